Background: an optimization exercise with open tools, aiming at small area, a short achievable clock period and few clock cycles per item. Do not read the settings as production practice. At most, simulation tests tie the RTL to the original design; equivalence was not proved. The runs stand in the order in which they began. Some may have run side by side, so a run need not build on the results above it, and the first need not be the original design. Not every run is shown, and edits may drop behaviour that the tests do not exercise. Only the layout flow was run in run 1; the RTL was not checked for function there. Power is estimated from default activity; no workload was simulated.

<file path="flow/run.sh">
#!/bin/bash
# synth_recipe.tcl (not shown) runs the flow's synth.tcl, then flattens the netlist and writes it again
# the make line also repeats each setting of config.mk as NAME=value (left out here)
make -C /OpenROAD-flow-scripts/flow DESIGN_CONFIG=/design/flow/config.mk WORK_HOME=/design/flow/orfs CLKGATE_MAP_FILE= SYNTH_SCRIPT=/design/flow/synth_recipe.tcl finish
</file>
<file path="flow/config.mk">
export PLATFORM = sky130hd
export DESIGN_NAME = bsn_law
export DESIGN_NICKNAME = bsn_law
export VERILOG_FILES = /design/flow/design.v
export SDC_FILE = /design/flow/constraint.sdc
export NUM_CORES = 4
export LEC_CHECK = 0
export CAP_MARGIN = 20
export CORE_MARGIN = 2
export CORE_UTILIZATION = 40
export SLEW_MARGIN = 20
</file>
<file path="flow/constraint.sdc">
create_clock -name core_clock -period 25.0 [get_ports {clk}]
set_input_delay 5.0000 -clock core_clock [delete_from_list [all_inputs] [get_ports {clk}]]
set_output_delay 5.0000 -clock core_clock [all_outputs]
set_load 0.01 [all_outputs]
</file>
<file path="flow/design.v">
module bsn_law (
    input             clk,
    input             rst,
    input             start,
    input      [3:0]  law_type,
    input             manual,
    input             track_en,
    input      [31:0] track,
    input      [31:0] x0,
    input      [31:0] x1,
    input      [31:0] x2,
    input      [31:0] x3,
    input      [31:0] c0,
    input      [31:0] c1,
    input      [31:0] c2,
    input      [31:0] c3,
    input      [31:0] c4,
    input      [5:0]  sh0,
    input      [5:0]  sh1,
    input      [5:0]  sh2,
    input      [5:0]  sh3,
    input      [5:0]  sh4,
    input      [31:0] s0,
    input      [31:0] s1,
    input      [31:0] s2,
    input      [31:0] s3,
    input      [31:0] outhi,
    input      [31:0] outlo,
    input      [31:0] manval,
    output reg        done,
    output reg [31:0] outv,
    output reg [31:0] ns0,
    output reg [31:0] ns1,
    output reg [31:0] ns2,
    output reg [31:0] ns3,
    output reg        sat_acc,
    output reg        sat_out,
    output reg        lim_hi,
    output reg        lim_lo
);
    localparam [3:0] T_LEADLAG = 4'h2;
    localparam [3:0] T_FILTER2 = 4'h3;
    localparam [3:0] T_RATELIM = 4'h4;
    localparam [3:0] T_SUM     = 4'h6;
    localparam [1:0] S_IDLE = 2'd0;
    localparam [1:0] S_MAC  = 2'd1;
    localparam [1:0] S_FIN  = 2'd2;
    localparam signed [71:0] ACC_MAX = {1'b0, {71{1'b1}}};
    localparam signed [71:0] ACC_MIN = {1'b1, {71{1'b0}}};
    reg [1:0]  state;
    reg [2:0]  k;           
    reg signed [71:0] acc;
    reg        satf;
    reg [2:0] nterms;
    always @(*) begin
        case (law_type)
            T_LEADLAG: nterms = 3'd3;
            T_FILTER2: nterms = 3'd5;
            T_SUM:     nterms = 3'd4;
            default:   nterms = 3'd0;
        endcase
    end
    reg [31:0] opm;         
    reg [31:0] opc;         
    reg [5:0]  opsh;        
    reg        opneg;       
    always @(*) begin
        opneg = 1'b0;
        case (k)
            3'd0: begin opc = c0; opsh = sh0; end
            3'd1: begin opc = c1; opsh = sh1; end
            3'd2: begin opc = c2; opsh = sh2; end
            3'd3: begin opc = c3; opsh = sh3; end
            default: begin opc = c4; opsh = sh4; end
        endcase
        case (law_type)
            T_SUM: begin
                case (k)
                    3'd0: opm = x0;
                    3'd1: opm = x1;
                    3'd2: opm = x2;
                    default: opm = x3;
                endcase
            end
            default: begin   
                case (k)
                    3'd0: opm = x0;
                    3'd1: opm = s0;
                    3'd2: opm = s1;
                    3'd3: opm = s2;
                    default: opm = s3;
                endcase
                if (law_type == T_FILTER2 && (k == 3'd3 || k == 3'd4))
                    opneg = 1'b1;
            end
        endcase
    end
    wire signed [63:0] prod    = $signed(opm) * $signed(opc);
    wire signed [87:0] prod24  = {prod, 24'd0};
    wire signed [87:0] aligned = prod24 >>> opsh;
    wire signed [89:0] term    = opneg ? -$signed({{2{aligned[87]}}, aligned})
                                       :  $signed({{2{aligned[87]}}, aligned});
    wire signed [89:0] accsum  = $signed({{18{acc[71]}}, acc}) + term;
    wire acc_hi = accsum > $signed({{18{1'b0}}, ACC_MAX});
    wire acc_lo = accsum < $signed({{18{1'b1}}, ACC_MIN});
    wire signed [71:0] accnext = acc_hi ? ACC_MAX : acc_lo ? ACC_MIN : accsum[71:0];
    wire signed [33:0] rl_diff = $signed({{2{x0[31]}}, x0}) - $signed({{2{s0[31]}}, s0});
    wire signed [33:0] rl_rise = $signed({{2{c0[31]}}, c0});
    wire signed [33:0] rl_fall = -$signed({{2{c1[31]}}, c1});
    wire signed [33:0] rl_min  = (rl_diff > rl_rise) ? rl_rise : rl_diff;
    wire signed [33:0] rl_step = (rl_min < rl_fall) ? rl_fall : rl_min;
    wire signed [33:0] rl_sum  = $signed({{2{s0[31]}}, s0}) + rl_step;
    reg signed [73:0] u;
    always @(*) begin
        if (manual)
            u = $signed({{18{manval[31]}}, manval, 24'd0});
        else if (track_en)
            u = $signed({{18{track[31]}}, track, 24'd0});
        else if (law_type == T_RATELIM)
            u = $signed({{16{rl_sum[33]}}, rl_sum, 24'd0});
        else
            u = $signed({{2{acc[71]}}, acc});
    end
    wire signed [73:0] lo_u = $signed({{18{outlo[31]}}, outlo, 24'd0});
    wire signed [73:0] hi_u = $signed({{18{outhi[31]}}, outhi, 24'd0});
    wire signed [73:0] u_min = (u > hi_u) ? hi_u : u;
    wire signed [73:0] u_lim = (u_min < lo_u) ? lo_u : u_min;
    wire               limited = (u_lim != u);
    wire [49:0] q_floor = u_lim[73:24];
    wire        rnd_up  = u_lim[23] & ((|u_lim[22:0]) | q_floor[0]);
    wire [49:0] q_rnd   = q_floor + {49'd0, rnd_up};
    wire [31:0] out_m   = q_rnd[31:0];
    always @(posedge clk) begin
        if (rst) begin
            state <= S_IDLE;
            done  <= 1'b0;
        end else begin
            done <= 1'b0;
            case (state)
                S_IDLE: begin
                    if (start) begin
                        acc  <= 72'sd0;
                        satf <= 1'b0;
                        k    <= 3'd0;
                        if (!manual && nterms != 3'd0)
                            state <= S_MAC;
                        else
                            state <= S_FIN;
                    end
                end
                S_MAC: begin
                    acc  <= accnext;
                    satf <= satf | acc_hi | acc_lo;
                    k    <= k + 3'd1;
                    if (k == nterms - 3'd1)
                        state <= S_FIN;
                end
                default: begin   
                    outv    <= out_m;
                    sat_acc <= satf;
                    sat_out <= limited;
                    lim_hi  <= (out_m == outhi);
                    lim_lo  <= (out_m == outlo);
                    case (law_type)
                        T_LEADLAG: begin
                            ns0 <= x0;  ns1 <= out_m; ns2 <= 32'd0; ns3 <= 32'd0;
                        end
                        T_FILTER2: begin
                            ns0 <= x0;  ns1 <= s0;    ns2 <= out_m;
                            ns3 <= (track_en && !manual) ? out_m : s2;
                        end
                        T_RATELIM: begin
                            ns0 <= out_m; ns1 <= 32'd0; ns2 <= 32'd0; ns3 <= 32'd0;
                        end
                        default: begin
                            ns0 <= 32'd0; ns1 <= 32'd0; ns2 <= 32'd0; ns3 <= 32'd0;
                        end
                    endcase
                    done  <= 1'b1;
                    state <= S_IDLE;
                end
            endcase
        end
    end
endmodule
</file>
==> summary.txt, run 1 <==
Synthesis
  • Synthesized area per cell: slightly below 8 µm²
  • Yosys warning count: 1
  • Gate Count Post-Synth: 9919
  • Post-synthesis sequential area ratio: 9.26%
  • Synth Net Count: roughly 12000
  • Post-synth ARST share: 0%
  • Post-synthesis cell type count: about 110
  • Mapped cell area: between 0.07 and 0.08 mm²
  • #FFs+latches synth: roughly 240
  • EDFF count, synth: 240
  • Post-synth top flop: edfxtp_1

Hold path
  • Hold Crit Class: reg2reg

GRT
  • Grt ovf: 0
  • Initial antenna violation count: 69
  • Vias in the first global route: between 80000 and 90000
  • GRT Util Overall: approximately 44%
  • Global-route wire length before repair: 634000 µm
  • Largest net degree at the start of global routing: between 150 and 200

Detailed routing
  • Via count: 85500
  • DRC: 0
  • Initial DRC Count: ~12000
  • Final WL: between 400000 and 500000 µm
  • First-pass DRT Iterations: 13
  • Post-DR wirelength/cell: roughly 33 µm
  • Vias per cell: around 6.2
  • ANT nets after route: 0

Clock tree
  • CTS Buffer Depth: 3
  • H-tree depth: 1
  • Num CTS Buffers: 29
  • Clock transition at path regs: ~60 ps
  • CTS root buf: clkbuf_16
  • Worst-Skew Late Latency: around 650 ps
  • CTS sink cnt: 243
  • TritonCTS clock tree: built

Layout
  • Final Net Count: between 10000 and 15000
  • Fill cell count: approximately 19000
  • Register Area: ~0.0073 mm²
  • Post-Layout Cell Count: 13700
  • Share of post-route cells with drive strength above 1: between 10% and 20%
  • P&R area growth vs syn: 22.5%
  • Multi-input logic area: ~0.065 mm²
  • Final Util: roughly half

Die
  • Starting Density: 40.3%
  • Die Width: approximately 450 µm
  • Die area: between 0.15 and 0.2 mm²
  • I/O pin cnt: ~750
  • Core outline area: between 0.15 and 0.2 mm²
  • Rows: around 160
  • Chip height: 447 µm

Timing
  • Hold WS: around 470 ps
  • Least-Margin Pin Slew: roughly 1200 ps
  • Final Hold Viols: 0
  • Final worst slack: 707 ps
  • Final Cycle Share: between 90% and 100%
  • Min cycle time layout: 24290 ps
  • Worst relative slew slack: between 10% and 20%
  • Max Slew Vio Count: 0
  • Final clock skew: between 30 and 40 ps
  • Final setup violation count: 0
  • Fmax: roughly 40 MHz

Placement
  • Place WS: -169 ps
  • RePlAce Congestion: 1.11
  • # placed instances: 13600
  • Port buffer count: approximately 750
  • Detailed Place HPWL: 379000 µm

Critical path
  • CP most frequent cell: fa_1
  • CP required: 25370 ps
  • Crit path buffers/inverters: 13
  • Crit. End Element: flip-flop
  • Slowest stage delay, CP: ~840 ps
  • Worst path top cell family by delay: compound AO/OA/AOI/OAI gates
  • Crit Path Class: in2reg
  • Max stage delay cell, worst path: a21oi_1
  • CP Max Fanout: 44
  • CP startpoint kind: input pin
  • Worst path arrival time: about 25000 ps

Outcome
  • Status: complete, no violations

Job
  • Max-Cap Viols: 0
## synth_stat cells (all sizes together) (116+ instances only)
cell type	n	area share [%]
nand2	1257	6.0
inv	1414	6.8
edfxtp	240	9.2
ha	506	8.1
xnor2	281	3.1
a21oi	595	3.8
fa	1085	28
a31oi	116	0.92
xor2	133	1.5
clkbuf	456	2.2
a21o	174	1.7
o21ai	509	3.3
nand3	170	1.1
nor2	731	3.5
a211oi	143	1.4
nor3	193	1.2
and2	168	1.3
## final timing paths
path,cells past startpoint,endpoint,slack (ps),start
worst max register to register,62,acc[41]$_SDFFCE_PN0P_,3180,k[0]$_SDFFCE_PN0P_
worst min-delay path,0,sat_acc$_DFFE_PP_,470,satf$_SDFFCE_PN0P_
worst max-delay path,58,acc[41]$_SDFFCE_PN0P_,710,law_type[2]
worst min register to register,0,sat_acc$_DFFE_PP_,470,satf$_SDFFCE_PN0P_
## area by class of cell
class / count / area share, %
antenna: 50 / 0.130
clock buffer: 39 / 0.815
clock inverter: 12 / 0.172
inverter: 1417 / 5.53
multi-input combinational: 7689 / 67.4
sequential: 243 / 7.56
tap: 2624 / 3.42
timing repair buffer: 1632 / 15.0
## timing repair
action | CTS | global route
setup buffers | 0 | 6
hold buffers | 0 | 0
resized for setup | 0 | 30
endpoints found under the setup margin | 0 | 177
## per-layer routing
layer	up-vias	global-route usage [%]	wire length (µm)
met5	-	0	206
met1	42800	57.6	174000
met3	1073	12.9	54000
met4	32	27.6	35000
li1	36100	-	-
met2	5515	65.1	188000
## worst reg2reg max path: cells and delay by family, from the launching register on
family,cells,cell delay (ps)
adder cells (fa/ha/maj),11,5550
AND/OR/NAND/NOR,16,5480
AO/OA/AOI/OAI,18,5090
buffers and inverters,15,4400
flip-flops,1,600
XOR/XNOR,1,370
multiplexers,1,60
## sequential cells by signal (all words and copies together) (netlist names)
signal	count
acc	72
done	1
k	3
lim_hi	1
lim_lo	1
ns0	32
ns1	32
ns2	32
ns3	32
outv	32
sat_acc	1
sat_out	1
satf	1
state	2
## per-stage QoR
stage	TNS, ps	area [µm²]
floorplan	0	78500
global placement	0	94800
detailed placement	-415	94800
CTS	0	95800
global route	-226	96100
finish	0	96100
## layout by cell type (no fill, tap or decap), types with 72 or more instances in the layout
cell	instances
nor3_1	188
a21oi_1	587
edfxtp_1	240
nand3_1	168
a22o_1	76
o211ai_1	87
xor2_1	131
nand2_1	1252
and2_1	166
clkdlybuf4s50_1	740
mux2i_1	73
nand4_1	111
fa_1	1085
inv_1	1413
o21ai_0	469
a22oi_1	110
a21o_1	174
ha_1	504
nor2_1	720
nor4_1	72
a211oi_1	136
nor2b_1	90
xnor2_1	279
buf_4	863
## kinds of logic (layout without fill, tap and decap cells)
logic type / Yosys count / count (layout) / synth area share [%]
multiplexers: 113 / 113 / 1.58
adder cells (fa/ha/maj): 1591 / 1591 / 35.7
AND/OR/NAND/NOR: 3103 / 3103 / 18.2
XOR/XNOR: 416 / 416 / 4.69
buffers and inverters: 1987 / 3100 / 9.65
flip-flops: 243 / 243 / 9.26
AO/OA/AOI/OAI: 2466 / 2466 / 20.9
other: 0 / 50 / 0
Power of run 1 is left out: the tool's default activity adds up to more than one toggle a clock period on the data nets, which glitch-free logic cannot reach.
==> inputs of run 2 (changes only) <==
==> flow/design.v (replaced) <==
module bsn_law (
    input             clk,
    input             rst,
    input             start,
    input      [3:0]  law_type,
    input             manual,
    input             track_en,
    input      [31:0] track,
    input      [31:0] x0,
    input      [31:0] x1,
    input      [31:0] x2,
    input      [31:0] x3,
    input      [31:0] c0,
    input      [31:0] c1,
    input      [31:0] c2,
    input      [31:0] c3,
    input      [31:0] c4,
    input      [5:0]  sh0,
    input      [5:0]  sh1,
    input      [5:0]  sh2,
    input      [5:0]  sh3,
    input      [5:0]  sh4,
    input      [31:0] s0,
    input      [31:0] s1,
    input      [31:0] s2,
    input      [31:0] s3,
    input      [31:0] outhi,
    input      [31:0] outlo,
    input      [31:0] manval,
    output reg        done,
    output reg [31:0] outv,
    output reg [31:0] ns0,
    output reg [31:0] ns1,
    output reg [31:0] ns2,
    output reg [31:0] ns3,
    output            sat_acc,
    output            sat_out,
    output            lim_hi,
    output            lim_lo
);
    localparam [3:0] T_LEADLAG = 4'h2;
    localparam [3:0] T_FILTER2 = 4'h3;
    localparam [3:0] T_RATELIM = 4'h4;
    localparam [3:0] T_SUM     = 4'h6;
    localparam signed [71:0] ACC_MAX = {1'b0, {71{1'b1}}};
    localparam signed [71:0] ACC_MIN = {1'b1, {71{1'b0}}};
    wire is_ll  = (law_type == T_LEADLAG);
    wire is_f2  = (law_type == T_FILTER2);
    wire is_rl  = (law_type == T_RATELIM);
    wire is_sum = (law_type == T_SUM);
    wire tracking = track_en & ~manual;
    reg        busy;        
    reg [2:0]  k;           
    reg signed [71:0] acc;
    reg        satf;
    wire prodlaw = (is_ll | is_f2 | is_sum) & ~manual;
    wire [2:0] kk = busy ? k : 3'd0;
    wire last = (k == (is_ll ? 3'd2 : is_sum ? 3'd3 : 3'd4));
    reg [31:0] opm, opc;
    reg [5:0]  opsh;
    always @(*) begin
        case (kk)
            3'd0: begin opc = c0; opsh = sh0; opm = x0; end
            3'd1: begin opc = c1; opsh = sh1; opm = is_sum ? x1 : s0; end
            3'd2: begin opc = c2; opsh = sh2; opm = is_sum ? x2 : s1; end
            3'd3: begin opc = c3; opsh = sh3; opm = is_sum ? x3 : s2; end
            default: begin opc = c4; opsh = sh4; opm = s3; end
        endcase
    end
    wire opneg = is_f2 & (kk[2] | (kk[1] & kk[0]));    
    wire signed [63:0] prod = $signed(opm) * $signed(opc);
    wire signed [87:0] p88  = {prod, 24'd0};
    wire signed [87:0] al   = p88 >>> opsh;
    wire [72:0] a73 = al[72:0];
    wire [63:48] fits;
    genvar gi;
    generate
        for (gi = 48; gi < 64; gi = gi + 1) begin : g_fit
            assign fits[gi] = (prod[63:gi] == {(64-gi){prod[63]}});
        end
    endgenerate
    wire big = (opsh <= 6'd14) & ~fits[6'd48 + opsh];
    wire [73:0] t74  = {a73[72], a73} ^ {74{opneg}};
    wire [71:0] accin = busy ? acc : 72'd0;
    wire [73:0] sum74 = {{2{accin[71]}}, accin} + t74 + {73'd0, opneg};
    wire ovf   = ~((sum74[73:71] == 3'b000) | (sum74[73:71] == 3'b111));
    wire tneg  = prod[63] ^ opneg;
    wire s_pos = big ? ~tneg : (ovf & ~sum74[73]);
    wire s_neg = big ?  tneg : (ovf &  sum74[73]);
    wire [71:0] accnext = s_pos ? ACC_MAX : s_neg ? ACC_MIN : sum74[71:0];
    wire signed [33:0] rl_diff = $signed({{2{x0[31]}}, x0}) - $signed({{2{s0[31]}}, s0});
    wire signed [33:0] rl_rise = $signed({{2{c0[31]}}, c0});
    wire signed [33:0] rl_fall = -$signed({{2{c1[31]}}, c1});
    wire signed [33:0] rl_min  = (rl_diff > rl_rise) ? rl_rise : rl_diff;
    wire signed [33:0] rl_step = (rl_min < rl_fall) ? rl_fall : rl_min;
    wire signed [33:0] rl_sum  = $signed({{2{s0[31]}}, s0}) + rl_step;
    wire [47:0] ld_q = manual   ? {{16{manval[31]}}, manval} :
                       track_en ? {{16{track[31]}}, track} :
                                  {{14{rl_sum[33]}}, rl_sum};
    always @(posedge clk) begin
        if (rst) begin
            busy <= 1'b0;
            done <= 1'b0;
        end else begin
            done <= 1'b0;
            if (start) begin
                if (prodlaw) begin
                    busy <= 1'b1;
                end else begin
                    done <= 1'b1;
                end
            end else if (busy & last) begin
                busy <= 1'b0;
                done <= 1'b1;
            end
        end
    end
    always @(posedge clk) begin
        k <= kk + 3'd1;
        if (start & ~prodlaw) begin
            acc  <= {ld_q, 24'd0};
            satf <= 1'b0;
        end else begin
            if (busy & last & track_en)
                acc <= {{16{track[31]}}, track, 24'd0};
            else
                acc <= accnext;
            satf <= (busy & satf) | s_pos | s_neg;
        end
    end
    wire signed [47:0] uq = acc[71:24];
    wire        [23:0] uf = acc[23:0];
    wire signed [47:0] hi48 = {{16{outhi[31]}}, outhi};
    wire signed [47:0] lo48 = {{16{outlo[31]}}, outlo};
    wire gt_hi    = (uq > hi48) | ((uq == hi48) & (|uf));
    wire lt_lo    = (uq < lo48);
    wire eq_lo    = (uq == lo48) & ~(|uf);
    wire hi_lt_lo = ($signed(outhi) < $signed(outlo));
    wire sel_hi   = gt_hi & ~hi_lt_lo;
    wire sel_lo   = gt_hi ? hi_lt_lo : lt_lo;
    wire rnd_up   = uf[23] & ((|uf[22:0]) | uq[0]);
    wire [31:0] rv = uq[31:0] + {31'd0, rnd_up};
    assign sat_acc = satf;
    assign sat_out = sel_hi | (sel_lo & ~eq_lo);
    always @(*) begin
        outv = sel_lo ? outlo : sel_hi ? outhi : rv;
        ns0 = 32'd0; ns1 = 32'd0; ns2 = 32'd0; ns3 = 32'd0;
        if (is_ll) begin
            ns0 = x0; ns1 = outv;
        end else if (is_f2) begin
            ns0 = x0; ns1 = s0; ns2 = outv; ns3 = tracking ? outv : s2;
        end else if (is_rl) begin
            ns0 = outv;
        end
    end
    assign lim_hi = (outv == outhi);
    assign lim_lo = (outv == outlo);
endmodule
==> summary.txt, run 2 <==
Layout
  • Fin area: 0.0761 mm² (-21%)
  • P&R area growth vs syn: 15.5%
  • Biggest regs: acc (72), k (3)
  • Share of post-route cells with drive strength above 1: 4.85% (-6.0 points)
  • Commonest non-fill, non-tap cell in the layout: inv_1
  • Most flops, register: acc
  • Largest register FFs: 72 (unchanged)
  • Most frequent cells in the layout: inv_1, fa_1, nor2_1
  • Final Net Count: 11100 (-16%)

Critical path
  • Worst Reg2Reg Path Length in Cells: 56 (-9.7%)
  • R2R Path End: acc[60]$_DFF_P_
  • Worst path arrival time: 23210 ps (-1450 ps)
  • Reg2reg setup slack: 5920 ps (+2740 ps)
  • Max stage delay cell, worst path: fa_1
  • Crit. End Element: flip-flop
  • CP Max Fanout: 56 (+27%)
  • CP required: 25270 ps (-100 ps)
  • CP most frequent cell: fa_1
  • Crit Path Class: in2reg
  • R2r startpoint: busy$_SDFFE_PP0P_
  • Worst setup startpoint: law_type[2]
  • CP startpoint kind: input pin
  • Slowest stage delay, CP: 950 ps (+110 ps)

Synthesis
  • Mapped cell area: 0.0658 mm² (-16%)
  • Synthesized area per cell: 7.79 µm² (-1.5%)
  • Yosys warning count: 1 (unchanged)
  • Post-synthesis cell type count: 103 (-8.0%)
  • Top-count cell post-synth: inv_1
  • Area contributors post-synth: fa_1, ha_1, inv_1
  • #FFs+latches synth: 78 (-68%)
  • Synth top cells by count: inv_1, fa_1, nor2_1
  • Post-synthesis sequential area ratio: 2.37% (-6.9 points)
  • Post-synth top flop: dfxtp_1
  • EDFF count, synth: 0 (-100%)
  • Yosys top cell area share: 33.0% (+5.3 points)
  • Area leader, netlist: fa_1
  • Post-synth ARST share: 0% (unchanged)
  • Synth Net Count: 10600 (-12%)
  • Gate Count Post-Synth: 8451 (-15%)

Clock tree
  • Worst-Skew Late Latency: 380 ps (-270 ps)
  • TritonCTS clock tree: built
  • CTS sink cnt: 78 (-68%)
  • Post-CTS sizing: 0 (unchanged)
  • Hold-fix buffers at CTS: 0 (unchanged)
  • Postcts setup bufs: 0 (unchanged)
  • CTS root buf: clkbuf_16
  • CTS Buffer Depth: 2 (-1)
  • Num CTS Buffers: 9 (-69%)
  • H-tree depth: 3 (+2)
  • Clock transition at path regs: 80 ps (+20 ps)

Placement
  • Detailed Place HPWL: 300000 µm (-21%)
  • Port buffer count: 747 (unchanged)
  • Place WS: 2020 ps (+2190 ps)
  • Placed inst area: 0.0757 mm² (-20%)
  • RePlAce Congestion: 1.10 (-1.2%)

Die
  • Starting Density: 40.4% (+0.11 points)
  • Chip height: 410 µm (-8.3%)
  • Die area: 0.168 mm² (-16%)
  • I/O pin cnt: 748 (unchanged)
  • Rows: 148 (-8.6%)
  • Die Width: 410 µm (-8.3%)
  • Core outline area: 0.163 mm² (-16%)

Timing
  • RSZ-0062 raised after global routing: no
  • Final TNS setup: 0 ps (unchanged)
  • Min cycle time layout: 22940 ps (-1360 ps)
  • Final clock skew: 18.1 ps (-16.0 ps)
  • Max Slew Vio Count: 0 (unchanged)
  • Worst relative slew slack: 16.4% (-2.2 points)
  • Fmax: 43.6 MHz (+5.9%)
  • Least-Margin Pin Slew: 1250 ps (+41.3 ps)
  • Final setup violation count: 0 (unchanged)
  • Final Hold Viols: 0 (unchanged)
  • Final worst slack: 2060 ps (+1360 ps)
  • Final Cycle Share: 91.7% (-5.4 points)

Outcome
  • Status: complete, no violations

Detailed routing
  • Vias per cell: 6.08 (-2.5%)
  • First-pass DRT Iterations: 8 (-5)
  • ANT nets after route: 0 (unchanged)
  • Post-DR wirelength/cell: 32.2 µm (-2.3%)
  • Initial DRC Count: 7726 (-35%)
  • Final WL: 357000 µm (-21%)
  • DRC: 0 (unchanged)
  • Via count: 67400 (-21%)

GRT
  • Global-route wire length before repair: 495000 µm (-22%)
  • Vias in the first global route: 65800 (-22%)
  • GRT Util Overall: 41.5% (-3.0 points)
  • Largest net degree at the start of global routing: 126 (-21%)
  • Grt ovf: 0 (unchanged)
  • Initial antenna violation count: 55 (-20%)

Job
  • Max-Cap Viols: 0 (unchanged)

Hold path
  • Hold Path Sink: satf$_SDFF_PP0_
  • Worst hold path stage count: 2 (+2)
  • Hold Crit Class: reg2reg
  • Hold Crit Start: satf$_SDFF_PP0_
==> run 2: cells by family (layout without fill, tap and decap cells) <==
kind of cell	Yosys count	after routing	synth area share [%]
buffers and inverters	1620	2044	9.33
AOI/OAI and AO/OA	1834	1834	18.4
DFF	78	78	2.37
xor gates and xnor gates	325	325	4.32
other	0	33	0
muxes	268	268	4.31
adders and majority gates	1609	1609	42.9
and+or+nand+nor	2717	2717	18.3
==> run 2: layout make-up <==
| type | count | area [µm²] |
|---|---|---|
| Sequential cell | 78 | 1560 |
| Clock buffer | 9 | 225 |
| Multi-Input combinational cell | 6753 | 58600 |
| Timing Repair Buffer | 893 | 8590 |
| Clock inverter | 7 | 63.8 |
| Antenna cell | 33 | 82.6 |
| Inverter | 1135 | 4270 |
| Tap cell | 2175 | 2720 |
| Fill cell | 16400 | 87100 |
==> run 2: worst max path at each step <==
stage	to	slack [ps]	depth (start not counted)
global route	acc[60]$_DFF_P_	970	54
detailed placement	acc[69]$_DFF_P_	2020	53
floorplan	acc[53]$_DFF_P_	4870	61
global placement	acc[60]$_DFF_P_	2350	53
finish	acc[60]$_DFF_P_	2060	53
CTS	acc[60]$_DFF_P_	2350	53
==> run 2: critical path, delay by kind of cell <==
kind | cells | cell delay [ps]
xor+xnor | 2 | 430
compound gates | 23 | 6000
fa+ha+maj | 10 | 5320
simple gates | 11 | 3480
mux | 1 | 490
buf+inv | 6 | 2350
==> run 2: routing by layer <==
layer / vias up / global-route usage (%) / wire, µm / share of wire (%)
li1: 28900 / - / - / -
met1: 33400 / 51.2 / 134000 / 37
met2: 4110 / 63.5 / 157000 / 44
met3: 944 / 9.41 / 34900 / 9.8
met4: 28 / 30.1 / 31300 / 8.8
met5: - / 0.546 / 301 / 0.084
==> run 2: stage by stage <==
stage | util (%) | hold WS (ps) | instances
2_1_floorplan | - | 456 | 8451
3_3_place_gp | 46.4 | 550 | 11000
3_5_place_dp | 46.4 | 566 | 11000
4_1_cts | 46.6 | 578 | 11000
5_1_grt | 46.6 | 595 | 11100
6_report | 46.6 | 566 | 11100
Testbench counts for the RTL of run 2, summed over its fixed seeds: cycles 52,398, items 12,000.
Power of run 2 is left out for the same reason.
## Run 3: large edit since run 2, in outline
flow/design.v: 158 -> 3302 lines; modules unchanged: 0
  bsn_law: edited, 158 -> 182 lines
  bsn_mul: new, 3120 lines, shown in part
==> module bsn_law as of run 3 <==
module bsn_law (
    input             clk,
    input             rst,
    input             start,
    input      [3:0]  law_type,
    input             manual,
    input             track_en,
    input      [31:0] track,
    input      [31:0] x0,
    input      [31:0] x1,
    input      [31:0] x2,
    input      [31:0] x3,
    input      [31:0] c0,
    input      [31:0] c1,
    input      [31:0] c2,
    input      [31:0] c3,
    input      [31:0] c4,
    input      [5:0]  sh0,
    input      [5:0]  sh1,
    input      [5:0]  sh2,
    input      [5:0]  sh3,
    input      [5:0]  sh4,
    input      [31:0] s0,
    input      [31:0] s1,
    input      [31:0] s2,
    input      [31:0] s3,
    input      [31:0] outhi,
    input      [31:0] outlo,
    input      [31:0] manval,
    output reg        done,
    output reg [31:0] outv,
    output reg [31:0] ns0,
    output reg [31:0] ns1,
    output reg [31:0] ns2,
    output reg [31:0] ns3,
    output            sat_acc,
    output            sat_out,
    output            lim_hi,
    output            lim_lo
);
    localparam [3:0] T_LEADLAG = 4'h2;
    localparam [3:0] T_FILTER2 = 4'h3;
    localparam [3:0] T_RATELIM = 4'h4;
    localparam [3:0] T_SUM     = 4'h6;
    localparam [71:0] ACC_MAX = {1'b0, {71{1'b1}}};
    localparam [71:0] ACC_MIN = {1'b1, {71{1'b0}}};
    wire is_ll  = (law_type == T_LEADLAG);
    wire is_f2  = (law_type == T_FILTER2);
    wire is_rl  = (law_type == T_RATELIM);
    wire is_sum = (law_type == T_SUM);
    wire prodlaw = (is_ll | is_f2 | is_sum) & ~manual;
    reg        r_ll, r_f2, r_rl, r_sum, r_trk;
    reg [31:0] r_hi, r_lo;
    reg        busy;        
    reg [2:0]  k;
    wire [2:0] kk    = busy ? k : 3'd0;
    wire       v1    = busy | (start & prodlaw);
    wire       last1 = busy & (k == (r_ll ? 3'd2 : r_sum ? 3'd3 : 3'd4));
    reg [31:0] opm, opc;
    reg [5:0]  opsh;
    always @(*) begin
        case (kk)
            3'd0: begin opc = c0; opsh = sh0; opm = x0; end
            3'd1: begin opc = c1; opsh = sh1; opm = r_sum ? x1 : s0; end
            3'd2: begin opc = c2; opsh = sh2; opm = r_sum ? x2 : s1; end
            3'd3: begin opc = c3; opsh = sh3; opm = r_sum ? x3 : s2; end
            default: begin opc = c4; opsh = sh4; opm = s3; end
        endcase
    end
    wire opneg = busy & r_f2 & (k[2] | (k[1] & k[0]));    
    wire [63:0] row0, row1;
    bsn_mul u_mul (.a(opm), .b(opc), .r0(row0), .r1(row1));
    reg [63:0] m_r0, m_r1;
    reg [5:0]  m_sh;
    reg        m_neg, m_first, m_last, m_v;
    reg [71:0] acc;
    reg [1:0]  sfl;         
    reg        satf;
    wire [71:0] accv = sfl[0] ? ACC_MAX : sfl[1] ? ACC_MIN : acc;
    wire [63:0] prod = m_r0 + m_r1;
    wire [87:0] p88  = {prod, 24'd0};
    wire [87:0] al   = $signed(p88) >>> m_sh;
    wire [72:0] a73  = al[72:0];
    wire [63:48] fits;
    genvar gi;
    generate
        for (gi = 48; gi < 64; gi = gi + 1) begin : g_fit
            assign fits[gi] = (prod[63:gi] == {(64-gi){prod[63]}});
        end
    endgenerate
    wire big = (m_sh <= 6'd14) & ~fits[6'd48 + m_sh];
    wire [73:0] t74   = {a73[72], a73} ^ {74{m_neg}};
    wire [71:0] accin = m_first ? 72'd0 : accv;
    wire [73:0] sum74 = {{2{accin[71]}}, accin} + t74 + {73'd0, m_neg};
    wire ovf   = ~((sum74[73:71] == 3'b000) | (sum74[73:71] == 3'b111));
    wire tneg  = prod[63] ^ m_neg;
    wire s_pos = big ? ~tneg : (ovf & ~sum74[73]);
    wire s_neg = big ?  tneg : (ovf &  sum74[73]);
    wire [34:0] x35  = {{3{x0[31]}}, x0};
    wire [34:0] s35  = {{3{s0[31]}}, s0};
    wire [34:0] c035 = {{3{c0[31]}}, c0};
    wire [34:0] c135 = {{3{c1[31]}}, c1};
    wire [34:0] d_gt = x35 - s35 - c035;       
    wire [34:0] d_lt = x35 - s35 + c135;       
    wire [34:0] r_lt = c035 + c135;            
    wire rl_gt  = ~d_gt[34] & (|d_gt);
    wire rl_lo  = rl_gt ? r_lt[34] : d_lt[34];
    wire [33:0] rl_up = {s0[31], s0[31], s0} + {c0[31], c0[31], c0};
    wire [33:0] rl_dn = {s0[31], s0[31], s0} - {c1[31], c1[31], c1};
    wire [33:0] rl_sum = rl_lo ? rl_dn : rl_gt ? rl_up : {x0[31], x0[31], x0};
    wire [47:0] ld_q = manual   ? {{16{manval[31]}}, manval} :
                       track_en ? {{16{track[31]}}, track} :
                                  {{14{rl_sum[33]}}, rl_sum};
    always @(posedge clk) begin
        if (rst) begin
            busy <= 1'b0;
            m_v  <= 1'b0;
            done <= 1'b0;
        end else begin
            busy <= (start & prodlaw) | (busy & ~last1);
            m_v  <= v1;
            done <= (start & ~prodlaw) | (m_v & m_last);
        end
    end
    always @(posedge clk) begin
        k <= kk + 3'd1;
        r_ll  <= is_ll;
        r_f2  <= is_f2;
        r_rl  <= is_rl;
        r_sum <= is_sum;
        r_trk <= track_en & ~manual;
        r_hi  <= outhi;
        r_lo  <= outlo;
        m_r0    <= row0;
        m_r1    <= row1;
        m_sh    <= opsh;
        m_neg   <= opneg;
        m_first <= ~busy;
        m_last  <= last1;
        if (start & ~prodlaw) begin
            acc  <= {ld_q, 24'd0};
            sfl  <= 2'b00;
            satf <= 1'b0;
        end else begin
            if (m_last & r_trk) begin
                acc <= {{16{track[31]}}, track, 24'd0};
                sfl <= 2'b00;
            end else begin
                acc <= sum74[71:0];
                sfl <= {s_neg, s_pos};
            end
            satf <= (~m_first & satf) | s_pos | s_neg;
        end
    end
    wire [47:0] uq = accv[71:24];
    wire [23:0] uf = accv[23:0];
    wire [47:0] hi48 = {{16{r_hi[31]}}, r_hi};
    wire [47:0] lo48 = {{16{r_lo[31]}}, r_lo};
    wire gt_hi    = ($signed(uq) > $signed(hi48)) | ((uq == hi48) & (|uf));
    wire lt_lo    = ($signed(uq) < $signed(lo48));
    wire eq_lo    = (uq == lo48) & ~(|uf);
    wire hi_lt_lo = ($signed(r_hi) < $signed(r_lo));
    wire sel_hi   = gt_hi & ~hi_lt_lo;
    wire sel_lo   = gt_hi ? hi_lt_lo : lt_lo;
    wire rnd_up   = uf[23] & ((|uf[22:0]) | uq[0]);
    wire [31:0] rv = uq[31:0] + {31'd0, rnd_up};
    assign sat_acc = satf;
    assign sat_out = sel_hi | (sel_lo & ~eq_lo);
    always @(*) begin
        outv = sel_lo ? r_lo : sel_hi ? r_hi : rv;
        ns0 = 32'd0; ns1 = 32'd0; ns2 = 32'd0; ns3 = 32'd0;
        if (r_ll) begin
            ns0 = x0; ns1 = outv;
        end else if (r_f2) begin
            ns0 = x0; ns1 = s0; ns2 = outv; ns3 = r_trk ? outv : s2;
        end else if (r_rl) begin
            ns0 = outv;
        end
    end
    assign lim_hi = sel_hi | (sel_lo ? (r_lo == r_hi) : (rv == r_hi));
    assign lim_lo = sel_lo | (sel_hi ? (r_hi == r_lo) : (rv == r_lo));
endmodule
==> module bsn_mul as of run 3, first 152 of 3120 lines <==
module bsn_mul (input [31:0] a, input [31:0] b, output [63:0] r0, output [63:0] r1);
wire pp1;
wire pp2;
wire pp3;
wire pp4;
wire pp5;
wire pp6;
wire pp7;
wire pp8;
wire pp9;
wire pp10;
wire pp11;
wire pp12;
wire pp13;
wire pp14;
wire pp15;
wire pp16;
wire pp17;
wire pp18;
wire pp19;
wire pp20;
wire pp21;
wire pp22;
wire pp23;
wire pp24;
wire pp25;
wire pp26;
wire pp27;
wire pp28;
wire pp29;
wire pp30;
wire pp31;
wire pp32;
wire pp33;
wire pp34;
wire pp35;
wire pp36;
wire pp37;
wire pp38;
wire pp39;
wire pp40;
wire pp41;
wire pp42;
wire pp43;
wire pp44;
wire pp45;
wire pp46;
wire pp47;
wire pp48;
wire pp49;
wire pp50;
wire pp51;
wire pp52;
wire pp53;
wire pp54;
wire pp55;
wire pp56;
wire pp57;
wire pp58;
wire pp59;
wire pp60;
wire pp61;
wire pp62;
wire pp63;
wire pp64;
wire pp65;
wire pp66;
wire pp67;
wire pp68;
wire pp69;
wire pp70;
wire pp71;
wire pp72;
wire pp73;
wire pp74;
wire pp75;
wire pp76;
wire pp77;
wire pp78;
wire pp79;
wire pp80;
wire pp81;
wire pp82;
wire pp83;
wire pp84;
wire pp85;
wire pp86;
wire pp87;
wire pp88;
wire pp89;
wire pp90;
wire pp91;
wire pp92;
wire pp93;
wire pp94;
wire pp95;
wire pp96;
wire pp97;
wire pp98;
wire pp99;
wire pp100;
wire pp101;
wire pp102;
wire pp103;
wire pp104;
wire pp105;
wire pp106;
wire pp107;
wire pp108;
wire pp109;
wire pp110;
wire pp111;
wire pp112;
wire pp113;
wire pp114;
wire pp115;
wire pp116;
wire pp117;
wire pp118;
wire pp119;
wire pp120;
wire pp121;
wire pp122;
wire pp123;
wire pp124;
wire pp125;
wire pp126;
wire pp127;
wire pp128;
wire pp129;
wire pp130;
wire pp131;
wire pp132;
wire pp133;
wire pp134;
wire pp135;
wire pp136;
wire pp137;
wire pp138;
wire pp139;
wire pp140;
wire pp141;
wire pp142;
wire pp143;
wire pp144;
wire pp145;
wire pp146;
wire pp147;
wire pp148;
wire pp149;
wire pp150;
wire pp151;
--- a/flow/config.mk
+++ b/flow/config.mk
@@ -5,7 +5,9 @@
 export SDC_FILE = /design/flow/constraint.sdc
 export NUM_CORES = 4
 export LEC_CHECK = 0
+export ABC_AREA = 1
 export CAP_MARGIN = 20
 export CORE_MARGIN = 2
 export CORE_UTILIZATION = 40
+export SETUP_SLACK_MARGIN = 5
 export SLEW_MARGIN = 20
==> summary.txt, run 3 <==
Timing
  • Least-Margin Pin Slew: 1370 ps (+119 ps)
  • RSZ-0062 raised after global routing: no
  • Final Cycle Share: 51.9% (-40 points)
  • Final TNS setup: 0 ps (unchanged)
  • Final Hold Viols: 0 (unchanged)
  • Hold WS: 457 ps (-110 ps)
  • Min cycle time layout: 12980 ps (-9960 ps)
  • Final setup violation count: 0 (unchanged)
  • Final clock skew: 52.2 ps (+34.1 ps)
  • Fmax: 77.0 MHz (+77%)
  • Worst relative slew slack: 7.81% (-8.6 points)
  • Max Slew Vio Count: 0 (unchanged)

Detailed routing
  • Initial DRC Count: 10200 (+31%)
  • DRC: 0 (unchanged)
  • ANT nets after route: 0 (unchanged)
  • Post-DR wirelength/cell: 31.8 µm (-1.4%)
  • Final WL: 375000 µm (+5.1%)
  • Via count: 73400 (+8.9%)
  • First-pass DRT Iterations: 9 (+1)
  • Vias per cell: 6.21 (+2.1%)

GRT
  • GRT Util Overall: 45.9% (+4.4 points)
  • Global-route wire length before repair: 520000 µm (+4.9%)
  • Grt met3 use: 17.5% (+8.1 points)
  • Vias in the first global route: 69500 (+5.6%)
  • Grt ovf: 0 (unchanged)
  • Largest net degree at the start of global routing: 84 (-33%)
  • GR Util met2: 66.8% (+3.3 points)
  • GR peak layer: met2
  • Initial antenna violation count: 46 (-16%)
  • GR met1 Demand/Resource: 58.5% (+7.3 points)

Die
  • Chip height: 397 µm (-3.1%)
  • Die Width: 397 µm (-3.1%)
  • Starting Density: 40.2% (-0.16 points)
  • I/O pin cnt: 748 (unchanged)
  • Die area: 0.158 mm² (-6.1%)
  • Rows: 144 (-2.7%)
  • Core outline area: 0.154 mm² (-5.8%)

Synthesis
  • Mapped cell area: 0.0618 mm² (-6.2%)
  • Yosys warning count: 1 (unchanged)
  • Synth top cells by count: nand2_1, inv_1, xor2_1
  • Area leader, netlist: fa_1
  • EDFF count, synth: 0 (unchanged)
  • Gate Count Post-Synth: 9281 (+9.8%)
  • Post-synthesis cell type count: 74 (-28%)
  • Yosys top cell area share: 14.1% (-19 points)
  • Post-synth ARST share: 0% (unchanged)
  • Area contributors post-synth: fa_1, xor2_1, nand2_1
  • Post-synthesis sequential area ratio: 9.23% (+6.9 points)
  • Top-count cell post-synth: nand2_1
  • Synthesized area per cell: 6.66 µm² (-15%)
  • Synth Net Count: 10800 (+1.7%)
  • Post-synth top flop: dfxtp_1
  • #FFs+latches synth: 285 (+270%)

Outcome
  • Status: complete, no violations

Critical path
  • CP startpoint kind: input pin
  • Crit. End Element: flip-flop
  • Crit Path Class: in2reg
  • CP required: 25480 ps (+210 ps)
  • Worst path arrival time: 13460 ps (-9750 ps)
  • Max stage delay cell, worst path: inv_1
  • Reg2reg setup slack: 16240 ps (+10320 ps)
  • CP Max Fanout: 49 (-13%)
  • CP most frequent cell: nand2_1
  • Slowest stage delay, CP: 580 ps (-370 ps)

Clock tree
  • Num CTS Buffers: 37 (+28)
  • TritonCTS clock tree: built
  • H-tree depth: 2 (-1)
  • Postcts setup bufs: 0 (unchanged)
  • CTS Buffer Depth: 3 (+1)
  • Hold-fix buffers at CTS: 0 (unchanged)
  • CTS sink cnt: 285 (+270%)
  • Worst-Skew Late Latency: 630 ps (+250 ps)
  • Post-CTS sizing: 0 (unchanged)
  • Clock transition at path regs: 70 ps (about the same)
  • CTS root buf: clkbuf_16

Pwr
  • Worst IR Drop VDD: 0.279 mV
  • Leakage: 33.9 nW
  • Power density cells: between 150 and 200 mW/mm²

Layout
  • Share of post-route cells with drive strength above 1: 4.85% (+0.0067 points)
  • Final Net Count: 11300 (+1.9%)
  • Most flops, register: acc
  • Largest register FFs: 72 (unchanged)
  • Post-Layout Cell Count: 11800 (+6.6%)
  • P&R area growth vs syn: 18.1%
  • Fill cell count: 16000 (-2.6%)
  • Final Util: 47.5% (+0.85 points)
  • Most frequent cells in the layout: nand2_1, inv_1, xor2_1
  • Commonest non-fill, non-tap cell in the layout: nand2_1
  • Biggest regs: acc (72), m_r0 (63), m_r1 (63)

Job
  • Max-Cap Viols: 0 (unchanged)

Placement
  • Port buffer count: 747 (unchanged)
  • Detailed Place HPWL: 302000 µm (+0.57%)
  • # placed instances: 11700 (+6.3%)
  • RePlAce Congestion: 1.11 (+1.0%)

Hold path
  • Hold Crit Class: reg2reg
==> run 3: cell count changes after synthesis, sizes merged, moves of 134 or more <==
cell | before | now
nand2 | 915 | 1802
xor2 | 113 | 765
fa | 1085 | 436
o22ai | 54 | 619
nor2 | 967 | 680
o21ai | 409 | 683
a21oi | 439 | 689
dfxtp | 78 | 285
nand3 | 165 | 369
a21o | 208 | 15
mux2i | 171 | 17
xnor2 | 212 | 78
==> run 3: area by class of cell <==
cell class	count	area [µm²]	area share, %
clock buffers	49	1050	1.44
clock inverters	18	193	0.264
inverters	1248	4690	6.43
flip-flops and latches	285	5720	7.84
well taps	2044	2560	3.50
repair buffers	900	8630	11.8
diodes	26	65.1	0.0892
multi-input cells	7249	50100	68.6
==> run 3: kinds of logic after synthesis <==
| family | Yosys count | synth area share (%) |
|---|---|---|
| AND/OR/NAND/NOR | 3042 | 20.3 |
| multiplexers | 17 | 0.275 |
| XOR/XNOR | 843 | 11.9 |
| flip-flops | 285 | 9.23 |
| adder cells (fa/ha/maj) | 963 | 24.8 |
| buffers and inverters | 1747 | 10.8 |
| AO/OA/AOI/OAI | 2384 | 22.7 |
==> run 3: per-stage QoR <==
| stage | cell area (µm²) | setup slack, ps | power, W |
|---|---|---|---|
| floorplan | 61800 | 14630 | 0.00651 |
| global placement | 71600 | 11860 | 0.00994 |
| detailed placement | 71600 | 11600 | 0.0101 |
| CTS | 72900 | 12250 | 0.0107 |
| global route | 72900 | 11430 | 0.0120 |
| finish | 73000 | 12020 | 0.0110 |
==> run 3: report_power, final <==
group / total (W) / internal (W) / switching [W]
clock network: 0.000573 / 0.000321 / 0.000252
logic: 0.00961 / 0.00336 / 0.00625
registers: 0.000827 / 0.000752 / 0.0000742
==> run 3: per-layer routing <==
layer  routed length (µm)  up-vias
met1               146000    34900
met5                  256        -
met4                25100       22
li1                     -    31900
met2               151000     5333
met3                52700     1237
==> run 3: path summary, 6_finish.rpt <==
check	startpoint	to	cells after the start
max reg2reg	busy$_SDFF_PP0_	m_r1[38]$_DFF_P_	27
max	x0[0]	acc[70]$_DFF_P_	39
min	m_v$_SDFF_PP0_	done$_SDFF_PP0_	2
min reg2reg	m_v$_SDFF_PP0_	done$_SDFF_PP0_	2
==> run 3: critical path: cells and delay by family <==
family / cells / cell delay [ps]
compound gates: 17 / 4290
simple gates: 13 / 1820
buf+inv: 5 / 1150
fa+ha+maj: 3 / 880
xor+xnor: 1 / 260
Testbench counts for the RTL of run 3, summed over its fixed seeds: cycles 61,512, items 12,000.
==> inputs of run 4 (changes only) <==
--- a/flow/design.v
+++ b/flow/design.v
@@ -74,9 +74,8 @@
     reg [5:0]  m_sh;
     reg        m_neg, m_first, m_last, m_v;
     reg [71:0] acc;
-    reg [1:0]  sfl;         
     reg        satf;
-    wire [71:0] accv = sfl[0] ? ACC_MAX : sfl[1] ? ACC_MIN : acc;
+    wire [71:0] accv = acc;
     wire [63:0] prod = m_r0 + m_r1;
     wire [87:0] p88  = {prod, 24'd0};
     wire [87:0] al   = $signed(p88) >>> m_sh;
@@ -96,18 +95,11 @@
     wire tneg  = prod[63] ^ m_neg;
     wire s_pos = big ? ~tneg : (ovf & ~sum74[73]);
     wire s_neg = big ?  tneg : (ovf &  sum74[73]);
-    wire [34:0] x35  = {{3{x0[31]}}, x0};
-    wire [34:0] s35  = {{3{s0[31]}}, s0};
-    wire [34:0] c035 = {{3{c0[31]}}, c0};
-    wire [34:0] c135 = {{3{c1[31]}}, c1};
-    wire [34:0] d_gt = x35 - s35 - c035;       
-    wire [34:0] d_lt = x35 - s35 + c135;       
-    wire [34:0] r_lt = c035 + c135;            
-    wire rl_gt  = ~d_gt[34] & (|d_gt);
-    wire rl_lo  = rl_gt ? r_lt[34] : d_lt[34];
-    wire [33:0] rl_up = {s0[31], s0[31], s0} + {c0[31], c0[31], c0};
-    wire [33:0] rl_dn = {s0[31], s0[31], s0} - {c1[31], c1[31], c1};
-    wire [33:0] rl_sum = rl_lo ? rl_dn : rl_gt ? rl_up : {x0[31], x0[31], x0};
+    wire signed [33:0] rl_up = $signed({s0[31], s0[31], s0}) + $signed({c0[31], c0[31], c0});
+    wire signed [33:0] rl_dn = $signed({s0[31], s0[31], s0}) - $signed({c1[31], c1[31], c1});
+    wire signed [33:0] rl_x  = $signed({x0[31], x0[31], x0});
+    wire signed [33:0] rl_mn = (rl_x > rl_up) ? rl_up : rl_x;
+    wire signed [33:0] rl_sum = (rl_mn < rl_dn) ? rl_dn : rl_mn;
     wire [47:0] ld_q = manual   ? {{16{manval[31]}}, manval} :
                        track_en ? {{16{track[31]}}, track} :
                                   {{14{rl_sum[33]}}, rl_sum};
@@ -139,16 +131,12 @@
         m_last  <= last1;
         if (start & ~prodlaw) begin
             acc  <= {ld_q, 24'd0};
-            sfl  <= 2'b00;
             satf <= 1'b0;
         end else begin
-            if (m_last & r_trk) begin
+            if (m_last & r_trk)
                 acc <= {{16{track[31]}}, track, 24'd0};
-                sfl <= 2'b00;
-            end else begin
-                acc <= sum74[71:0];
-                sfl <= {s_neg, s_pos};
-            end
+            else
+                acc <= s_pos ? ACC_MAX : s_neg ? ACC_MIN : sum74[71:0];
             satf <= (~m_first & satf) | s_pos | s_neg;
         end
     end
==> flow/flow/run.sh (new file) <==
#!/bin/bash
# Layout flow: the standard flow (standard synthesis included), with
# timing repair aimed at a larger setup slack margin and plain buffers on the
# ports instead of the delay cells buffer_ports picks by default. Each tool's
# output stays in ORFS's per-step logs under orfs/logs; make's own output goes
# to flow_make.log here.
set -euo pipefail
source "$(dirname "$0")/knobs.sh"
bash standard.sh SETUP_SLACK_MARGIN=${MARGIN} \
  "BUFFER_PORTS_ARGS=-buffer_cell ${PORT_BUF}" finish > flow_make.log 2>&1
==> flow/flow/knobs.sh (new file) <==
MARGIN=14
PORT_BUF=sky130_fd_sc_hd__buf_1
==> flow/standard.sh (new file) <==
#!/bin/bash
# synth_recipe.tcl (not shown) runs the flow's synth.tcl, then flattens the netlist and writes it again
# the make line also repeats each setting of config.mk as NAME=value (left out here)
make -C /OpenROAD-flow-scripts/flow DESIGN_CONFIG=/design/flow/config.mk WORK_HOME=/design/flow/orfs CLKGATE_MAP_FILE= SYNTH_SCRIPT=/design/flow/synth_recipe.tcl "${@:-finish}"
--- a/flow/config.mk
+++ b/flow/config.mk
@@ -8,6 +8,5 @@
 export ABC_AREA = 1
 export CAP_MARGIN = 20
 export CORE_MARGIN = 2
-export CORE_UTILIZATION = 40
-export SETUP_SLACK_MARGIN = 5
+export CORE_UTILIZATION = 45
 export SLEW_MARGIN = 20
removed: flow/run.sh
==> summary.txt, run 4 <==
Layout
  • Commonest non-fill, non-tap cell in the layout: nand2_1
  • Register Area: 0.00568 mm² (-0.70%)
  • Share of post-route cells with drive strength above 1: 7.14% (+2.3 points)
  • Largest register FFs: 72 (unchanged)
  • Fill cell count: 13300 (-17%)
  • Fin area: 0.0668 mm² (-8.4%)
  • Most frequent cells in the layout: nand2_1, inv_1, xor2_1
  • Final Net Count: 10900 (-3.2%)
  • Biggest regs: acc (72), m_r0 (63), m_r1 (63)
  • P&R area growth vs syn: 13.5%
  • Multi-input logic area: 0.0478 mm² (-4.5%)
  • Most flops, register: acc

Detailed routing
  • DRC: 0 (unchanged)
  • Post-DR wirelength/cell: 30.6 µm (-3.7%)
  • First-pass DRT Iterations: 14 (+5)
  • Via count: 71300 (-2.9%)
  • Vias per cell: 6.33 (+1.9%)
  • ANT nets after route: 0 (unchanged)
  • Final WL: 344000 µm (-8.3%)
  • Initial DRC Count: 10600 (+4.6%)

Timing
  • Final clock skew: 33.7 ps (-18.5 ps)
  • Least-Margin Pin Slew: 1300 ps (-65.4 ps)
  • Hold WS: 514 ps (+57.4 ps)
  • Max Slew Vio Count: 0 (unchanged)
  • Final TNS setup: 0 ps (unchanged)
  • Min cycle time layout: 11360 ps (-1620 ps)
  • Worst relative slew slack: 12.2% (+4.4 points)
  • Fmax: 88.0 MHz (+14%)
  • RSZ-0062 raised after global routing: yes
  • Final Cycle Share: 45.4% (-6.5 points)
  • Final Hold Viols: 0 (unchanged)
  • Final setup violation count: 0 (unchanged)

Die
  • Core outline area: 0.130 mm² (-16%)
  • I/O pin cnt: 748 (unchanged)
  • Chip height: 366 µm (-7.9%)
  • Rows: 132 (-8.3%)
  • Die Width: 366 µm (-7.9%)
  • Starting Density: 45.4% (+5.2 points)
  • Die area: 0.134 mm² (-15%)

Synthesis
  • Area leader, netlist: fa_1
  • Synth top cells by count: nand2_1, inv_1, xor2_1
  • Gate Count Post-Synth: 8904 (-4.1%)
  • Post-synthesis sequential area ratio: 9.62% (+0.39 points)
  • Yosys top cell area share: 14.8% (+0.63 points)
  • Area contributors post-synth: fa_1, xor2_1, nand2_1
  • Yosys warning count: 1 (unchanged)
  • Synthesized area per cell: 6.61 µm² (-0.66%)
  • Synth Net Count: 10400 (-4.1%)
  • EDFF count, synth: 0 (unchanged)
  • Post-synthesis cell type count: 65 (-12%)
  • Post-synth ARST share: 0% (unchanged)
  • Mapped cell area: 0.0589 mm² (-4.7%)
  • #FFs+latches synth: 283 (-0.70%)
  • Post-synth top flop: dfxtp_1
  • Top-count cell post-synth: nand2_1

Placement
  • Placed inst area: 0.0637 mm² (-11%)
  • RePlAce Congestion: 1.13 (+2.1%)
  • Port buffer count: 747 (unchanged)
  • Detailed Place HPWL: 273000 µm (-9.5%)

Clock tree
  • CTS sink cnt: 283 (-0.70%)
  • Worst-Skew Late Latency: 600 ps (-30 ps)
  • Clock transition at path regs: 60 ps (about the same)
  • Hold-fix buffers at CTS: 0 (unchanged)
  • Num CTS Buffers: 34 (-8.1%)
  • CTS Buffer Depth: 3 (unchanged)
  • TritonCTS clock tree: built
  • CTS root buf: clkbuf_16
  • H-tree depth: 2 (unchanged)

Critical path
  • Worst setup endpoint: acc[24]$_DFF_P_
  • R2r startpoint: m_r0[22]$_DFF_P_
  • Crit Path Class: in2reg
  • Slowest stage delay, CP: 420 ps (-160 ps)
  • Max stage delay cell, worst path: a2111oi_4
  • Crit. End Element: flip-flop
  • CP startpoint kind: input pin
  • Worst Reg2Reg Path Length in Cells: 45 (+67%)
  • Worst setup startpoint: s0[0]
  • R2R Path End: acc[26]$_DFF_P_
  • Reg2reg setup slack: 15330 ps (-910 ps)
  • CP Max Fanout: 5 (-90%)
  • CP required: 25520 ps (+40 ps)
  • Worst path arrival time: 11880 ps (-1580 ps)

GRT
  • Vias in the first global route: 67000 (-3.5%)
  • Grt ovf: 0 (unchanged)
  • Global-route wire length before repair: 481000 µm (-7.4%)
  • GRT Util Overall: 49.3% (+3.4 points)
  • Initial antenna violation count: 84 (+83%)
  • Largest net degree at the start of global routing: 72 (-14%)

Outcome
  • Status: complete, no violations

Hold path
  • Hold Crit Class: reg2reg

Job
  • Max-Cap Viols: 0 (unchanged)
[run 4: critical path: cells and delay by family]
kind | cells | cell delay (ps)
compound gates | 17 | 2840
simple gates | 14 | 1390
fa+ha+maj | 4 | 1060
buf+inv | 8 | 1090
xor+xnor | 2 | 480
[run 4: timing repair]
action	CTS	global route
pin swaps	35	77
endpoints found under the hold margin	0	0
setup buffers	44	42
endpoints found under the setup margin	116	210
resized for setup	139	125
gates cloned	6	4
[run 4: kinds of logic (layout without fill, tap and decap cells)]
kind of cell / count (synthesis) / in the layout / share of synthesized area [%]
simple gates: 2968 / 2972 / 20.8
compound gates: 2114 / 2115 / 20.8
flops: 283 / 283 / 9.62
mux: 17 / 17 / 0.289
xor+xnor: 817 / 817 / 12.2
fa+ha+maj: 896 / 896 / 24.6
other cells: 0 / 64 / 0
buf+inv: 1809 / 2354 / 11.7
[run 4: per-layer routing]
| metal | up-vias | track usage (%) | part of all wire (%) |
|---|---|---|---|
| met1 | 33500 | 60.0 | 37 |
| met3 | 1641 | 18.9 | 14 |
| met4 | 42 | 33.8 | 8.9 |
| met5 | - | 0 | 0.095 |
| met2 | 5564 | 71.4 | 41 |
| li1 | 30500 | - | - |
[run 4: area by class of cell]
type / instances / share of cell area, %
diodes: 64 / 0.240
clock buffers: 43 / 1.40
clock inverters: 18 / 0.322
inverters: 1313 / 7.46
multi-input cells: 6817 / 71.5
flip-flops and latches: 283 / 8.50
well taps: 1742 / 3.26
repair buffers: 976 / 7.17
repair inverters: 4 / 0.124
[run 4: stage by stage]
step	instances	utilization (%)	setup slack (ps)
after floorplan	8904	-	13900
after detailed placement	11000	49.2	10890
after CTS	11100	50.8	13760
after global placement	11000	49.2	10980
final	11300	51.5	13640
after global routing	11200	51.5	13380
[run 4: worst min-delay path by stage]
stage	from	to	slack [ps]	depth (start not counted)
floorplan	m_v$_SDFF_PP0_	done$_SDFF_PP0_	420	2
global placement	busy$_SDFF_PP0_	m_first$_DFF_P_	490	1
detailed placement	busy$_SDFF_PP0_	m_first$_DFF_P_	490	1
CTS	busy$_SDFF_PP0_	m_first$_DFF_P_	510	1
global route	busy$_SDFF_PP0_	m_first$_DFF_P_	550	1
finish	busy$_SDFF_PP0_	m_first$_DFF_P_	510	1
Testbench counts for the RTL of run 4, summed over its fixed seeds: cycles 61,512, items 12,000.
Power of run 4 is not shown: the default activity estimate is doubtful for this run.
==> inputs of run 5 (changes only) <==
--- a/flow/design.v
+++ b/flow/design.v
@@ -98,11 +98,13 @@
     wire signed [33:0] rl_up = $signed({s0[31], s0[31], s0}) + $signed({c0[31], c0[31], c0});
     wire signed [33:0] rl_dn = $signed({s0[31], s0[31], s0}) - $signed({c1[31], c1[31], c1});
     wire signed [33:0] rl_x  = $signed({x0[31], x0[31], x0});
-    wire signed [33:0] rl_mn = (rl_x > rl_up) ? rl_up : rl_x;
-    wire signed [33:0] rl_sum = (rl_mn < rl_dn) ? rl_dn : rl_mn;
-    wire [47:0] ld_q = manual   ? {{16{manval[31]}}, manval} :
-                       track_en ? {{16{track[31]}}, track} :
-                                  {{14{rl_sum[33]}}, rl_sum};
+    wire rl_gt  = (rl_x > rl_up);
+    wire rl_lox = (rl_x < rl_dn);
+    wire rl_lou = (rl_up < rl_dn);
+    wire rl_lo  = rl_gt ? rl_lou : rl_lox;
+    wire signed [33:0] rl_sum = rl_lo ? rl_dn : rl_gt ? rl_up : rl_x;
+    wire        ld_rl = ~manual & ~track_en;
+    wire [47:0] ld_mt = manual ? {{16{manval[31]}}, manval} : {{16{track[31]}}, track};
     always @(posedge clk) begin
         if (rst) begin
             busy <= 1'b0;
@@ -129,8 +131,11 @@
         m_neg   <= opneg;
         m_first <= ~busy;
         m_last  <= last1;
-        if (start & ~prodlaw) begin
-            acc  <= {ld_q, 24'd0};
+        if (start & ~prodlaw & ld_rl) begin
+            acc  <= {{14{rl_sum[33]}}, rl_sum, 24'd0};
+            satf <= 1'b0;
+        end else if (start & ~prodlaw) begin
+            acc  <= {ld_mt, 24'd0};
             satf <= 1'b0;
         end else begin
             if (m_last & r_trk)
==> summary.txt, run 5 <==
Layout
  • Share of post-route cells with drive strength above 1: 5.17% (-2.0 points)
  • Biggest regs: acc (72), m_r0 (63), m_r1 (63)
  • Commonest non-fill, non-tap cell in the layout: nand2_1
  • Largest register FFs: 72 (unchanged)
  • Final Net Count: 10800 (-0.90%)
  • Most flops, register: acc
  • P&R area growth vs syn: 11.0%
  • Most frequent cells in the layout: nand2_1, inv_1, xor2_1

Clock tree
  • Worst-Skew Late Latency: 610 ps (about the same)
  • Clock transition at path regs: 60 ps (about the same)
  • H-tree depth: 2 (unchanged)
  • TritonCTS clock tree: built
  • CTS Buffer Depth: 3 (unchanged)
  • CTS root buf: clkbuf_16
  • Num CTS Buffers: 35 (+2.9%)
  • CTS sink cnt: 283 (unchanged)

Detailed routing
  • Initial DRC Count: 10700 (+0.72%)
  • Via count: 70200 (-1.5%)
  • Vias per cell: 6.31 (-0.24%)
  • ANT nets after route: 0 (unchanged)
  • Final WL: 342000 µm (-0.51%)
  • Post-DR wirelength/cell: 30.8 µm (+0.72%)
  • First-pass DRT Iterations: 10 (-4)
  • DRC: 0 (unchanged)

Die
  • Core outline area: 0.131 mm² (+1.0%)
  • I/O pin cnt: 748 (unchanged)
  • Die Width: 367 µm (+0.25%)
  • Starting Density: 45.2% (-0.23 points)
  • Rows: 133 (+0.76%)
  • Chip height: 367 µm (+0.25%)
  • Die area: 0.134 mm² (+0.50%)

Timing
  • RSZ-0062 raised after global routing: yes
  • Fmax: 90.2 MHz (+2.5%)
  • Final Hold Viols: 0 (unchanged)
  • Final setup violation count: 0 (unchanged)
  • Least-Margin Pin Slew: 1220 ps (-82.4 ps)
  • Worst relative slew slack: 18.1% (+5.9 points)
  • Final clock skew: 32.4 ps (-1.32 ps)
  • Final TNS setup: 0 ps (unchanged)
  • Max Slew Vio Count: 0 (unchanged)
  • Final Cycle Share: 44.3% (-1.1 points)
  • Final worst slack: 13910 ps (+273 ps)
  • Min cycle time layout: 11090 ps (-273 ps)

Critical path
  • CP Max Fanout: 2 (-3)
  • Worst path arrival time: 6090 ps (-5790 ps)
  • CP startpoint kind: input pin
  • CP required: 20000 ps (-5520 ps)
  • Crit Path Class: in2out
  • Crit. End Element: output port

Placement
  • Place WS: 12150 ps (+1260 ps)
  • Port buffer count: 747 (unchanged)
  • Detailed Place HPWL: 272000 µm (-0.26%)
  • RePlAce Congestion: 1.14 (+0.15%)

Synthesis
  • Yosys warning count: 1 (unchanged)
  • Post-synthesis cell type count: 69 (+6.2%)
  • Post-synth ARST share: 0% (unchanged)
  • Post-synthesis sequential area ratio: 9.57% (-0.048 points)
  • Synthesized area per cell: 6.68 µm² (+1.1%)
  • Synth top cells by count: nand2_1, inv_1, xor2_1
  • Yosys top cell area share: 14.7% (-0.074 points)
  • Post-synth top flop: dfxtp_1
  • EDFF count, synth: 0 (unchanged)
  • Synth Net Count: 10400 (-0.16%)
  • Top-count cell post-synth: nand2_1
  • Gate Count Post-Synth: 8855 (-0.55%)
  • Area contributors post-synth: fa_1, xor2_1, ha_1
  • Area leader, netlist: fa_1
  • Mapped cell area: 0.0592 mm² (+0.50%)
  • #FFs+latches synth: 283 (unchanged)

GRT
  • Largest net degree at the start of global routing: 90 (+25%)
  • Vias in the first global route: 65000 (-3.0%)
  • GRT Util Overall: 48.6% (-0.65 points)
  • Initial antenna violation count: 66 (-21%)
  • Grt ovf: 0 (unchanged)
  • Global-route wire length before repair: 474000 µm (-1.5%)

Hold path
  • Hold Crit Class: reg2reg

Job
  • Max-Cap Viols: 0 (unchanged)

Outcome
  • Status: complete, no violations
==> run 5: cell types whose count changed in the layout (fill, tap and decap cells not counted), moves of 15 or more <==
| cell | previous run | this run |
|---|---|---|
| a31oi_1 | 69 | 51 |
| a21oi_1 | 496 | 531 |
| buf_4 | 206 | 156 |
| nand2_1 | 1702 | 1572 |
| o21a_1 | 19 | 34 |
| nand2_2 | 58 | 32 |
| nor2_1 | 601 | 618 |
| ha_1 | 451 | 491 |
| diode_2 | 64 | 43 |
| o21ai_0 | 557 | 656 |
| buf_1 | 706 | 725 |
| inv_1 | 1263 | 1214 |
| or2_2 | 30 | 11 |
| o21ai_2 | 37 | 18 |
==> run 5: layout make-up <==
class	count	area, µm²
Inverter	1267	4810
Clock buffer	45	953
Clock inverter	18	241
Multi-Input combinational cell	6807	47700
Antenna cell	43	108
Tap cell	1755	2200
Fill cell	13700	65200
Sequential cell	283	5680
Timing Repair Buffer	905	4060
==> run 5: timing repair <==
action	in CTS	in global routing
resized for setup	49	46
setup buffers	12	7
setup endpoints to repair	99	143
hold buffers	0	0
gates cloned	0	1
pin swaps	0	4
==> run 5: final timing paths <==
check | startpoint | endpoint | slack (ps) | depth (start not counted)
hold reg to reg | k[0]$_DFF_P_ | m_neg$_DFF_P_ | 490 | 2
setup reg to reg | m_r1[39]$_DFF_P_ | acc[49]$_DFF_P_ | 15210 | 39
hold / removal | k[0]$_DFF_P_ | m_neg$_DFF_P_ | 490 | 2
setup / recovery | s2[22] | ns3[22] | 13910 | 4
==> run 5: worst max-delay path, stage by stage <==
cell and delay [ps]:
buf_1 330, o21ai_0 130, a21oi_1 380, buf_1 230
==> run 5: routing by layer <==
metal / share of wire (%) / GRT usage [%] / wire length, µm / vias to the layer above
met5: 0.16 / 0.142 / 542 / -
met4: 7.0 / 26.6 / 24100 / 40
met3: 15 / 18.9 / 50600 / 1192
met2: 40 / 70.2 / 138000 / 5357
met1: 38 / 61.8 / 130000 / 33300
li1: - / - / - / 30300
==> run 5: metrics by stage <==
step / instances / utilization [%] / cell area [µm²] / hold WS (ps)
floorplan: 8855 / - / 59200 / 423
global placement: 11000 / 48.8 / 63900 / 489
detailed placement: 11000 / 48.8 / 63900 / 503
CTS: 11100 / 49.9 / 65400 / 471
global route: 11100 / 50.1 / 65600 / 513
finish: 11100 / 50.2 / 65700 / 486
==> run 5: cells by family after synthesis <==
group / after synthesis / synth area share, %
xor+xnor: 823 / 12.2
fa+ha+maj: 928 / 25.1
flops: 283 / 9.57
buf+inv: 1766 / 11.3
mux: 19 / 0.321
simple gates: 2791 / 19.5
compound gates: 2245 / 22.0
Testbench counts for the RTL of run 5, summed over its fixed seeds: cycles 61,512, items 12,000.
Power of run 5 is not shown: the default activity estimate is doubtful for this run.
==> inputs of run 6 (changes only) <==
--- a/flow/config.mk
+++ b/flow/config.mk
@@ -8,5 +8,5 @@
 export ABC_AREA = 1
 export CAP_MARGIN = 20
 export CORE_MARGIN = 2
-export CORE_UTILIZATION = 45
+export CORE_UTILIZATION = 48
 export SLEW_MARGIN = 20
==> summary.txt, run 6 <==
Die
  • Die area: 0.126 mm² (-6.2%)
  • Rows: 128 (-3.8%)
  • Chip height: 355 µm (-3.1%)
  • Core outline area: 0.122 mm² (-6.8%)
  • Starting Density: 48.5% (+3.3 points)
  • I/O pin cnt: 748 (unchanged)
  • Die Width: 355 µm (-3.1%)

Synthesis
  • Largest family of logic cells by synthesized area: adder cells
  • Adder-cell area share of the yosys netlist: 25.1% (unchanged)
  • Synth Net Count: 10400 (unchanged)
  • Top-count cell post-synth: nand2_1
  • Mapped cell area: 0.0592 mm² (unchanged)
  • #FFs+latches synth: 283 (unchanged)
  • Compound-Gate Fraction of Synth Area: 22.0% (unchanged)
  • Post-synthesis simple-gate area fraction: 19.5% (unchanged)
  • Xor and xnor area share after synthesis: 12.2% (unchanged)
  • Post-synthesis cell type count: 69 (unchanged)
  • Post-synth top flop: dfxtp_1
  • Synth top cells by count: nand2_1, inv_1, xor2_1
  • Post-synthesis sequential area ratio: 9.57% (unchanged)
  • Yosys top cell area share: 14.7% (unchanged)
  • Area contributors post-synth: fa_1, xor2_1, ha_1
  • Mux share of post-synthesis cell area: 0.321% (unchanged)
  • Synthesized area per cell: 6.68 µm² (unchanged)
  • Gate Count Post-Synth: 8855 (unchanged)
  • Yosys warning count: 1 (unchanged)
  • Area leader, netlist: fa_1
  • Post-synth ARST share: 0% (unchanged)
  • EDFF count, synth: 0 (unchanged)

Detailed routing
  • First-pass DRT Iterations: 15 (+5)
  • Vias per cell: 6.50 (+2.9%)
  • Final WL: 345000 µm (+0.84%)
  • Via count: 71600 (+2.0%)
  • ANT nets after route: 0 (unchanged)
  • Initial DRC Count: 11900 (+11%)
  • Post-DR wirelength/cell: 31.3 µm (+1.7%)
  • DRC: 0 (unchanged)

Critical path
  • CP required: 25480 ps (+5480 ps)
  • R2R Path End: acc[49]$_DFF_P_
  • Worst Reg2Reg Path Length in Cells: 45 (+15%)
  • CP Max Fanout: 31 (+29)
  • Crit Path Class: in2reg
  • Worst setup endpoint: m_r1[29]$_DFF_P_
  • Crit. End Element: flip-flop
  • Worst path arrival time: 11520 ps (+5430 ps)
  • Worst setup startpoint: c3[5]
  • CP startpoint kind: input pin
  • R2r startpoint: m_r0[0]$_DFF_P_
  • Reg2reg setup slack: 14890 ps (-320 ps)

Layout
  • Most flops, register: acc
  • Final Net Count: 10800 (+0.046%)
  • Final Util: 53.7% (+3.6 points)
  • Most frequent cells in the layout: nand2_1, inv_1, xor2_1
  • Register Area: 0.00568 mm² (unchanged)
  • Commonest non-fill, non-tap cell in the layout: nand2_1
  • Largest register FFs: 72 (unchanged)
  • P&R area growth vs syn: 10.8%
  • Fill cell count: 12400 (-9.6%)
  • Post-Layout Cell Count: 11000 (-0.88%)
  • Biggest regs: acc (72), m_r0 (63), m_r1 (63)
  • Multi-input logic area: 0.0476 mm² (-0.27%)
  • Share of post-route cells with drive strength above 1: 5.17% (about the same)

Placement
  • RePlAce Congestion: 1.14 (+0.76%)
  • Port buffer count: 747 (unchanged)
  • Detailed Place HPWL: 276000 µm (+1.3%)
  • # placed instances: 10900 (-1.2%)

GRT
  • Largest net degree at the start of global routing: 90 (unchanged)
  • Vias in the first global route: 66400 (+2.1%)
  • Initial antenna violation count: 75 (+14%)
  • Grt ovf: 0 (unchanged)
  • GRT Util Overall: 52.4% (+3.8 points)
  • Global-route wire length before repair: 475000 µm (+0.27%)

Timing
  • Final clock skew: 45.2 ps (+12.8 ps)
  • Final setup violation count: 0 (unchanged)
  • Fmax: 90.6 MHz (+0.40%)
  • Max Slew Vio Count: 0 (unchanged)
  • Final Hold Viols: 0 (unchanged)
  • Least-Margin Pin Slew: 1350 ps (+132 ps)
  • Final Cycle Share: 44.2% (-0.18 points)
  • Worst relative slew slack: 9.86% (-8.2 points)
  • Final TNS setup: 0 ps (unchanged)
  • RSZ-0062 raised after global routing: yes
  • Min cycle time layout: 11040 ps (-43.8 ps)

Clock tree
  • H-tree depth: 2 (unchanged)
  • TritonCTS clock tree: built
  • CTS Buffer Depth: 3 (unchanged)
  • CTS root buf: clkbuf_16
  • Num CTS Buffers: 35 (unchanged)
  • CTS sink cnt: 283 (unchanged)
  • Worst-Skew Late Latency: 620 ps (about the same)
  • Clock transition at path regs: 60 ps (about the same)

Hold path
  • Hold Crit Class: reg2reg

Job
  • Max-Cap Viols: 0 (unchanged)

Outcome
  • Status: complete, no violations
run 6: cell counts after synthesis:
No cell type changed its count.
run 6: worst min path at each step:
stage	startpoint	end	slack, ps	cells past startpoint
detailed placement	busy$_SDFF_PP0_	m_first$_DFF_P_	510	1
CTS	busy$_SDFF_PP0_	m_first$_DFF_P_	530	1
global route	busy$_SDFF_PP0_	m_first$_DFF_P_	560	1
finish	busy$_SDFF_PP0_	m_first$_DFF_P_	540	1
floorplan	m_v$_SDFF_PP0_	done$_SDFF_PP0_	420	2
global placement	busy$_SDFF_PP0_	m_first$_DFF_P_	490	1
run 6: kinds of logic (layout without fill, tap and decap cells):
group | count (synthesis) | count (layout)
fa+ha+maj | 928 | 928
other cells | 0 | 69
mux | 19 | 19
buf+inv | 1766 | 2242
xor+xnor | 823 | 823
flops | 283 | 283
compound gates | 2245 | 2245
simple gates | 2791 | 2791
run 6: what timing repair did:
action,4_1_cts,5_1_grt
hold buffers,0,0
gates resized for setup,52,39
pin swaps,1,7
endpoints found under the setup margin,112,110
setup buffers,7,19
run 6: final cells by class:
cell class | instances | area share (%)
repair buffers | 911 | 6.30
clock inverters | 26 | 0.483
inverters | 1267 | 7.31
clock buffers | 38 | 1.38
well taps | 1625 | 3.10
diodes | 69 | 0.263
flip-flops and latches | 283 | 8.66
multi-input cells | 6806 | 72.5
run 6: layer usage:
metal	GRT usage (%)	vias to the layer above	share of wire [%]
met5	0.943	-	0.13
met4	35.5	40	8.9
met3	24.8	1707	16
met2	73.5	6086	39
met1	63.2	33500	36
li1	-	30400	-
run 6: through the flow:
step | hold slack, ps | cell area (µm²) | setup WS (ps)
5_1_grt | 564 | 65500 | 13920
2_1_floorplan | 423 | 59200 | 14710
3_5_place_dp | 514 | 63700 | 12190
6_report | 535 | 65600 | 13960
4_1_cts | 527 | 65100 | 14000
3_3_place_gp | 493 | 63700 | 12310
run 6: worst max-delay path, cell delays in order:
cell      delay, ps
buf_1            70
a221oi_1        720
nand3_1         250
o21ai_4         100
buf_4           510
clkinv_2        620
o21ai_2         300
buf_4           440
o22ai_1         150
xor2_1          190
fa_1            500
inv_1            50
fa_1            400
fa_1            480
fa_1            430
fa_1            460
fa_1            500
inv_1            50
ha_1            260
Power of run 6 is not shown: the default activity estimate is doubtful for this run.

==> static timing again, ports no longer ideal <==
No port has a modelled driver above. Below, the same layouts with a new extraction and two added sets of constraints. Step 1 (the two cells are an assumption about what drives the block):
set clk [get_ports {clk}]
set_driving_cell -lib_cell sky130_fd_sc_hd__clkbuf_16 $clk
set_driving_cell -lib_cell sky130_fd_sc_hd__buf_2 [delete_from_list [all_inputs] $clk]
Step 2 also shifts input and output timing later by t, the mid clock arrival at the registers, as if the neighbouring blocks saw the same clock. Slacks: ideal ports / drivers / drivers and shift; pairs: ideal ports / drivers.
run | shift t [ns] | setup slack, ns | hold slack, ns | worst register clock-pin slew, ns
run 1 | 0.710 | 0.707 / 0.706 / -0.005 | 0.467 / 0.467 / 0.467 | 0.08 / 0.08
run 2 | 0.407 | 2.064 / 2.072 / 1.665 | 0.566 / 0.566 / 0.566 | 0.08 / 0.08
run 3 | 0.693 | 12.021 / 12.084 / 11.391 | 0.457 / 0.457 / 0.457 | 0.07 / 0.07
run 4 | 0.671 | 13.640 / 13.540 / 12.870 | 0.514 / 0.514 / 0.514 | 0.07 / 0.07
run 5 | 0.675 | 13.914 / 13.811 / 13.437 | 0.486 / 0.486 / 0.486 | 0.08 / 0.08
run 6 | 0.667 | 13.957 / 13.854 / 13.317 | 0.535 / 0.535 / 0.535 | 0.08 / 0.08
With both steps, setup timing fails in run 1, where it was met with ideal ports. For run 4, which loses most, drivers alone change the setup slack by -0.100 ns; drivers and shift together by -0.770 ns.
